This is an optimization exercise on Yosys and OpenROAD, whose aim is small area, a short achievable clock period and few clock cycles per item, not a production implementation.
Where RTL was checked, it was by simulation tests only, not by an equivalence proof against the original.
Runs are listed by start time; runs that overlapped did not see each other's results, and the first one shown may already differ from the original design.
Not every run is shown, and edits may drop behaviour that the tests do not exercise.
No functional check of the RTL was part of runs 2, 4 and 6.

--- run.sh ---
#!/bin/bash
# synth_recipe.tcl (not shown) runs the flow's synth.tcl, then flattens the netlist and writes it again
# the make line also repeats each setting of config.mk as NAME=value (left out here)
make -C /OpenROAD-flow-scripts/flow DESIGN_CONFIG=/design/flow/config.mk WORK_HOME=/design/flow/orfs CLKGATE_MAP_FILE= SYNTH_SCRIPT=/design/flow/synth_recipe.tcl finish
--- design.v ---
module comp_merge (
    input  wire         clk,
    input  wire         rst,            
    input  wire [23:0]  cfg_order,      
    input  wire [3:0]   cfg_spr_pos,    
    input  wire [63:0]  cfg_alpha,      
    input  wire [35:0]  cfg_bg,         
    input  wire         in_valid,
    output wire         in_ready,
    input  wire [8:0]   in_vis,         
    input  wire [17:0]  in_prio,        
    input  wire [71:0]  in_alpha,       
    input  wire [323:0] in_col,         
    output reg          out_valid,
    output reg  [35:0]  out_col
);
    reg [3:0] pos [0:8];
    integer n, k;
    always @(*) begin
        for (n = 0; n < 8; n = n + 1) begin
            pos[n] = 4'd0;
            for (k = 0; k < 8; k = k + 1)
                if (cfg_order[3*k +: 3] == n[2:0])
                    pos[n] = (k < cfg_spr_pos) ? k[3:0] : k[3:0] + 4'd1;
        end
        pos[8] = cfg_spr_pos;
    end
    reg         busy;
    reg  [8:0]  pend;                   
    reg  [1:0]  prio_q  [0:8];
    reg  [7:0]  alpha_q [0:8];
    reg  [35:0] col_q   [0:8];
    reg  [11:0] dst_r, dst_g, dst_b;
    assign in_ready = ~busy;
    reg  [5:0] key     [0:8];
    reg  [3:0] sel;
    reg  [5:0] best;
    integer i;
    always @(*) begin
        for (i = 0; i < 9; i = i + 1)
            key[i] = {prio_q[i], pos[i]};
        sel  = 4'd0;
        best = 6'h3f;
        for (i = 0; i < 9; i = i + 1)
            if (pend[i] && key[i] <= best) begin
                sel  = i[3:0];
                best = key[i];
            end
    end
    wire [7:0]  p_alpha = alpha_q[sel];
    wire [35:0] p_col   = col_q[sel];
    wire [7:0]  plane_a = (sel == 4'd8) ? 8'd255 : cfg_alpha[8*sel[2:0] +: 8];
    wire [15:0] a_prod = p_alpha * plane_a;
    wire [16:0] a_num  = {a_prod, 1'b0} + 17'd255;
    wire [16:0] a_quo  = a_num / 17'd510;
    wire [7:0]  a      = a_quo[7:0];
    wire [7:0]  na     = 8'd255 - a;
    wire [19:0] mix_r = a * p_col[11:0]  + na * dst_r + 20'd127;
    wire [19:0] mix_g = a * p_col[23:12] + na * dst_g + 20'd127;
    wire [19:0] mix_b = a * p_col[35:24] + na * dst_b + 20'd127;
    wire [19:0] quo_r = mix_r / 20'd255;
    wire [19:0] quo_g = mix_g / 20'd255;
    wire [19:0] quo_b = mix_b / 20'd255;
    wire [11:0] new_r = quo_r[11:0];
    wire [11:0] new_g = quo_g[11:0];
    wire [11:0] new_b = quo_b[11:0];
    integer j;
    always @(posedge clk) begin
        if (rst) begin
            busy      <= 1'b0;
            pend      <= 9'd0;
            out_valid <= 1'b0;
        end else begin
            out_valid <= 1'b0;
            if (!busy) begin
                if (in_valid) begin
                    busy  <= 1'b1;
                    pend  <= in_vis;
                    dst_r <= cfg_bg[11:0];
                    dst_g <= cfg_bg[23:12];
                    dst_b <= cfg_bg[35:24];
                    for (j = 0; j < 9; j = j + 1) begin
                        prio_q[j]  <= in_prio[2*j +: 2];
                        alpha_q[j] <= in_alpha[8*j +: 8];
                        col_q[j]   <= in_col[36*j +: 36];
                    end
                end
            end else if (pend == 9'd0) begin
                busy      <= 1'b0;
                out_valid <= 1'b1;
                out_col   <= {dst_b, dst_g, dst_r};
            end else begin
                pend[sel] <= 1'b0;
                dst_r     <= new_r;
                dst_g     <= new_g;
                dst_b     <= new_b;
            end
        end
    end
endmodule
--- constraint.sdc ---
create_clock -name core_clock -period 50.0 [get_ports {clk}]
set_input_delay 10.0000 -clock core_clock [delete_from_list [all_inputs] [get_ports {clk}]]
set_output_delay 10.0000 -clock core_clock [all_outputs]
set_load 0.01 [all_outputs]
--- config.mk ---
export PLATFORM = sky130hd
export DESIGN_NAME = comp_merge
export DESIGN_NICKNAME = comp_merge
export VERILOG_FILES = /design/flow/design.v
export SDC_FILE = /design/flow/constraint.sdc
export NUM_CORES = 4
export LEC_CHECK = 0
export CAP_MARGIN = 20
export CORE_MARGIN = 2
export CORE_UTILIZATION = 40
export SLEW_MARGIN = 20
==> results of run 1 <==
-- synth_stat cells (102+ instances only) --
master / n
edfxtp_1: 486
clkbuf_1: 184
nor3_1: 131
xnor2_1: 124
a21oi_1: 275
o21ai_0: 171
inv_1: 734
nor2_1: 501
nand3_1: 110
and2_1: 177
nand2b_1: 102
ha_1: 283
nand2_1: 689
fa_1: 513
-- cell usage in the layout, fill, tap and decap left out, types with 114 or more instances in the layout --
master / count
nor3_1: 114
buf_4: 1106
nor2_1: 477
clkdlybuf4s50_1: 589
ha_1: 277
xnor2_1: 120
and2_1: 171
fa_1: 511
o21ai_0: 142
inv_1: 733
a21oi_1: 234
nand2_1: 681
edfxtp_1: 486
-- timing repair --
item,in CTS,in global routing
gates resized for setup,13,457
endpoints found under the setup margin,6,15
hold buffers,0,0
pin swaps,1,128
setup buffers,0,67
cloned,0,5
-- cells by family after synthesis --
kind of cell | count (synthesis) | share of synthesized area [%]
simple gates | 2160 | 19.3
compound gates | 1326 | 17.4
buf+inv | 953 | 6.61
fa+ha+maj | 799 | 25.2
flops | 497 | 27.0
xor+xnor | 174 | 2.79
mux | 88 | 1.71
-- worst reg2reg max path, delay by kind of cell, from the launching register on --
kind,cells,cell delay [ps]
compound gates,67,12830
xor+xnor,1,130
fa+ha+maj,23,8930
buf+inv,30,3530
flops,1,520
mux,8,1680
simple gates,50,10650
-- routing by layer --
metal | share of wire [%] | vias up
met5 | 0.11 | -
met4 | 3.1 | 36
met3 | 7.6 | 323
met2 | 47 | 1855
met1 | 42 | 26100
li1 | - | 24400
-- flip-flops by register name, summed over array words and instances (netlist names) --
name / cells
alpha_q: 72
busy: 1
col_q: 324
dst_b: 12
dst_g: 12
dst_r: 12
out_col: 36
out_valid: 1
pend: 9
prio_q: 18
-- final cells by class --
cell class,count,area [sq um],area share [%]
well taps,1781,2230,2.96
clock buffers,67,1490,1.98
flip-flops and latches,497,14800,19.7
repair buffers,1719,14600,19.4
clock inverters,36,398,0.529
diodes,15,37.5,0.0499
multi-input cells,4549,38900,51.7
inverters,734,2760,3.67
-- stage by stage --
stage	setup TNS, ps	cell area [sq um]	cells	hold slack, ps
floorplan	0	55100	5997	424
finish	0	75200	9398	606
detailed placement	-4270	70500	9208	580
CTS	0	72400	9311	587
global placement	-1700	70500	9207	561
global route	-1300	75100	9393	635
-- final timing paths --
| path | end | startpoint |
|---|---|---|
| worst min-delay path | pend[3]$_SDFFE_PP0P_ | pend[3]$_SDFFE_PP0P_ |
| worst max register to register | dst_r[0]$_DFFE_PP_ | pend[0]$_SDFFE_PP0P_ |
| worst max-delay path | dst_r[0]$_DFFE_PP_ | cfg_spr_pos[2] |
| worst min register to register | pend[3]$_SDFFE_PP0P_ | pend[3]$_SDFFE_PP0P_ |
==> impl_metrics.ini, run 1 <==
[floorplanning]
io-pin-count = 592
start_util_pct = 40.4
die_w_microns = 375
die_y_microns = 375
core_area_sq_um = 136000
rows = 135
die_area_sq_um = 140000

[setup_path]
cp_top_family = compound AO/OA/AOI/OAI gates
r2r_cells = 179
cp_slowest_stage_delay_ps = 600
rrSetupSlack_ps = 11530
cp_slowest_cell = or4b_4
path_class = input port to flip-flop
crit_fanout = 14
crit_buf_inv = 33
cp.depth = 188
worstPathArrival_ps = 49140
required_ps = 50490
crit_path_frequent_cell = buf_4
crit_path_start_kind = input port
crit_path_end_kind = flip-flop

[yosys]
avgSynthCellArea_sq_um = 9.16
synthArstFlopShare_pct = 0
syn_area_sq_um = 54900
syn-num-nets = 7347
synth_edf_count = 486
synth_top_cell_by_area = edfxtp_1
ys_seq_elements = 497
synth.area.top_cells = edfxtp_1 (27%), fa_1 (19%), ha_1 (6.4%)
yosys_warnings = 6
synth_top_cell_area_share_pct = 26.6
yosysSeqAreaShare_pct = 27.0
synth_cell_type_count = 126
synthCells = 5997
ys.flop_type = edfxtp_1

[global_route]
grt_use_total_pct = 29.5
grt_pass1_wl_mm = 319
top_usage_layer = met2
grt_overflow_total = 0
grt_use_met1_pct = 39.4
grt_use_met3_pct = 5.79
grt_antenna_before_repair = 35
grt_max_degree = 178
use_met2_pct = 48.5
grt_pass1_vias = 52900

[drt]
routed_wl_mm = 213
initialDrtViolationCount = 4427
wire_per_inst_microns = 22.7
ant_nets = 0
first_pass_iters = 9
num_vias = 52700
drc = 0
viasPerCell = 5.61

[sta]
period_minus_slack_ps = 48650
fmaxAchievable_mhz = 20.6
slew_headroom_pct = 27.4
setup_ws_ps = 1350
timing.final.crit_share_pct = 97.3
setup_viol = 0
hold_viol_final = 0
final.setup_skew_ps = 52.8
worst_pin_slew_ps = 1090
rsz0062_at_grt = yes
drv_slew = 0

[placed_design]
numPortBuffers = 591
post-place-ws_ps = -808
hpwl_mm = 173
place.gp.congestion = 0.951

[cts]
cts_sinks = 497
root_buffer = clkbuf_16
cts_tree = done
clockBufferDepth = 3
clk_pin_slew_ps = 70
clkLatencyLatePin_ps = 700
cts-htree-levels = 2
cts_made_buffers = 58

[final_layout]
syn_to_final_growth_pct = 36.9
num-fill-cells = 12400
drive_gt1_share_pct = 23.0
post-route-util_pct = 55.3
num-nets-final = 8909

[worst_hold_path]
hold_path_class = flip-flop to flip-flop
worstHoldPathCells = 2

[flow_run]
cap_violations = 0

[status]
status = timing/DRC/antenna clean
Testbench counts, summed over its fixed seeds: cycles 149,749, pixels 20,480.
Power of run 1 is not shown: default switching activity piles up to over one toggle a cycle in this logic, so the estimate is an artifact.
==> run 2: changes to the inputs <==
==> design.v (replaced) <==
module comp_merge (
    input  wire         clk,
    input  wire         rst,            
    input  wire [23:0]  cfg_order,      
    input  wire [3:0]   cfg_spr_pos,    
    input  wire [63:0]  cfg_alpha,      
    input  wire [35:0]  cfg_bg,         
    input  wire         in_valid,
    output wire         in_ready,
    input  wire [8:0]   in_vis,         
    input  wire [17:0]  in_prio,        
    input  wire [71:0]  in_alpha,       
    input  wire [323:0] in_col,         
    output reg          out_valid,
    output wire [35:0]  out_col
);
    reg [23:0] order_q;
    reg [3:0]  spr_q;
    reg [63:0] palpha_q;
    reg [35:0] bg_q;
    always @(posedge clk) begin
        order_q  <= cfg_order;
        spr_q    <= cfg_spr_pos;
        palpha_q <= cfg_alpha;
        bg_q     <= cfg_bg;
    end
    reg         s_valid, s_first, k_valid;
    reg [8:0]   s_vis,   k_vis;
    reg [17:0]  s_prio,  k_prio;
    reg [71:0]  s_alpha, k_alpha;
    reg [323:0] s_col,   k_col;
    reg [8:0]   pend;
    assign in_ready = ~k_valid;
    wire acc = in_valid & ~k_valid;
    reg [3:0] pos [0:8];
    integer n, k;
    always @(*) begin
        for (n = 0; n < 8; n = n + 1) begin
            pos[n] = 4'd0;
            for (k = 0; k < 8; k = k + 1)
                if (order_q[3*k +: 3] == n[2:0])
                    pos[n] = (k < spr_q) ? k[3:0] : k[3:0] + 4'd1;
        end
        pos[8] = spr_q;
    end
    wire [7:0] pa [0:8];                
    genvar g;
    generate
        for (g = 0; g < 8; g = g + 1) begin : g_pa
            assign pa[g] = palpha_q[8*g +: 8];
        end
    endgenerate
    assign pa[8] = 8'd255;
    reg [5:0] key [0:8];
    reg [8:0] lt  [0:8];                
    reg [8:0] opq, skip;
    integer i, j;
    always @(*) begin
        for (i = 0; i < 9; i = i + 1) begin
            key[i]  = {s_prio[2*i +: 2], pos[i]};
            opq[i]  = s_vis[i] & (&s_alpha[8*i +: 8]) & (&pa[i]);
            skip[i] = ~(|s_alpha[8*i +: 8]) | ~(|pa[i]);
        end
        for (i = 0; i < 9; i = i + 1)
            for (j = 0; j < 9; j = j + 1)
                lt[i][j] = (i != j) && (key[i] < key[j]);
    end
    reg [8:0] top, active;
    reg       above;
    always @(*) begin
        for (i = 0; i < 9; i = i + 1) begin
            above = 1'b1;               
            for (j = 0; j < 9; j = j + 1)
                if (j != i && opq[j] && !lt[j][i]) above = 1'b0;
            top[i]    = opq[i] & above;
            active[i] = s_vis[i] & ~skip[i] & ~opq[i] & above;
        end
    end
    wire [8:0] pend_eff = s_first ? active : pend;
    reg  [8:0] sel;
    always @(*) begin
        for (i = 0; i < 9; i = i + 1) begin
            sel[i] = pend_eff[i];
            for (j = 0; j < 9; j = j + 1)
                if (j != i && pend_eff[j] && !lt[i][j]) sel[i] = 1'b0;
        end
    end
    wire last = ((pend_eff & (pend_eff - 9'd1)) == 9'd0);
    reg [35:0] d0_top, p_col;
    reg [7:0]  p_alpha, p_pa;
    always @(*) begin
        d0_top  = 36'd0;
        p_col   = 36'd0;
        p_alpha = 8'd0;
        p_pa    = 8'd0;
        for (i = 0; i < 9; i = i + 1) begin
            d0_top  = d0_top  | ({36{top[i]}} & s_col[36*i +: 36]);
            p_col   = p_col   | ({36{sel[i]}} & s_col[36*i +: 36]);
            p_alpha = p_alpha | ({8{sel[i]}}  & s_alpha[8*i +: 8]);
            p_pa    = p_pa    | ({8{sel[i]}}  & pa[i]);
        end
    end
    wire [35:0] d0 = (|top) ? d0_top : bg_q;
    wire [15:0] av  = p_alpha * p_pa + 16'd127;
    wire [16:0] aw  = av + {8'd0, av[15:8]} + 17'd1;
    wire [7:0]  a1  = aw[15:8];
    wire s_done = s_valid & last;
    wire s_free = ~s_valid | last;
    always @(posedge clk) begin
        if (rst) begin
            s_valid <= 1'b0;
            k_valid <= 1'b0;
        end else begin
            if (s_free) begin
                s_valid <= k_valid | acc;
                k_valid <= 1'b0;
            end else if (acc) begin
                k_valid <= 1'b1;
            end
        end
        if (s_free) begin
            s_first <= 1'b1;
            if (k_valid) begin
                s_vis <= k_vis;  s_prio <= k_prio;  s_alpha <= k_alpha;  s_col <= k_col;
            end else begin
                s_vis <= in_vis; s_prio <= in_prio; s_alpha <= in_alpha; s_col <= in_col;
            end
        end else begin
            s_first <= 1'b0;
            pend    <= pend_eff & ~sel;
        end
        if (!k_valid) begin
            k_vis <= in_vis; k_prio <= in_prio; k_alpha <= in_alpha; k_col <= in_col;
        end
    end
    reg        t_valid, t_start, t_last;
    reg [7:0]  t_a;
    reg [35:0] t_col, t_d0;
    always @(posedge clk) begin
        if (rst) t_valid <= 1'b0;
        else     t_valid <= s_valid;
        t_start <= s_first;
        t_last  <= last;
        t_a     <= a1;
        t_col   <= p_col;
        t_d0    <= d0;
    end
    reg  [35:0] dst;
    wire [35:0] d_in = t_start ? t_d0 : dst;
    wire [35:0] d_new;
    generate
        for (g = 0; g < 3; g = g + 1) begin : g_ch
            wire [11:0] c  = t_col[12*g +: 12];
            wire [11:0] d  = d_in[12*g +: 12];
            wire [12:0] e  = {1'b1, c} - {1'b0, d};           
            wire [20:0] m  = t_a * e;
            wire [20:0] u  = m - {1'b0, t_a, 12'd0} + 21'd1044607;
            wire [12:0] h  = u[20:8];
            wire [13:0] y  = h + u[7:0];
            wire [5:0]  h2 = y[13:8];
            wire [8:0]  y2 = h2 + y[7:0];
            assign d_new[12*g +: 12] = h[11:0] + h2 + (y2 >= 9'd255) + d;
        end
    endgenerate
    always @(posedge clk) begin
        if (rst) out_valid <= 1'b0;
        else     out_valid <= t_valid & t_last;
        if (t_valid) dst <= d_new;
    end
    assign out_col = dst;
endmodule
==> run 2 against run 1 <==
  * Setup slack improved by 34000 ps
  * First-iteration DRC count rose by 15%
  * Fmax increased to 3.4 times the previous value
  * Design area increased by 1.4%
  * Synthesized cell count decreased by 5.1%
  * Global-route usage down 2.9 points
  * Sequential cell count grew 609
  * Utilization shrank 7.2 points
  * Sequential share of layout area grew 16 points
  * Clock skew grew 53 ps
  * Wire length increased by 3.1%
  * Non-clock buffer count is 1056 lower
  * Critical path type is now flip-flop to flip-flop
  * Largest cell class unchanged
  * Highest routed layer unchanged
==> impl_metrics.ini, run 2 <==
[placed_design]
numPortBuffers = 591
place.gp.congestion = 0.957
hpwl_mm = 164
post_dp_cell_area_sq_um = 72200

[yosys]
yosysSeqAreaShare_pct = 42.1
ys.flop_type = dfxtp_1
synthTopCellsByCount = dfxtp_1 (638), ha_1 (560), inv_1 (535)
synth_edf_count = 468
synth_cell_type_count = 98
avgSynthCellArea_sq_um = 11.2
synthArstFlopShare_pct = 0
syn-num-nets = 7113
syn_area_sq_um = 63800
ys_seq_elements = 1106
yosysMostFrequentCell = dfxtp_1
synthCells = 5693
synth_top_cell_area_share_pct = 22.0
yosys_warnings = 4
synth_top_cell_by_area = edfxtp_1
synth.area.top_cells = edfxtp_1 (22%), dfxtp_1 (20%), ha_1 (11%)

[global_route]
grt_use_total_pct = 26.6
grt_max_degree = 178
grt_pass1_wl_mm = 320
grt_pass1_vias = 48700
grt_antenna_before_repair = 54
grt_overflow_total = 0

[final_layout]
final_area_sq_um = 76200
syn_to_final_growth_pct = 19.5
final_cell_mix = dfxtp_1 (635), clkdlybuf4s50_1 (591), ha_1 (560), inv_1 (535), edfxtp_1 (468)
num-nets-final = 7707
final_common_cell = dfxtp_1
largestRegisters = k_col: 324 flops, s_col: 324 flops
drive_gt1_share_pct = 11.8

[status]
status = timing/DRC/antenna clean

[drt]
viasPerCell = 5.69
routed_wl_mm = 220
drc = 0
ant_nets = 0
first_pass_iters = 10
num_vias = 48200
wire_per_inst_microns = 25.9
initialDrtViolationCount = 5112

[sta]
setup_viol = 0
final.setup_skew_ps = 106
fin_setup_tns_ps = 0
worst_pin_slew_ps = 1160
hold_viol_final = 0
rsz0062_at_grt = no
fmaxAchievable_mhz = 69.1
period_minus_slack_ps = 14480
slew_headroom_pct = 21.8
drv_slew = 0
timing.final.crit_share_pct = 29.0

[cts]
cts.repair.resized = 0
cts_made_buffers = 114
cts_tree = done
clkLatencyLatePin_ps = 810
cts_setup_buffers = 0
cts_hold_buffers = 0
root_buffer = clkbuf_16
clk_pin_slew_ps = 70
cts_sinks = 1106
clockBufferDepth = 3
cts-htree-levels = 3

[setup_path]
cp_slowest_cell = xor2_1
crit_buf_inv = 4
crit_path_end_kind = flip-flop
cp_top_family = adder cells
crit_path_frequent_cell = a21oi_1
crit_path_start_kind = flip-flop
required_ps = 50520
path_class = flip-flop to flip-flop
cp_slowest_stage_delay_ps = 670
crit_fanout = 36
worstPathArrival_ps = 15000

[floorplanning]
die_y_microns = 403
die_area_sq_um = 163000
die_w_microns = 403
start_util_pct = 40.3
io-pin-count = 592
core_area_sq_um = 158000
rows = 146

[flow_run]
cap_violations = 0

[worst_hold_path]
hold_path_class = flip-flop to flip-flop
run 2: cell count changes in the layout (fill, tap and decap cells not counted), moves of 85 or more:
cell	previous run	this run
a22oi_1	20	105
fa_1	511	306
ha_1	277	560
nand2_1	681	350
buf_4	1106	70
mux2_2	18	427
nor2_1	477	235
dfxtp_1	10	635
inv_1	733	535
run 2: kinds of logic after synthesis:
| group | share of synthesized area, % |
|---|---|
| AO/OA/AOI/OAI | 11.7 |
| flip-flops | 42.1 |
| XOR/XNOR | 2.32 |
| adder cells (fa/ha/maj) | 20.7 |
| buffers and inverters | 4.31 |
| multiplexers | 8.12 |
| AND/OR/NAND/NOR | 10.8 |
run 2: final cells by class:
cell class / instances / area (sq um)
Clock buffer: 166 / 3360
Clock inverter: 50 / 577
Multi-Input combinational cell: 3867 / 34300
Inverter: 535 / 2010
Sequential cell: 1106 / 26800
Antenna cell: 24 / 60.1
Timing Repair Buffer: 663 / 6470
Tap cell: 2072 / 2590
Fill cell: 14200 / 82200
run 2: worst paths after layout:
kind	startpoint	to	slack, ps	cells after the start
setup / recovery	t_start$_DFF_P_	dst[35]$_DFFE_PP_	35520	60
hold / removal	k_col[175]$_DFF_P_	k_col[175]$_DFF_P_	470	1
setup reg to reg	t_start$_DFF_P_	dst[35]$_DFFE_PP_	35520	60
hold reg to reg	k_col[175]$_DFF_P_	k_col[175]$_DFF_P_	470	1
run 2: metrics by stage:
step | worst slack (ps) | util (%) | cells | hold WS (ps)
2_1_floorplan | 33480 | - | 5693 | 395
3_3_place_gp | 35870 | 45.6 | 8242 | 452
3_5_place_dp | 35620 | 45.6 | 8242 | 456
4_1_cts | 35580 | 48.1 | 8458 | 473
5_1_grt | 34480 | 48.1 | 8477 | 485
6_report | 35520 | 48.1 | 8483 | 470
run 2: metal layers:
metal	wire [microns]	global-route usage, %
met1	94700	36.5
met2	97900	41.5
met3	18600	5.09
met4	8450	10.6
met5	266	0
Power of run 2 is left out for the same reason.
==> run 3: changes to the inputs <==
--- a/design.v
+++ b/design.v
@@ -39,6 +39,6 @@
             pos[n] = 4'd0;
             for (k = 0; k < 8; k = k + 1)
-                if (order_q[3*k +: 3] == n[2:0])
-                    pos[n] = (k < spr_q) ? k[3:0] : k[3:0] + 4'd1;
+                pos[n] = pos[n] | ({4{order_q[3*k +: 3] == n[2:0]}} &
+                                   ((k < spr_q) ? k[3:0] : k[3:0] + 4'd1));
         end
         pos[8] = spr_q;
@@ -154,11 +154,7 @@
             wire [11:0] d  = d_in[12*g +: 12];
             wire [12:0] e  = {1'b1, c} - {1'b0, d};           
-            wire [20:0] m  = t_a * e;
-            wire [20:0] u  = m - {1'b0, t_a, 12'd0} + 21'd1044607;
-            wire [12:0] h  = u[20:8];
-            wire [13:0] y  = h + u[7:0];
-            wire [5:0]  h2 = y[13:8];
-            wire [8:0]  y2 = h2 + y[7:0];
-            assign d_new[12*g +: 12] = h[11:0] + h2 + (y2 >= 9'd255) + d;
+            wire [20:0] u  = t_a * e - {1'b0, t_a, 12'd0} + 21'd1044607;
+            wire [29:0] s  = {u, 8'd0} + u + u[20:8] + 30'd256 + {d, 16'd0};
+            assign d_new[12*g +: 12] = s[27:16];
         end
     endgenerate
==> run 3 against run 2 <==
  * Still clean on timing, DRC and antenna
  * Design area grew 1.2%
  * Synthesized area grew 1.3%
  * Hold slack lost 62 ps
  * Register-to-register slack gained 1700 ps
  * First-iteration DRC count grew 11%
  * Global-route usage shrank 0.30 points
  * Critical path depth shrank 13
  * Utilization shrank 0.084 points
  * Fmax grew 13%
  * Sequential cell count is the same
  * Highest routed layer unchanged
==> impl_metrics.ini, run 3 <==
[global_route]
top_usage_layer = met2
grt_max_degree = 157
grt_overflow_total = 0
grt_use_total_pct = 26.3
grt_pass1_wl_mm = 320
grt_use_met1_pct = 36.4
grt_use_met3_pct = 4.48
grt_antenna_before_repair = 26
grt_pass1_vias = 48900
use_met2_pct = 41.2

[sta]
hold_viol_final = 0
setup_viol = 0
final.setup_skew_ps = 89.9
fin_setup_tns_ps = 0
timing.final.crit_share_pct = 25.6
slew_headroom_pct = 18.5
fmaxAchievable_mhz = 78.3
drv_slew = 0
worst_pin_slew_ps = 1220
period_minus_slack_ps = 12780
rsz0062_at_grt = no

[cts]
cts-htree-levels = 3
clkLatencyLatePin_ps = 760
cts_hold_buffers = 0
cts_tree = done
root_buffer = clkbuf_16
clk_pin_slew_ps = 60
cts_made_buffers = 112
cts_setup_buffers = 0
clockBufferDepth = 3
cts_sinks = 1106
cts.repair.resized = 0

[drt]
drc = 0
wire_per_inst_microns = 25.7
num_vias = 48700
viasPerCell = 5.68
routed_wl_mm = 220
ant_nets = 0
first_pass_iters = 12
initialDrtViolationCount = 5649

[yosys]
syn_area_sq_um = 64600
avgSynthCellArea_sq_um = 11.3
synthCells = 5738
yosysMostFrequentCell = ha_1
synth.area.top_cells = edfxtp_1 (22%), dfxtp_1 (20%), ha_1 (13%)
synthTopCellsByCount = ha_1 (650), dfxtp_1 (638), inv_1 (553)
syn-num-nets = 7251
yosysSeqAreaShare_pct = 41.5
synth_top_cell_area_share_pct = 21.8
ys.flop_type = dfxtp_1
synth_top_cell_by_area = edfxtp_1
synth_edf_count = 468
synthArstFlopShare_pct = 0
yosys_warnings = 4
ys_seq_elements = 1106
synth_cell_type_count = 100

[setup_path]
path_class = flip-flop to flip-flop
r2r_cells = 47
crit_path_frequent_cell = o21ai_0
cp_slowest_cell = nor2_1
rrSetupSlack_ps = 37220
r2r_start = t_start$_DFF_P_
crit_path_start_kind = flip-flop
rr_endpoint = dst[23]$_DFFE_PP_
crit_fanout = 29
required_ps = 50550
cp_slowest_stage_delay_ps = 640
crit_path_end_kind = flip-flop
cp_top_family = compound AO/OA/AOI/OAI gates
worstPathArrival_ps = 13320
crit_buf_inv = 4

[floorplanning]
start_util_pct = 40.2
die_w_microns = 406
core_area_sq_um = 161000
rows = 147
io-pin-count = 592
die_area_sq_um = 165000
die_y_microns = 406

[final_layout]
drive_gt1_share_pct = 11.9
largestRegisters = k_col: 324 flops, s_col: 324 flops
num-nets-final = 7821
syn_to_final_growth_pct = 19.3
post-route-util_pct = 48.0
final_cell_mix = ha_1 (650), dfxtp_1 (635), clkdlybuf4s50_1 (591), inv_1 (553), edfxtp_1 (468)
final_common_cell = ha_1

[worst_hold_path]
hold_path_class = flip-flop to flip-flop
min_delay_worst_endpoint = t_d0[23]$_DFF_P_
hp-start = bg_q[23]$_DFF_P_
worstHoldPathCells = 1

[status]
status = timing/DRC/antenna clean

[placed_design]
hpwl_mm = 168
numPortBuffers = 591
place.gp.congestion = 0.962

[flow_run]
cap_violations = 0
==> run 3: changes by cell type after synthesis, moves of 25 or more <==
cell	before	now
a222oi_1	79	136
and3_1	60	31
xnor2_1	128	91
nand3_1	110	79
a22o_1	88	47
a21oi_1	240	199
ha_1	560	650
o21a_1	10	69
nand2_1	351	407
nand4_1	68	93
a221oi_1	96	42
==> run 3: routing by layer <==
metal | vias up | part of all wire, %
li1 | 21900 | -
met1 | 24000 | 43
met2 | 2306 | 45
met3 | 488 | 8.0
met4 | 18 | 3.9
met5 | - | 0.056
==> run 3: area by class of cell <==
class / count / area [sq um]
Clock inverter: 59 / 779
Fill cell: 14400 / 83500
Inverter: 554 / 2080
Multi-Input combinational cell: 3883 / 35000
Antenna cell: 11 / 27.5
Clock buffer: 152 / 3260
Tap cell: 2160 / 2700
Timing Repair Buffer: 651 / 6380
Sequential cell: 1106 / 26800
==> run 3: stage by stage <==
stage | cells | area, sq um | setup slack (ps) | hold WS, ps
after global routing | 8575 | 77100 | 36280 | 415
after global placement | 8354 | 73000 | 37320 | 428
after floorplan | 5738 | 64600 | 7330 | 395
after detailed placement | 8354 | 73000 | 37180 | 426
after CTS | 8565 | 77100 | 37200 | 404
final | 8576 | 77100 | 37220 | 408
==> run 3: how the worst max path moves through the flow <==
stage / startpoint / to / slack (ps) / depth (start not counted)
after CTS: t_start$_DFF_P_ / dst[23]$_DFFE_PP_ / 37200 / 47
final: t_start$_DFF_P_ / dst[23]$_DFFE_PP_ / 37220 / 47
after global routing: t_start$_DFF_P_ / dst[23]$_DFFE_PP_ / 36280 / 47
after detailed placement: t_start$_DFF_P_ / dst[23]$_DFFE_PP_ / 37180 / 47
after global placement: t_start$_DFF_P_ / dst[23]$_DFFE_PP_ / 37320 / 47
after floorplan: spr_q[3]$_DFF_P_ / pend[0]$_DFFE_PN_ / 7330 / 21
==> run 3: worst reg2reg max path, delay by kind of cell, from the launching register on <==
kind                       cells  cell delay [ps]
xor gates and xnor gates       2              530
buffers and inverters          4              740
DFF                            1              490
muxes                          1              530
adders and majority gates     10             3980
AOI/OAI and AO/OA             23             4930
and+or+nand+nor                7             1440
==> run 3: logic make-up (layout without fill, tap and decap cells) <==
family / count (synthesis) / in the layout / share of synthesized area [%]
muxes: 463 / 463 / 8.00
adders and majority gates: 960 / 960 / 22.2
and+or+nand+nor: 1348 / 1348 / 10.6
DFF: 1106 / 1106 / 41.5
other: 0 / 11 / 0
AOI/OAI and AO/OA: 986 / 986 / 11.5
xor gates and xnor gates: 126 / 126 / 1.71
buffers and inverters: 749 / 1416 / 4.42
Testbench counts for the RTL of run 3, summed over its fixed seeds: cycles 34,632, pixels 20,480.
Power of run 3 is left out for the same reason.
==> run 4: changes to the inputs <==
==> design.v (replaced) <==
module comp_merge (
    input  wire         clk,
    input  wire         rst,            
    input  wire [23:0]  cfg_order,      
    input  wire [3:0]   cfg_spr_pos,    
    input  wire [63:0]  cfg_alpha,      
    input  wire [35:0]  cfg_bg,         
    input  wire         in_valid,
    output wire         in_ready,
    input  wire [8:0]   in_vis,         
    input  wire [17:0]  in_prio,        
    input  wire [71:0]  in_alpha,       
    input  wire [323:0] in_col,         
    output reg          out_valid,
    output wire [35:0]  out_col
);
    integer i, j, k, m;
    genvar  g;
    reg [7:0] slot_oh [0:7];            
    reg [8:0] below_d [0:8];
    always @(*) begin
        for (i = 0; i < 8; i = i + 1)
            for (k = 0; k < 8; k = k + 1)
                slot_oh[i][k] = (cfg_order[3*k +: 3] == i[2:0]);
        for (i = 0; i < 9; i = i + 1)
            below_d[i] = 9'd0;
        for (i = 0; i < 8; i = i + 1) begin
            for (j = i + 1; j < 8; j = j + 1)
                for (k = 0; k < 8; k = k + 1)
                    for (m = k + 1; m < 8; m = m + 1)
                        below_d[i][j] = below_d[i][j] | (slot_oh[i][k] & slot_oh[j][m]);
            for (k = 0; k < 8; k = k + 1)
                below_d[i][8] = below_d[i][8] | (slot_oh[i][k] & (k < cfg_spr_pos));
        end
    end
    reg [8:0]  below [0:8];             
    reg [63:0] palpha_q;
    reg [35:0] bg_q;
    always @(posedge clk) begin
        for (i = 0; i < 9; i = i + 1)
            for (j = i + 1; j < 9; j = j + 1)
                below[i][j] <= below_d[i][j];
        palpha_q <= cfg_alpha;
        bg_q     <= cfg_bg;
    end
    wire [7:0] pa [0:8];                
    generate
        for (g = 0; g < 8; g = g + 1) begin : g_pa
            assign pa[g] = palpha_q[8*g +: 8];
        end
    endgenerate
    assign pa[8] = 8'd255;
    reg         ready, k_valid;
    reg [8:0]   k_vis;
    reg [17:0]  k_prio;
    reg [71:0]  k_alpha, s_alpha;
    reg [323:0] k_col,   s_col;
    reg [8:0]   pend;                   
    reg         s_busy;                 
    reg [8:0]   lt_q [0:8];             
    assign in_ready = ready;
    wire acc   = in_valid & ready;
    wire k_act = k_valid & ~s_busy;     
    reg [8:0] lt [0:8];
    reg [8:0] opq, skip;
    reg       a1, a0, b1, b0;
    always @(*) begin
        for (i = 0; i < 9; i = i + 1) begin
            opq[i]  = k_vis[i] & (&k_alpha[8*i +: 8]) & (&pa[i]);
            skip[i] = ~(|k_alpha[8*i +: 8]) | ~(|pa[i]);
            lt[i][i] = 1'b0;
        end
        for (i = 0; i < 9; i = i + 1)
            for (j = i + 1; j < 9; j = j + 1) begin
                a1 = k_prio[2*i+1];  a0 = k_prio[2*i];
                b1 = k_prio[2*j+1];  b0 = k_prio[2*j];
                lt[i][j] = (~a1 & b1) | (~(a1 ^ b1) & ~a0 & b0) |
                           (~(a1 ^ b1) & ~(a0 ^ b0) & below[i][j]);
                lt[j][i] = ~lt[i][j];
            end
    end
    reg [8:0] top, active, sel_k;
    reg       above;
    always @(*) begin
        for (i = 0; i < 9; i = i + 1) begin
            above = 1'b1;               
            for (j = 0; j < 9; j = j + 1)
                if (j != i && opq[j] && !lt[j][i]) above = 1'b0;
            top[i]    = opq[i] & above;
            active[i] = k_vis[i] & ~skip[i] & ~opq[i] & above;
        end
        for (i = 0; i < 9; i = i + 1) begin
            sel_k[i] = active[i];
            for (j = 0; j < 9; j = j + 1)
                if (j != i && active[j] && !lt[i][j]) sel_k[i] = 1'b0;
        end
    end
    reg [8:0] sel_s;
    reg [8:0] lts [0:8];
    always @(*) begin
        for (i = 0; i < 9; i = i + 1) begin
            lts[i][i] = 1'b0;
            for (j = i + 1; j < 9; j = j + 1) begin
                lts[i][j] = lt_q[i][j];
                lts[j][i] = ~lt_q[i][j];
            end
        end
        for (i = 0; i < 9; i = i + 1) begin
            sel_s[i] = pend[i];
            for (j = 0; j < 9; j = j + 1)
                if (j != i && pend[j] && !lts[i][j]) sel_s[i] = 1'b0;
        end
    end
    reg [35:0] d0_top, col_k, col_s;
    reg [7:0]  alpha_k, alpha_s, pa_k, pa_s;
    always @(*) begin
        d0_top  = 36'd0;
        col_k   = 36'd0;
        col_s   = 36'd0;
        alpha_k = 8'd0;
        alpha_s = 8'd0;
        pa_k    = 8'd0;
        pa_s    = 8'd0;
        for (i = 0; i < 9; i = i + 1) begin
            d0_top  = d0_top  | ({36{top[i]}}   & k_col[36*i +: 36]);
            col_k   = col_k   | ({36{sel_k[i]}} & k_col[36*i +: 36]);
            col_s   = col_s   | ({36{sel_s[i]}} & s_col[36*i +: 36]);
            alpha_k = alpha_k | ({8{sel_k[i]}}  & k_alpha[8*i +: 8]);
            alpha_s = alpha_s | ({8{sel_s[i]}}  & s_alpha[8*i +: 8]);
            pa_k    = pa_k    | ({8{sel_k[i]}}  & pa[i]);
            pa_s    = pa_s    | ({8{sel_s[i]}}  & pa[i]);
        end
    end
    wire [35:0] d0      = (|top) ? d0_top : bg_q;
    wire [35:0] p_col   = s_busy ? col_s   : col_k;
    wire [7:0]  p_alpha = s_busy ? alpha_s : alpha_k;
    wire [7:0]  p_pa    = s_busy ? pa_s    : pa_k;
    wire [15:0] av  = p_alpha * p_pa + 16'd127;
    wire [16:0] aw  = av + {8'd0, av[15:8]} + 17'd1;
    wire [7:0]  a1v = aw[15:8];
    wire [8:0] pend_next = s_busy ? (pend & ~sel_s) : k_act ? (active & ~sel_k) : 9'd0;
    wire       busy_next = |pend_next;
    wire       kv_next   = (k_valid & ~k_act) | acc;
    always @(posedge clk) begin
        if (rst) begin
            ready   <= 1'b1;
            k_valid <= 1'b0;
            pend    <= 9'd0;
            s_busy  <= 1'b0;
        end else begin
            ready   <= ~(kv_next & busy_next);
            k_valid <= kv_next;
            pend    <= pend_next;
            s_busy  <= busy_next;
        end
        if (ready) begin
            k_vis <= in_vis; k_prio <= in_prio; k_alpha <= in_alpha; k_col <= in_col;
        end
        if (!s_busy) begin
            s_alpha <= k_alpha; s_col <= k_col;
            for (i = 0; i < 9; i = i + 1)
                for (j = i + 1; j < 9; j = j + 1)
                    lt_q[i][j] <= lt[i][j];
        end
    end
    reg        t_valid, t_start, t_last;
    reg [7:0]  t_a;
    reg [35:0] t_col, t_d0;
    always @(posedge clk) begin
        if (rst) t_valid <= 1'b0;
        else     t_valid <= s_busy | k_act;
        t_start <= ~s_busy;
        t_last  <= ~busy_next;
        t_a     <= a1v;
        t_col   <= p_col;
        t_d0    <= d0;
    end
    reg  [35:0] dst;
    wire [35:0] d_in = t_start ? t_d0 : dst;
    wire [35:0] d_new;
    generate
        for (g = 0; g < 3; g = g + 1) begin : g_ch
            wire [11:0] c  = t_col[12*g +: 12];
            wire [11:0] d  = d_in[12*g +: 12];
            wire [12:0] e  = {1'b1, c} - {1'b0, d};           
            wire [20:0] u  = t_a * e - {1'b0, t_a, 12'd0} + 21'd1044607;
            wire [29:0] s  = {u, 8'd0} + u + u[20:8] + 30'd256 + {d, 16'd0};
            assign d_new[12*g +: 12] = s[27:16];
        end
    endgenerate
    always @(posedge clk) begin
        if (rst) out_valid <= 1'b0;
        else     out_valid <= t_valid & t_last;
        if (t_valid) dst <= d_new;
    end
    assign out_col = dst;
endmodule
==> flow/run.sh (new file) <==
#!/bin/bash
# The standard layout (standard.sh: ORFS synthesis to finish, unchanged
# SDC), with two optimisation settings passed to ORFS:
#  - SETUP_SLACK_MARGIN: repair_timing aims for this much setup slack against
#    the design's clock, so the critical paths get sized and buffered;
#  - BUFFER_PORTS_ARGS: every input and output port still gets its own buffer,
#    a buf_1 instead of the default cell.
# All tool output goes to flow_make.log in this folder (ORFS's per-step logs
# stay under orfs/logs).
set -euo pipefail
bash standard.sh \
    SETUP_SLACK_MARGIN=38.5 \
    "BUFFER_PORTS_ARGS=-buffer_cell sky130_fd_sc_hd__buf_1" \
    finish > flow_make.log 2>&1
==> standard.sh (new file) <==
#!/bin/bash
# synth_recipe.tcl (not shown) runs the flow's synth.tcl, then flattens the netlist and writes it again
# the make line also repeats each setting of config.mk as NAME=value (left out here)
make -C /OpenROAD-flow-scripts/flow DESIGN_CONFIG=/design/flow/config.mk WORK_HOME=/design/flow/orfs CLKGATE_MAP_FILE= SYNTH_SCRIPT=/design/flow/synth_recipe.tcl "${@:-finish}"
--- a/config.mk
+++ b/config.mk
@@ -8,4 +8,4 @@
 export CAP_MARGIN = 20
 export CORE_MARGIN = 2
-export CORE_UTILIZATION = 40
+export CORE_UTILIZATION = 55
 export SLEW_MARGIN = 20
removed: run.sh
==> run 4 against run 3 <==
  * Design area down 3.4%
  * Synthesized cell count down 1.8%
  * Wire length up 12%
  * Clock skew up 5.1 ps
  * Cell count down 8.0%
  * Sequential share of layout area up 7.4 points
  * Utilization up 15 points
  * Via count up 7.7%
  * Critical path type is now input port to flip-flop
  * Critical endpoint is now below[3][8]$_DFF_P_
  * Critical path depth down 41
==> impl_metrics.ini, run 4 <==
[cts]
cts_tree = done
clkLatencyLatePin_ps = 800
clk_pin_slew_ps = 80
root_buffer = clkbuf_16
cts_hold_buffers = 0
cts_sinks = 1123
cts-htree-levels = 3
cts_made_buffers = 113
clockBufferDepth = 3

[drt]
drc = 0
initialDrtViolationCount = 7451
wire_per_inst_microns = 31.3
first_pass_iters = 7
ant_nets = 0
num_vias = 52500
viasPerCell = 6.66
routed_wl_mm = 247

[worst_hold_path]
worstHoldPathCells = 2
hp-start = t_last$_DFF_P_
min_delay_worst_endpoint = out_valid$_SDFF_PP0_
hold_path_class = flip-flop to flip-flop

[sta]
rsz0062_at_grt = yes
fmaxAchievable_mhz = 87.1
timing.final.crit_share_pct = 23.0
hold_viol_final = 0
drv_slew = 0
final.setup_skew_ps = 95.0
fin_setup_tns_ps = 0
setup_viol = 0
period_minus_slack_ps = 11480
slew_headroom_pct = 21.8
worst_pin_slew_ps = 1170

[final_layout]
seq_area_sq_um = 31400
num-fill-cells = 9485
multi_input_area_sq_um = 31800
final_cell_mix = edfxtp_1 (891), buf_1 (583), inv_1 (521), ha_1 (476), nand2_1 (441)
num-nets-final = 7571
final_common_cell = edfxtp_1
drive_gt1_share_pct = 8.14
largestRegisters = k_col: 324 flops, s_col: 324 flops
syn_to_final_growth_pct = 14.1

[yosys]
synthTopCellsByCount = edfxtp_1 (891), inv_1 (523), ha_1 (478)
yosysSeqAreaShare_pct = 48.1
synth_edf_count = 891
syn_area_sq_um = 65300
synth_top_cell_by_area = edfxtp_1
avgSynthCellArea_sq_um = 11.6
syn-num-nets = 6975
ys_seq_elements = 1123
ys.flop_type = edfxtp_1
synthCells = 5634
yosys_warnings = 7
synth_top_cell_area_share_pct = 41.0
yosysMostFrequentCell = edfxtp_1
synth.area.top_cells = edfxtp_1 (41%), fa_1 (9.5%), ha_1 (9.2%)
synthArstFlopShare_pct = 0
synth_cell_type_count = 95

[status]
status = timing/DRC/antenna clean

[placed_design]
numPortBuffers = 591
hpwl_mm = 181
place.gp.congestion = 1.04

[floorplanning]
die_w_microns = 349
core_area_sq_um = 118000
start_util_pct = 55.4
die_y_microns = 349
io-pin-count = 592
die_area_sq_um = 122000
rows = 126

[setup_path]
crit_path_end_kind = flip-flop
rrSetupSlack_ps = 38860
rr_endpoint = dst[11]$_DFFE_PP_
required_ps = 50630
r2r_cells = 51
r2r_start = t_start$_DFF_P_
worstPathArrival_ps = 12110
crit_fanout = 11
crit_path_start_kind = input port
path_class = input port to flip-flop

[global_route]
grt_use_total_pct = 39.8
grt_pass1_vias = 50300
grt_antenna_before_repair = 34
grt_max_degree = 151
grt_pass1_wl_mm = 347
grt_overflow_total = 0

[flow_run]
cap_violations = 0
## run 4: cell types whose count changed after synthesis, moves of 36 or more
cell / delta
edfxtp_1: +423
mux2_2: -423
dfxtp_1: -406
ha_1: -172
a221oi_1: +162
a22o_1: +127
a222oi_1: -108
a22oi_1: +72
clkbuf_1: +68
nand3_1: +52
nand2_1: +40
a211oi_1: +36
a31oi_1: +36
## run 4: kinds of logic after synthesis
logic type	share of synthesized area, %
buf+inv	4.48
flops	48.1
compound gates	15.3
fa+ha+maj	18.7
xor+xnor	1.80
simple gates	11.0
mux	0.604
## run 4: worst max-delay path, stage by stage
cell	delay [ps]
buf_1	330
nand3b_1	490
o21ai_0	370
or3_1	420
a222oi_1	300
o2111ai_1	190
## run 4: repair_timing
action,CTS,global route
gates cloned,1,1
setup endpoints to repair,19,40
pin swaps,1,36
setup buffers,3,42
gates resized for setup,31,104
## run 4: per-stage QoR
step	setup WS (ps)	instance area (sq um)	cells	hold WS (ps)	utilization, %
2_1_floorplan	36890	65400	5634	395	-
3_3_place_gp	37540	69500	7604	397	58.9
3_5_place_dp	37440	69500	7604	404	58.9
4_1_cts	38400	73700	7821	412	62.5
5_1_grt	38170	74500	7881	461	63.2
6_report	38520	74500	7887	414	63.2
## run 4: area by class of cell
class	count	area share (%)
antenna	23	0.0772
inverter	528	2.67
tap	1536	2.58
clock buffer	136	4.05
sequential	1123	42.2
clock inverter	77	1.27
multi-input combinational	3739	42.7
timing repair buffer	725	4.50
## run 4: routing by layer
layer | vias to the layer above | share of wire, % | global-route usage (%)
met5 | - | 0.011 | 0
met4 | 4 | 5.5 | 19.3
met3 | 721 | 14 | 11.9
met2 | 3833 | 43 | 58.8
met1 | 25700 | 37 | 53.7
li1 | 22200 | - | -
## run 4: worst max-delay path by stage
stage,start,end,slack (ps)
2_1_floorplan,ready$_SDFF_PP1_,in_ready,36890
3_3_place_gp,cfg_order[19],below[3][5]$_DFF_P_,37540
3_5_place_dp,cfg_order[19],below[3][5]$_DFF_P_,37440
4_1_cts,t_start$_DFF_P_,dst[23]$_DFFE_PP_,38400
5_1_grt,t_start$_DFF_P_,dst[23]$_DFFE_PP_,38170
6_report,cfg_order[2],below[3][8]$_DFF_P_,38520
Power of run 4 is left out for the same reason.
==> run 5: changes to the inputs <==
==> design.v: back to that of run 3 <==
==> run 5 against run 4 <==
  * Still clean on timing, DRC and antenna
  * First-iteration DRC count down 17%
  * Setup slack improved by 65 ps
  * Clock skew is 8.5 ps higher
  * Critical path type is now flip-flop to output pin
  * Largest cell class unchanged
==> impl_metrics.ini, run 5 <==
[drt]
first_pass_iters = 10
viasPerCell = 6.14
drc = 0
num_vias = 49200
initialDrtViolationCount = 6182
wire_per_inst_microns = 26.5
ant_nets = 0
routed_wl_mm = 213

[status]
status = timing/DRC/antenna clean

[global_route]
grt_pass1_wl_mm = 308
grt_max_degree = 167
grt_overflow_total = 0
grt_antenna_before_repair = 60
grt_use_total_pct = 34.3
grt_pass1_vias = 48200

[cts]
cts-htree-levels = 3
root_buffer = clkbuf_16
clockBufferDepth = 3
cts_hold_buffers = 0
clkLatencyLatePin_ps = 760
clk_pin_slew_ps = 60
cts_made_buffers = 109
cts_tree = done
cts_sinks = 1106

[sta]
setup_viol = 0
fin_setup_tns_ps = 0
hold_viol_final = 0
drv_slew = 0
final.setup_skew_ps = 104
rsz0062_at_grt = yes
period_minus_slack_ps = 11420
slew_headroom_pct = 24.8
timing.final.crit_share_pct = 22.8
fmaxAchievable_mhz = 87.6
worst_pin_slew_ps = 1130

[setup_path]
rrSetupSlack_ps = 38980
cp_slowest_cell = edfxtp_1
worstPathArrival_ps = 1420
crit_path_start_kind = flip-flop
cp_cell_sequence = buf_1
crit_fanout = 2
cp_top_family = flip-flops
crit_path_end_kind = output pin
crit_buf_inv = 1
path_class = flip-flop to output pin
required_ps = 40000
cp_slowest_stage_delay_ps = 490

[final_layout]
final_common_cell = ha_1
num-nets-final = 7880
final_cells = 8012
syn_to_final_growth_pct = 14.6
drive_gt1_share_pct = 14.7
final_cell_mix = ha_1 (647), dfxtp_1 (627), buf_1 (591), inv_1 (547), edfxtp_1 (468)
largestRegisters = k_col: 324 flops, s_col: 324 flops

[floorplanning]
io-pin-count = 592
start_util_pct = 55.5
rows = 125
die_w_microns = 347
core_area_sq_um = 116000
die_y_microns = 347
die_area_sq_um = 120000

[yosys]
yosysSeqAreaShare_pct = 41.5
synth_top_cell_area_share_pct = 21.8
synth_cell_type_count = 100
ys_seq_elements = 1106
yosysMostFrequentCell = ha_1
avgSynthCellArea_sq_um = 11.3
synthArstFlopShare_pct = 0
synthCells = 5738
yosys_warnings = 4
syn_area_sq_um = 64600
synthTopCellsByCount = ha_1 (650), dfxtp_1 (638), inv_1 (553)
synth_top_cell_by_area = edfxtp_1
syn-num-nets = 7251
synth.area.top_cells = edfxtp_1 (22%), dfxtp_1 (20%), ha_1 (13%)
ys.flop_type = dfxtp_1
synth_edf_count = 468

[flow_run]
cap_violations = 0

[placed_design]
hpwl_mm = 157
place.gp.congestion = 1.02
numPortBuffers = 591
dp.cells = 7708

[worst_hold_path]
hold_path_class = flip-flop to flip-flop
-- run 5: cell count changes after synthesis, sizes merged, moves of 127 or more --
cell | before | now
edfxtp | 891 | 468
mux2 | 3 | 426
dfxtp | 232 | 638
ha | 478 | 650
a221oi | 204 | 43
a22o | 174 | 47
-- run 5: per-stage QoR --
step                      hold slack, ps  cell area [sq um]  util, %  setup WS, ps
after CTS                            444              72600     62.4         38420
after global placement               429              68600     59.0         37680
after global routing                 461              74000     63.6         38370
after detailed placement             428              68600     59.0         37410
final                                441              74000     63.6         38580
after floorplan                      395              64800        -         37690
-- run 5: kinds of logic (layout without fill, tap and decap cells) --
logic type	Yosys count	after routing	synth area share, %
compound gates	986	986	11.5
xor+xnor	126	126	1.71
fa+ha+maj	960	960	22.2
buf+inv	749	1473	4.42
flops	1106	1106	41.5
mux	463	463	8.00
other cells	0	26	0
simple gates	1348	1348	10.6
-- run 5: final cells by class --
cell class / count / area [sq um]
clock buffers: 162 / 3220
multi-input cells: 3883 / 36000
fillers: 9486 / 42400
flip-flops and latches: 1106 / 26800
inverters: 554 / 2080
repair buffers: 713 / 3390
diodes: 26 / 65.1
well taps: 1524 / 1910
clock inverters: 44 / 477
-- run 5: path summary, 6_finish.rpt --
path,start,endpoint,cells after the start
min reg2reg,bg_q[31]$_DFF_P_,t_d0[31]$_DFF_P_,1
max reg2reg,spr_q[3]$_DFF_P_,t_a[1]$_DFF_P_,40
min,bg_q[31]$_DFF_P_,t_d0[31]$_DFF_P_,1
max,dst[10]$_DFFE_PP_,out_col[10],1
-- run 5: worst register-to-register path: cells and delay by family, from the launching register on --
kind,cells,cell delay (ps)
flip-flops,1,340
XOR/XNOR,2,440
adder cells (fa/ha/maj),6,2240
AND/OR/NAND/NOR,10,2490
AO/OA/AOI/OAI,16,4400
buffers and inverters,6,1040
-- run 5: per-layer routing --
metal  up-vias  part of all wire (%)  wire (microns)  GRT usage (%)
met3       612                    10           21200           7.95
met4        60                   4.3            9210           13.1
met2      2575                    44           93500           52.9
met5         -                  0.17             367              0
met1     23900                    42           88300           47.1
li1      22100                     -               -              -
-- run 5: what timing repair did --
item	CTS	global route
endpoints found under the hold margin	0	0
resized for setup	47	169
setup buffers	3	64
setup endpoints to repair	27	29
cloned	1	4
pin swaps	2	54
Testbench counts for the RTL of run 5, summed over its fixed seeds: cycles 34,632, pixels 20,480.
Power of run 5 is left out for the same reason.
==> run 6: changes to the inputs <==
--- a/design.v
+++ b/design.v
@@ -15,13 +15,30 @@
     output wire [35:0]  out_col
 );
-    reg [23:0] order_q;
-    reg [3:0]  spr_q;
+    integer i, j, k;
+    integer m;
+    reg [7:0] slot_oh [0:7];            
+    reg [8:0] below_d [0:8];
+    always @(*) begin
+        for (i = 0; i < 8; i = i + 1)
+            for (k = 0; k < 8; k = k + 1)
+                slot_oh[i][k] = (cfg_order[3*k +: 3] == i[2:0]);
+        for (i = 0; i < 9; i = i + 1)
+            below_d[i] = 9'd0;
+        for (i = 0; i < 8; i = i + 1) begin
+            for (j = i + 1; j < 8; j = j + 1)
+                for (k = 0; k < 8; k = k + 1)
+                    for (m = k + 1; m < 8; m = m + 1)
+                        below_d[i][j] = below_d[i][j] | (slot_oh[i][k] & slot_oh[j][m]);
+            for (k = 0; k < 8; k = k + 1)
+                below_d[i][8] = below_d[i][8] | (slot_oh[i][k] & (k < cfg_spr_pos));
+        end
+    end
+    reg [8:0]  below [0:8];             
     reg [63:0] palpha_q;
-    reg [35:0] bg_q;
     always @(posedge clk) begin
-        order_q  <= cfg_order;
-        spr_q    <= cfg_spr_pos;
+        for (i = 0; i < 9; i = i + 1)
+            for (j = i + 1; j < 9; j = j + 1)
+                below[i][j] <= below_d[i][j];
         palpha_q <= cfg_alpha;
-        bg_q     <= cfg_bg;
     end
     reg         s_valid, s_first, k_valid;
@@ -33,15 +50,4 @@
     assign in_ready = ~k_valid;
     wire acc = in_valid & ~k_valid;
-    reg [3:0] pos [0:8];
-    integer n, k;
-    always @(*) begin
-        for (n = 0; n < 8; n = n + 1) begin
-            pos[n] = 4'd0;
-            for (k = 0; k < 8; k = k + 1)
-                pos[n] = pos[n] | ({4{order_q[3*k +: 3] == n[2:0]}} &
-                                   ((k < spr_q) ? k[3:0] : k[3:0] + 4'd1));
-        end
-        pos[8] = spr_q;
-    end
     wire [7:0] pa [0:8];                
     genvar g;
@@ -52,17 +58,21 @@
     endgenerate
     assign pa[8] = 8'd255;
-    reg [5:0] key [0:8];
-    reg [8:0] lt  [0:8];                
+    reg [8:0] lt [0:8];
     reg [8:0] opq, skip;
-    integer i, j;
+    reg       pi1, pi0, pj1, pj0;
     always @(*) begin
         for (i = 0; i < 9; i = i + 1) begin
-            key[i]  = {s_prio[2*i +: 2], pos[i]};
             opq[i]  = s_vis[i] & (&s_alpha[8*i +: 8]) & (&pa[i]);
             skip[i] = ~(|s_alpha[8*i +: 8]) | ~(|pa[i]);
+            lt[i][i] = 1'b0;
         end
         for (i = 0; i < 9; i = i + 1)
-            for (j = 0; j < 9; j = j + 1)
-                lt[i][j] = (i != j) && (key[i] < key[j]);
+            for (j = i + 1; j < 9; j = j + 1) begin
+                pi1 = s_prio[2*i+1];  pi0 = s_prio[2*i];
+                pj1 = s_prio[2*j+1];  pj0 = s_prio[2*j];
+                lt[i][j] = (~pi1 & pj1) | (~(pi1 ^ pj1) & ~pi0 & pj0) |
+                           (~(pi1 ^ pj1) & ~(pi0 ^ pj0) & below[i][j]);
+                lt[j][i] = ~lt[i][j];
+            end
     end
     reg [8:0] top, active;
@@ -101,5 +111,5 @@
         end
     end
-    wire [35:0] d0 = (|top) ? d0_top : bg_q;
+    wire [35:0] d0 = (|top) ? d0_top : cfg_bg;
     wire [15:0] av  = p_alpha * p_pa + 16'd127;
     wire [16:0] aw  = av + {8'd0, av[15:8]} + 17'd1;
@@ -162,5 +172,5 @@
         if (rst) out_valid <= 1'b0;
         else     out_valid <= t_valid & t_last;
-        if (t_valid) dst <= d_new;
+        dst <= d_new;                   
     end
     assign out_col = dst;
==> flow/run.sh (replaced) <==
#!/bin/bash
# The standard layout (standard.sh: ORFS synthesis to finish, unchanged
# SDC), with optimisation settings passed to ORFS:
#  - SETUP_SLACK_MARGIN: repair_timing aims for this much setup slack against
#    the design's clock, so the critical paths get sized and buffered;
#  - BUFFER_PORTS_ARGS: every input and output port still gets its own buffer,
#    a buf_1 instead of the default cell;
#  - CTS_ARGS: larger sink clusters and no dummy loads in the clock tree.
# All tool output goes to flow_make.log in this folder (ORFS's per-step logs
# stay under orfs/logs).
set -euo pipefail
bash standard.sh \
    SETUP_SLACK_MARGIN=38.5 \
    "BUFFER_PORTS_ARGS=-buffer_cell sky130_fd_sc_hd__buf_1" \
    "CTS_ARGS=-sink_clustering_enable -repair_clock_nets -dont_use_dummy_load -sink_clustering_size 26 -sink_clustering_max_diameter 70" \
    finish > flow_make.log 2>&1
==> run 6 against run 5 <==
  * Synthesized cell count is 3.8% lower
  * Synthesized area shrank 4.9%
  * Still clean on timing, DRC and antenna
  * First-iteration DRC count shrank 19%
  * Critical path type is now input port to flip-flop
==> impl_metrics.ini, run 6 <==
[drt]
routed_wl_mm = 206
ant_nets = 0
wire_per_inst_microns = 27.2
drc = 0
first_pass_iters = 10
viasPerCell = 6.20
num_vias = 46900
initialDrtViolationCount = 4980

[floorplanning]
core_area_sq_um = 111000
io-pin-count = 592
die_area_sq_um = 114000
die_y_microns = 338
rows = 122
start_util_pct = 55.5
die_w_microns = 338

[yosys]
muxShareOfSynthArea_pct = 8.38
yosys_warnings = 5
avgSynthCellArea_sq_um = 11.1
syn-num-nets = 6862
synth_cell_type_count = 95
synth-adder-area-share_pct = 20.0
yosysMostFrequentCell = dfxtp_1
synth_top_cell_by_area = edfxtp_1
synth-simple-area-share_pct = 10.8
synth_top_cell_area_share_pct = 21.1
synth_edf_count = 432
synthTopCellsByCount = dfxtp_1 (646), inv_1 (500), ha_1 (478)
yosysSeqAreaShare_pct = 42.2
ys.flop_type = dfxtp_1
synthArstFlopShare_pct = 0
synth-compound-area-share_pct = 12.1
synth.area.top_cells = edfxtp_1 (21%), dfxtp_1 (21%), fa_1 (10%)
synth_comb_area_leader = adder cells
synthCells = 5521
synth_xor_area_share_pct = 1.95
ys_seq_elements = 1078
syn_area_sq_um = 61400

[cts]
cts_made_buffers = 66
cts_tree = done
clk_pin_slew_ps = 90
cts_sinks = 1078
cts-htree-levels = 3
root_buffer = clkbuf_16
clkLatencyLatePin_ps = 690
clockBufferDepth = 3

[sta]
fmaxAchievable_mhz = 86.8
slew_headroom_pct = 21.8
final.setup_skew_ps = 121
worst_pin_slew_ps = 1160
rsz0062_at_grt = yes
drv_slew = 0
timing.final.crit_share_pct = 23.0
period_minus_slack_ps = 11520
fin_setup_tns_ps = 0
hold_viol_final = 0
setup_viol = 0
setup_ws_ps = 38480

[final_layout]
num-nets-final = 7386
final_cell_mix = dfxtp_1 (644), buf_1 (582), inv_1 (500), ha_1 (478), edfxtp_1 (432)
final_area_sq_um = 67700
largestRegisters = k_col: 324 flops, s_col: 324 flops
final_common_cell = dfxtp_1
drive_gt1_share_pct = 12.7
syn_to_final_growth_pct = 10.2

[placed_design]
post_dp_cell_area_sq_um = 65300
place.gp.congestion = 1.03
post-place-ws_ps = 37700
numPortBuffers = 591
hpwl_mm = 155

[setup_path]
cp_cell_sequence = buf_1 -> nor3b_1 -> inv_1 -> nand2_1 -> a21oi_1 -> o21ai_0 -> a21oi_1 -> o21ai_0
cp_top_family = simple AND/OR/NAND/NOR gates
cp_slowest_stage_delay_ps = 670
required_ps = 50550
cp_slowest_cell = nor3b_1
worstPathArrival_ps = 12070
crit_buf_inv = 2
crit_fanout = 9
crit_path_start_kind = input port
path_class = input port to flip-flop
crit_path_end_kind = flip-flop

[global_route]
grt_pass1_wl_mm = 300
grt_antenna_before_repair = 79
grt_pass1_vias = 46000
grt_max_degree = 175
grt_use_total_pct = 35.2
grt_overflow_total = 0

[status]
status = timing/DRC/antenna clean

[flow_run]
cap_violations = 0

[worst_hold_path]
hold_path_class = flip-flop to flip-flop
## run 6: cell types whose count changed after synthesis, sizes merged, moves of 22 or more
cell	before	now
a22o	47	73
nand2	407	337
inv	554	501
edfxtp	468	432
ha	650	478
o21ai	108	135
clkbuf	144	204
a222oi	136	93
nor3	72	50
a221oi	43	87
## run 6: area by class of cell
class	instances	area, sq um
inverter	501	1880
clock buffer	66	1650
multi-input combinational	3704	33300
sequential	1078	25900
timing repair buffer	694	3070
fill	9143	43000
antenna	26	65.1
tap	1488	1860
## run 6: layer usage
metal | up-vias | wire length (microns) | GRT usage (%)
met3 | 536 | 24100 | 11.6
met5 | - | 636 | 0
li1 | 21000 | - | -
met4 | 94 | 8110 | 12.8
met1 | 22900 | 84600 | 48.0
met2 | 2389 | 88400 | 52.3
## run 6: worst paths after layout
check,startpoint,end,slack (ps),cells after the start
setup reg to reg,s_prio[1]$_DFFE_PP_,t_a[4]$_DFF_P_,39020,37
setup / recovery,cfg_order[16],below[2][7]$_DFF_P_,38480,8
hold / removal,k_col[253]$_DFF_P_,k_col[253]$_DFF_P_,470,1
hold reg to reg,k_col[253]$_DFF_P_,k_col[253]$_DFF_P_,470,1
## run 6: stage by stage
step	std cells	hold slack (ps)	utilization (%)
3_3_place_gp	7436	452	59.0
2_1_floorplan	5521	395	-
5_1_grt	7548	482	61.2
4_1_cts	7502	469	60.7
3_5_place_dp	7436	455	59.0
6_report	7557	467	61.2
## run 6: repair_timing
action,4_1_cts,5_1_grt
endpoints found under the setup margin,28,55
hold buffers,0,0
pin swaps,0,15
hold endpoints to repair,0,0
gates cloned,0,1
setup buffers,0,28
gates resized for setup,25,64
## run 6: kinds of logic (layout without fill, tap and decap cells)
| group | after synthesis | count (layout) |
|---|---|---|
| compound gates | 1019 | 1019 |
| xor+xnor | 137 | 137 |
| fa+ha+maj | 799 | 799 |
| buf+inv | 739 | 1261 |
| flops | 1078 | 1078 |
| mux | 461 | 461 |
| other cells | 0 | 26 |
| simple gates | 1288 | 1288 |
Power of run 6 is left out for the same reason.
==> run 7: changes to the inputs <==
--- a/design.v
+++ b/design.v
@@ -16,29 +16,40 @@
 );
     integer i, j, k;
-    integer m;
-    reg [7:0] slot_oh [0:7];            
-    reg [8:0] below_d [0:8];
+    reg [2:0] slot_d [0:7];
     always @(*) begin
-        for (i = 0; i < 8; i = i + 1)
+        for (i = 0; i < 8; i = i + 1) begin
+            slot_d[i] = 3'd0;
             for (k = 0; k < 8; k = k + 1)
-                slot_oh[i][k] = (cfg_order[3*k +: 3] == i[2:0]);
-        for (i = 0; i < 9; i = i + 1)
-            below_d[i] = 9'd0;
-        for (i = 0; i < 8; i = i + 1) begin
-            for (j = i + 1; j < 8; j = j + 1)
-                for (k = 0; k < 8; k = k + 1)
-                    for (m = k + 1; m < 8; m = m + 1)
-                        below_d[i][j] = below_d[i][j] | (slot_oh[i][k] & slot_oh[j][m]);
-            for (k = 0; k < 8; k = k + 1)
-                below_d[i][8] = below_d[i][8] | (slot_oh[i][k] & (k < cfg_spr_pos));
+                slot_d[i] = slot_d[i] | ({3{cfg_order[3*k +: 3] == i[2:0]}} & k[2:0]);
         end
     end
-    reg [8:0]  below [0:8];             
+    reg [2:0]  slot_q [0:7];
+    reg [3:0]  spr_q;
     reg [63:0] palpha_q;
     always @(posedge clk) begin
+        for (i = 0; i < 8; i = i + 1)
+            slot_q[i] <= slot_d[i];
+        spr_q    <= cfg_spr_pos;
+        palpha_q <= cfg_alpha;
+    end
+    reg [8:0] below [0:8];
+    reg [2:0] sa, sb;
+    always @(*) begin
         for (i = 0; i < 9; i = i + 1)
-            for (j = i + 1; j < 9; j = j + 1)
-                below[i][j] <= below_d[i][j];
-        palpha_q <= cfg_alpha;
+            below[i] = 9'd0;
+        for (i = 0; i < 8; i = i + 1) begin
+            for (j = i + 1; j < 8; j = j + 1) begin
+                sa = slot_q[i];
+                sb = slot_q[j];
+                below[i][j] = (~sa[2] & sb[2]) |
+                              (~(sa[2] ^ sb[2]) & ((~sa[1] & sb[1]) |
+                                                   (~(sa[1] ^ sb[1]) & ~sa[0] & sb[0])));
+            end
+            sa = slot_q[i];
+            below[i][8] = spr_q[3] |
+                          (~sa[2] & spr_q[2]) |
+                          (~(sa[2] ^ spr_q[2]) & ((~sa[1] & spr_q[1]) |
+                                                  (~(sa[1] ^ spr_q[1]) & ~sa[0] & spr_q[0])));
+        end
     end
     reg         s_valid, s_first, k_valid;
@@ -163,6 +174,6 @@
             wire [11:0] c  = t_col[12*g +: 12];
             wire [11:0] d  = d_in[12*g +: 12];
-            wire [12:0] e  = {1'b1, c} - {1'b0, d};           
-            wire [20:0] u  = t_a * e - {1'b0, t_a, 12'd0} + 21'd1044607;
+            wire [12:0] e  = {1'b0, c} - {1'b0, d};           
+            wire [20:0] u  = t_a * e[11:0] - {1'b0, t_a & {8{e[12]}}, 12'd0} + 21'd1044607;
             wire [29:0] s  = {u, 8'd0} + u + u[20:8] + 30'd256 + {d, 16'd0};
             assign d_new[12*g +: 12] = s[27:16];
==> run 7 against run 6 <==
  * Still clean
  * Clock-buffer cell count is 4 higher
  * Global-route usage is 1.6 points lower
  * Setup slack better by 66 ps
==> impl_metrics.ini, run 7 <==
[drt]
routed_wl_mm = 192
first_pass_iters = 10
initialDrtViolationCount = 4659
ant_nets = 0
wire_per_inst_microns = 26.3
drc = 0
num_vias = 45000
viasPerCell = 6.17

[yosys]
synth_edf_count = 432
ys.flop_type = dfxtp_1
synth.area.top_cells = edfxtp_1 (21%), dfxtp_1 (21%), ha_1 (12%)
avgSynthCellArea_sq_um = 11.6
synthCells = 5242
yosys_warnings = 5
yosysSeqAreaShare_pct = 42.5
ys_seq_elements = 1070
yosysMostFrequentCell = dfxtp_1
synthArstFlopShare_pct = 0
synth_cell_type_count = 103
syn-num-nets = 6643
synth_top_cell_area_share_pct = 21.4
synth_top_cell_by_area = edfxtp_1
syn_area_sq_um = 60600
synthTopCellsByCount = dfxtp_1 (638), ha_1 (559), inv_1 (538)

[final_layout]
multi_input_area_sq_um = 32500
final_cell_mix = dfxtp_1 (636), buf_1 (588), ha_1 (559), inv_1 (538), mux2_2 (462)
num-nets-final = 7189
largestRegisters = k_col: 324 flops, s_col: 324 flops
drive_gt1_share_pct = 13.0
seq_area_sq_um = 25800
final_common_cell = dfxtp_1
syn_to_final_growth_pct = 10.3
num-fill-cells = 9027

[cts]
cts-htree-levels = 3
clockBufferDepth = 3
cts_made_buffers = 70
root_buffer = clkbuf_16
cts_hold_buffers = 0
clkLatencyLatePin_ps = 690
cts_tree = done
clk_pin_slew_ps = 80
cts_sinks = 1070

[floorplanning]
start_util_pct = 55.6
die_w_microns = 336
die_y_microns = 336
die_area_sq_um = 113000
core_area_sq_um = 109000
rows = 121
io-pin-count = 592

[setup_path]
worstPathArrival_ps = 1460
crit_path_start_kind = flip-flop
crit_path_end_kind = output pin
path_class = flip-flop to output pin
required_ps = 40000
crit_fanout = 16
rrSetupSlack_ps = 38940

[flow_run]
cap_violations = 0

[global_route]
use_met2_pct = 50.9
grt_pass1_vias = 44300
grt_overflow_total = 0
grt_pass1_wl_mm = 280
top_usage_layer = met2
grt_max_degree = 80
grt_use_total_pct = 33.6
grt_use_met3_pct = 8.80
grt_use_met1_pct = 46.9
grt_antenna_before_repair = 82

[sta]
fin_setup_tns_ps = 0
drv_slew = 0
timing.final.crit_share_pct = 22.9
period_minus_slack_ps = 11460
holdWs_ps = 434
slew_headroom_pct = 22.2
setup_viol = 0
worst_pin_slew_ps = 1160
rsz0062_at_grt = yes
final.setup_skew_ps = 117
fmaxAchievable_mhz = 87.3
hold_viol_final = 0

[status]
status = timing/DRC/antenna clean

[placed_design]
place.gp.congestion = 0.965
numPortBuffers = 588
hpwl_mm = 143

[worst_hold_path]
hold_path_class = flip-flop to flip-flop
run 7: cell families (layout without fill, tap and decap cells):
logic type	after synthesis	in the layout	share of synthesized area [%]
buffers and inverters	743	1287	4.80
multiplexers	495	495	9.12
other	0	31	0
flip-flops	1070	1070	42.5
XOR/XNOR	131	131	1.91
adder cells (fa/ha/maj)	850	850	21.1
AO/OA/AOI/OAI	871	871	11.0
AND/OR/NAND/NOR	1082	1082	9.60
run 7: path summary, 6_finish.rpt:
path,startpoint,endpoint,depth (start not counted)
max,k_valid$_SDFFE_PP0P_,in_ready,2
min,t_last$_DFF_P_,out_valid$_SDFF_PP0_,2
min reg2reg,t_last$_DFF_P_,out_valid$_SDFF_PP0_,2
max reg2reg,s_prio[7]$_DFFE_PP_,t_a[3]$_DFF_P_,39
run 7: final cells by class:
class                      count  area share [%]
tap                         1476            2.76
timing repair buffer         672            4.31
clock buffer                  70            2.62
antenna                       31           0.116
multi-input combinational   3429            48.6
inverter                     545            3.06
sequential                  1070            38.5
run 7: layer usage:
layer | share of wire, % | vias up
li1 | - | 20100
met3 | 10 | 439
met5 | 0.29 | -
met2 | 44 | 2048
met4 | 2.9 | 90
met1 | 43 | 22300
run 7: what timing repair did:
item | CTS | global route
pin swaps | 3 | 15
cloned | 0 | 0
resized for setup | 24 | 83
setup buffers | 8 | 17
setup endpoints to repair | 28 | 34
run 7: through the flow:
step / std cells / setup slack (ps) / utilization [%] / area, sq um
finish: 7293 / 38540 / 61.3 / 66900
global placement: 7167 / 37250 / 59.0 / 64400
CTS: 7245 / 38510 / 60.8 / 66400
global route: 7280 / 38420 / 61.3 / 66900
detailed placement: 7167 / 37160 / 59.0 / 64400
floorplan: 5242 / 38650 / - / 60600
run 7: critical path, stage by stage (launching register included):
cell and delay, ps:
dfxtp_4 570, inv_1 80, buf_1 130
Testbench counts for the RTL of run 7, summed over its fixed seeds: cycles 34,632, pixels 20,480.
Power of run 7 is left out for the same reason.
==> run 8: changes to the inputs <==
--- a/flow/run.sh
+++ b/flow/run.sh
@@ -11,5 +11,5 @@
 set -euo pipefail
 bash standard.sh \
-    SETUP_SLACK_MARGIN=38.5 \
+    SETUP_SLACK_MARGIN=38.8 \
     "BUFFER_PORTS_ARGS=-buffer_cell sky130_fd_sc_hd__buf_1" \
     "CTS_ARGS=-sink_clustering_enable -repair_clock_nets -dont_use_dummy_load -sink_clustering_size 26 -sink_clustering_max_diameter 70" \
--- a/config.mk
+++ b/config.mk
@@ -8,4 +8,4 @@
 export CAP_MARGIN = 20
 export CORE_MARGIN = 2
-export CORE_UTILIZATION = 55
+export CORE_UTILIZATION = 60
 export SLEW_MARGIN = 20
==> run 8 against run 7 <==
  * Die area down 8.2%
  * Clock skew down 18 ps
  * First-iteration DRC count up 19%
  * Global-route usage up 2.5 points
  * Cell count down 2.6%
  * Sequential cell count unchanged
  * Utilization up 5.5 points
  * Sequential share of layout area up 0.078 points
  * Non-clock buffer count unchanged
  * Critical endpoint unchanged
  * Highest routed layer unchanged
==> impl_metrics.ini, run 8 <==
[status]
status = timing/DRC/antenna clean

[yosys]
syn_area_sq_um = 60600
ys.flop_type = dfxtp_1
synth_top_cell_by_area = edfxtp_1
yosys_warnings = 5
synthTopCellsByCount = dfxtp_1 (638), ha_1 (559), inv_1 (538)
yosysSeqAreaShare_pct = 42.5
yosysMostFrequentCell = dfxtp_1
ys_seq_elements = 1070
synth.area.top_cells = edfxtp_1 (21%), dfxtp_1 (21%), ha_1 (12%)
synth_cell_type_count = 103
synth_edf_count = 432
syn-num-nets = 6643
synthCells = 5242
avgSynthCellArea_sq_um = 11.6
synthArstFlopShare_pct = 0
synth_top_cell_area_share_pct = 21.4

[cts]
clockBufferDepth = 3
clkLatencyLatePin_ps = 720
cts-htree-levels = 2
cts_made_buffers = 59
clk_pin_slew_ps = 90
root_buffer = clkbuf_16
cts_tree = done
cts_sinks = 1070
cts_hold_buffers = 0

[sta]
slew_headroom_pct = 8.37
rsz0062_at_grt = yes
fin_setup_tns_ps = 0
setup_viol = 0
hold_viol_final = 0
worst_pin_slew_ps = 1370
drv_slew = 0
fmaxAchievable_mhz = 88.8
final.setup_skew_ps = 98.7
timing.final.crit_share_pct = 22.5
period_minus_slack_ps = 11260

[placed_design]
numPortBuffers = 588
place.gp.congestion = 0.958
hpwl_mm = 140
dp.cells = 6983

[setup_path]
cp-endpoint = in_ready
required_ps = 40000
crit_fanout = 2
r2r_start = t_start$_DFF_P_
crit_path_start = k_valid$_SDFFE_PP0P_
crit_path_end_kind = output pin
crit_path_start_kind = flip-flop
worstPathArrival_ps = 1260
rr_endpoint = dst[9]$_DFF_P_
rrSetupSlack_ps = 39180
path_class = flip-flop to output pin
r2r_cells = 49

[global_route]
grt_max_degree = 199
grt_pass1_wl_mm = 279
grt_pass1_vias = 44200
grt_overflow_total = 0
grt_antenna_before_repair = 68
grt_use_total_pct = 36.1

[drt]
viasPerCell = 6.33
initialDrtViolationCount = 5565
wire_per_inst_microns = 26.7
routed_wl_mm = 189
drc = 0
ant_nets = 0
first_pass_iters = 8
num_vias = 45000

[floorplanning]
core_area_sq_um = 100000
die_area_sq_um = 104000
rows = 116
start_util_pct = 60.6
die_w_microns = 322
die_y_microns = 322
io-pin-count = 592

[final_layout]
final_common_cell = dfxtp_1
num-nets-final = 7178
largestRegisters = k_col: 324 flops, s_col: 324 flops
num-fill-cells = 7840
final_cells = 7106
final_cell_mix = dfxtp_1 (611), ha_1 (555), buf_1 (552), inv_1 (536), mux2_2 (461)
syn_to_final_growth_pct = 10.3
drive_gt1_share_pct = 14.5

[worst_hold_path]
hold_path_class = flip-flop to flip-flop

[flow_run]
cap_violations = 0
## run 8: cell counts after synthesis
Identical to the previous run, type by type.
## run 8: final cells by class
class                      instances  area, sq um  area share [%]
multi-input combinational       3429        32800            49.0
sequential                      1070        25800            38.6
timing repair buffer             672         3090            4.62
inverter                         545         2050            3.06
tap                             1298         1620            2.43
clock buffer                      59         1480            2.21
antenna                           33         82.6           0.123
## run 8: how the worst min path moves through the flow
stage                       start                   end  slack, ps  cells after the start
6_report       t_valid$_SDFF_PP0_  out_valid$_SDFF_PP0_        450                      2
5_1_grt        t_valid$_SDFF_PP0_  out_valid$_SDFF_PP0_        460                      2
4_1_cts        t_valid$_SDFF_PP0_  out_valid$_SDFF_PP0_        440                      2
3_5_place_dp   t_valid$_SDFF_PP0_  out_valid$_SDFF_PP0_        420                      2
3_3_place_gp   t_valid$_SDFF_PP0_  out_valid$_SDFF_PP0_        420                      2
2_1_floorplan     s_first$_DFF_P_       t_start$_DFF_P_        330                      0
## run 8: kinds of logic after synthesis
| logic type | share of synthesized area (%) |
|---|---|
| adder cells (fa/ha/maj) | 21.1 |
| multiplexers | 9.12 |
| AND/OR/NAND/NOR | 9.60 |
| XOR/XNOR | 1.91 |
| buffers and inverters | 4.80 |
| flip-flops | 42.5 |
| AO/OA/AOI/OAI | 11.0 |
## run 8: metrics by stage
step	area (sq um)	hold slack, ps	setup slack [ps]	util [%]
floorplan	60600	329	38880	-
global placement	64200	421	37800	64.1
detailed placement	64200	425	37610	64.1
CTS	66000	436	38700	65.9
global route	66900	462	38640	66.8
finish	66900	450	38740	66.8
## run 8: metal layers
layer | GRT usage (%) | share of wire, %
met1 | 50.8 | 42
met2 | 55.2 | 44
met3 | 8.22 | 10
met4 | 12.2 | 3.3
met5 | 0 | 0.22
## run 8: worst max-delay path: stages (launching register included)
cell and delay, ps:
dfxtp_4 430, inv_2 50, buf_6 110
## run 8: what timing repair did
action                     CTS  global route
gates resized for setup    112           131
setup buffers                7            22
setup endpoints to repair   69            42
pin swaps                    2            27
cloned                       0             1
Power of run 8 is left out for the same reason.
==> run 9: changes to the inputs <==
--- a/config.mk
+++ b/config.mk
@@ -8,4 +8,4 @@
 export CAP_MARGIN = 20
 export CORE_MARGIN = 2
-export CORE_UTILIZATION = 60
+export CORE_UTILIZATION = 70
 export SLEW_MARGIN = 20
==> run 9 against run 8 <==
  * Wire length is 0.33% higher
  * Synthesized cell count stayed put
  * Hold slack worse by 0.71 ps
  * Utilization is 11 points higher
  * Fmax is 0.26% higher
  * Cell count is 2.2% lower
  * Sequential cell count stayed put
  * First-iteration DRC count is 10% higher
  * Clock-buffer cell count is 5 lower
  * Design area is 0.71% lower
==> impl_metrics.ini, run 9 <==
[status]
status = timing/DRC/antenna clean

[setup_path]
required_ps = 40000
crit_fanout = 2
path_class = flip-flop to output pin
cp_slowest_stage_delay_ps = 400
crit_path_end_kind = output pin
crit_buf_inv = 2
worstPathArrival_ps = 1230
crit_path_start_kind = flip-flop
cp_slowest_cell = dfxtp_4
cp_top_family = flip-flops
cp_cell_sequence = inv_2 -> buf_6

[drt]
viasPerCell = 6.66
first_pass_iters = 12
ant_nets = 0
wire_per_inst_microns = 27.3
routed_wl_mm = 190
initialDrtViolationCount = 6139
drc = 0
num_vias = 46300

[yosys]
synth_edf_count = 432
synthCells = 5242
yosysSeqAreaShare_pct = 42.5
yosys_warnings = 5
synthArstFlopShare_pct = 0
syn-num-nets = 6643
synth.area.top_cells = edfxtp_1 (21%), dfxtp_1 (21%), ha_1 (12%)
synthTopCellsByCount = dfxtp_1 (638), ha_1 (559), inv_1 (538)
avgSynthCellArea_sq_um = 11.6
synth_top_cell_area_share_pct = 21.4
synth_cell_type_count = 103
ys.flop_type = dfxtp_1
synth_top_cell_by_area = edfxtp_1
yosysMostFrequentCell = dfxtp_1
syn_area_sq_um = 60600
ys_seq_elements = 1070

[flow_run]
cap_violations = 0

[sta]
timing.final.crit_share_pct = 22.5
final.setup_skew_ps = 147
hold_viol_final = 0
period_minus_slack_ps = 11230
worst_pin_slew_ps = 1140
setup_viol = 0
fmaxAchievable_mhz = 89.1
drv_slew = 0
slew_headroom_pct = 24.1
rsz0062_at_grt = yes
fin_setup_tns_ps = 0

[cts]
cts_sinks = 1070
cts_made_buffers = 54
clk_pin_slew_ps = 100
clkLatencyLatePin_ps = 710
cts_hold_buffers = 0
cts_tree = done
root_buffer = clkbuf_16
cts-htree-levels = 2
clockBufferDepth = 3

[final_layout]
num-nets-final = 7165
syn_to_final_growth_pct = 9.50
final_common_cell = dfxtp_1
final_cell_mix = dfxtp_1 (627), buf_1 (571), ha_1 (557), inv_1 (537), mux2_2 (461)
largestRegisters = k_col: 324 flops, s_col: 324 flops
drive_gt1_share_pct = 13.5

[floorplanning]
die_y_microns = 298
io-pin-count = 592
start_util_pct = 70.9
rows = 107
core_area_sq_um = 85500
die_w_microns = 298
die_area_sq_um = 89000

[global_route]
grt_pass1_vias = 46700
grt_antenna_before_repair = 89
grt_max_degree = 182
grt_use_total_pct = 41.7
grt_overflow_total = 0
grt_pass1_wl_mm = 280

[placed_design]
hpwl_mm = 139
place.gp.congestion = 0.981
numPortBuffers = 588

[worst_hold_path]
hold_path_class = flip-flop to flip-flop
run 9: cell counts after synthesis:
Identical to the previous run, type by type.
run 9: worst paths after layout:
kind | start | slack [ps] | endpoint | cells past startpoint
max reg2reg | t_start$_DFF_P_ | 39130 | dst[11]$_DFF_P_ | 48
min | t_last$_DFF_P_ | 450 | out_valid$_SDFF_PP0_ | 2
max | k_valid$_SDFFE_PP0P_ | 38770 | in_ready | 2
min reg2reg | t_last$_DFF_P_ | 450 | out_valid$_SDFF_PP0_ | 2
run 9: layer usage:
metal / track usage (%) / wire (microns) / share of wire, % / up-vias
li1: - / - / - / 20100
met1: 55.0 / 70900 / 37 / 22600
met2: 64.2 / 85000 / 45 / 2869
met3: 12.1 / 24300 / 13 / 657
met4: 18.7 / 9310 / 4.9 / 86
met5: 0 / 565 / 0.30 / -
run 9: repair_timing:
action	CTS	global route
pin swaps	1	26
endpoints found under the setup margin	58	42
cloned	0	1
setup buffers	6	17
gates resized for setup	68	128
run 9: cell families after synthesis:
kind of cell             after synthesis  synth area share (%)
multiplexers                         495                  9.12
flip-flops                          1070                  42.5
buffers and inverters                743                  4.80
adder cells (fa/ha/maj)              850                  21.1
XOR/XNOR                             131                  1.91
AO/OA/AOI/OAI                        871                  11.0
AND/OR/NAND/NOR                     1082                  9.60
run 9: final cells by class:
cell class | count | area, sq um
timing repair buffer | 664 | 2910
inverter | 545 | 2050
fill | 5511 | 19100
antenna | 45 | 113
clock buffer | 54 | 1350
sequential | 1070 | 25800
multi-input combinational | 3429 | 32800
tap | 1144 | 1430
run 9: worst register-to-register path: cells and delay by family (launching register included):
| kind | cells | cell delay [ps] |
|---|---|---|
| xor+xnor | 3 | 530 |
| compound gates | 22 | 4170 |
| simple gates | 4 | 520 |
| mux | 1 | 200 |
| buf+inv | 7 | 550 |
| fa+ha+maj | 11 | 4310 |
| flops | 1 | 460 |
run 9: through the flow:
step / cell area [sq um] / utilization (%) / hold WS [ps] / cells / setup WS [ps]
2_1_floorplan: 60600 / - / 329 / 5242 / 38880
3_3_place_gp: 63900 / 74.8 / 425 / 6828 / 37850
3_5_place_dp: 63900 / 74.8 / 428 / 6828 / 37730
4_1_cts: 65600 / 76.7 / 444 / 6888 / 38760
5_1_grt: 66400 / 77.6 / 480 / 6943 / 38700
6_report: 66400 / 77.6 / 449 / 6951 / 38770
Power of run 9 is left out for the same reason.
==> run 10: changes to the inputs <==
--- a/design.v
+++ b/design.v
@@ -53,12 +53,12 @@
         end
     end
-    reg         s_valid, s_first, k_valid;
-    reg [8:0]   s_vis,   k_vis;
-    reg [17:0]  s_prio,  k_prio;
-    reg [71:0]  s_alpha, k_alpha;
-    reg [323:0] s_col,   k_col;
+    reg         t_valid;                
+    reg         s_valid, s_first, ready;
+    reg [8:0]   s_vis;
+    reg [17:0]  s_prio;
+    reg [71:0]  s_alpha;
+    reg [323:0] s_col;
     reg [8:0]   pend;
-    assign in_ready = ~k_valid;
-    wire acc = in_valid & ~k_valid;
+    assign in_ready = ready;
     wire [7:0] pa [0:8];                
     genvar g;
@@ -126,34 +126,56 @@
     wire [16:0] aw  = av + {8'd0, av[15:8]} + 17'd1;
     wire [7:0]  a1  = aw[15:8];
-    wire s_done = s_valid & last;
-    wire s_free = ~s_valid | last;
+    integer   ii, jj;
+    reg [8:0] ilt [0:8];                
+    reg [8:0] iopq, ix, iabove, ixabove;
+    reg       qi1, qi0, qj1, qj0;
+    always @(*) begin
+        for (ii = 0; ii < 9; ii = ii + 1) begin
+            iopq[ii] = in_vis[ii] & (&in_alpha[8*ii +: 8]) & (&pa[ii]);
+            ix[ii]   = in_vis[ii] & (|in_alpha[8*ii +: 8]) & (|pa[ii]) & ~iopq[ii];
+            ilt[ii][ii] = 1'b0;
+        end
+        for (ii = 0; ii < 9; ii = ii + 1)
+            for (jj = ii + 1; jj < 9; jj = jj + 1) begin
+                qi1 = in_prio[2*ii+1];  qi0 = in_prio[2*ii];
+                qj1 = in_prio[2*jj+1];  qj0 = in_prio[2*jj];
+                ilt[ii][jj] = (~qi1 & qj1) | (~(qi1 ^ qj1) & ~qi0 & qj0) |
+                              (~(qi1 ^ qj1) & ~(qi0 ^ qj0) & below[ii][jj]);
+                ilt[jj][ii] = ~ilt[ii][jj];
+            end
+        for (ii = 0; ii < 9; ii = ii + 1) begin
+            iabove[ii]  = 1'b1;         
+            ixabove[ii] = 1'b0;         
+            for (jj = 0; jj < 9; jj = jj + 1)
+                if (jj != ii) begin
+                    iabove[ii]  = iabove[ii]  & (~iopq[jj] | ilt[jj][ii]);
+                    ixabove[ii] = ixabove[ii] | (ix[jj] & ilt[ii][jj]);
+                end
+        end
+    end
+    wire in_flight = s_valid | t_valid;
+    wire in_one    = in_flight & ~(|(ix & iabove & ixabove));
+    wire [8:0] pend_next = pend_eff & ~sel;
+    wire       one_left  = ((pend_next & (pend_next - 9'd1)) == 9'd0);
     always @(posedge clk) begin
         if (rst) begin
             s_valid <= 1'b0;
-            k_valid <= 1'b0;
+            ready   <= 1'b1;
+        end else if (ready) begin
+            s_valid <= in_valid;
+            ready   <= ~in_valid | in_one;
         end else begin
-            if (s_free) begin
-                s_valid <= k_valid | acc;
-                k_valid <= 1'b0;
-            end else if (acc) begin
-                k_valid <= 1'b1;
-            end
-        end
-        if (s_free) begin
+            s_valid <= ~last;
+            ready   <= last | one_left;
+        end
+        if (ready) begin
             s_first <= 1'b1;
-            if (k_valid) begin
-                s_vis <= k_vis;  s_prio <= k_prio;  s_alpha <= k_alpha;  s_col <= k_col;
-            end else begin
-                s_vis <= in_vis; s_prio <= in_prio; s_alpha <= in_alpha; s_col <= in_col;
-            end
+            s_vis <= in_vis; s_prio <= in_prio; s_alpha <= in_alpha; s_col <= in_col;
         end else begin
             s_first <= 1'b0;
-            pend    <= pend_eff & ~sel;
-        end
-        if (!k_valid) begin
-            k_vis <= in_vis; k_prio <= in_prio; k_alpha <= in_alpha; k_col <= in_col;
-        end
-    end
-    reg        t_valid, t_start, t_last;
+            pend    <= pend_next;
+        end
+    end
+    reg        t_start, t_last;
     reg [7:0]  t_a;
     reg [35:0] t_col, t_d0;
--- a/config.mk
+++ b/config.mk
@@ -8,4 +8,4 @@
 export CAP_MARGIN = 20
 export CORE_MARGIN = 2
-export CORE_UTILIZATION = 70
+export CORE_UTILIZATION = 60
 export SLEW_MARGIN = 20
==> run 10 against run 9 <==
  * Sequential share of layout area shrank 7.9 points
  * Critical path depth grew 13
  * First-iteration DRC count grew 6.2%
  * Setup slack lost 630 ps
  * Clock skew shrank 10 ps
  * Die area shrank 5.0%
  * Design area shrank 16%
  * Hold slack gained 73 ps
  * Clock-buffer cell count shrank 12
  * Critical endpoint is now ready$_SDFF_PP1_
==> impl_metrics.ini, run 10 <==
[status]
status = timing/DRC/antenna clean

[final_layout]
drive_gt1_share_pct = 10.4
final_cell_mix = ha_1 (593), inv_1 (541), buf_1 (502), edfxtp_1 (432), nand2_1 (362)
largest_reg_flops = 324
num-nets-final = 6731
syn_to_final_growth_pct = 13.3
seq_area_sq_um = 17300
multi_input_area_sq_um = 30400
num-fill-cells = 6447
post-route-util_pct = 68.4
regMostFlops = s_col
largestRegisters = s_col: 324 flops, s_alpha: 72 flops, palpha_q: 64 flops
final_common_cell = ha_1

[worst_hold_path]
worstHoldPathCells = 2
hold_path_class = flip-flop to flip-flop
min_delay_worst_endpoint = t_col[16]$_DFF_P_
hp-start = s_col[124]$_DFFE_PP_

[global_route]
grt_overflow_total = 0
grt_use_met3_pct = 11.9
grt_pass1_wl_mm = 260
grt_pass1_vias = 41400
top_usage_layer = met2
grt_max_degree = 155
grt_use_met1_pct = 55.1
use_met2_pct = 61.3
grt_antenna_before_repair = 36
grt_use_total_pct = 41.1

[placed_design]
post-place-ws_ps = 36580
hpwl_mm = 134
numPortBuffers = 588
place.gp.congestion = 1.06

[setup_path]
r2r_start = slot_q[0][2]$_DFF_P_
cp_top_family = compound AO/OA/AOI/OAI gates
crit_path_end_kind = flip-flop
rr_endpoint = t_a[7]$_DFF_P_
r2r_cells = 34
crit_path_start_kind = input port
worstPathArrival_ps = 12400
crit_buf_inv = 3
cp_slowest_cell = nor4_2
path_class = input port to flip-flop
cp_slowest_stage_delay_ps = 310
rrSetupSlack_ps = 39200
crit_fanout = 4
crit_path_frequent_cell = buf_6
required_ps = 50550
cp_cell_sequence = buf_6 -> nor4_2 -> nand2_1 -> nand4_1 -> inv_2 -> a22o_1 -> a221oi_2 -> nand3_1 -> and3_4 -> a21oi_4 -> o21ai_2 -> o31ai_4 -> buf_6 -> a21oi_2 -> a31oi_1

[sta]
slew_headroom_pct = 25.9
final.setup_skew_ps = 136
fin_setup_tns_ps = 0
timing.final.crit_share_pct = 23.7
setup_viol = 0
drv_slew = 0
period_minus_slack_ps = 11860
holdWs_ps = 522
rsz0062_at_grt = yes
hold_viol_final = 0
setup_ws_ps = 38140
worst_pin_slew_ps = 1110
fmaxAchievable_mhz = 84.3

[yosys]
syn-num-nets = 6133
synth_cell_type_count = 103
synthCells = 4696
yosysMostFrequentCell = ha_1
ys.flop_type = edfxtp_1
synthArstFlopShare_pct = 0
synth_top_cell_area_share_pct = 26.3
ys_seq_elements = 647
synth_top_cell_by_area = edfxtp_1
synth_edf_count = 432
yosys_warnings = 6
synth.area.top_cells = edfxtp_1 (26%), ha_1 (15%), fa_1 (12%)
synthTopCellsByCount = ha_1 (595), inv_1 (561), edfxtp_1 (432)
yosysSeqAreaShare_pct = 35.0
avgSynthCellArea_sq_um = 10.5
syn_area_sq_um = 49300

[cts]
cts_made_buffers = 42
cts-htree-levels = 2
clockBufferDepth = 3
clk_pin_slew_ps = 100
clkLatencyLatePin_ps = 640
cts_tree = done
cts_sinks = 647
root_buffer = clkbuf_16

[drt]
viasPerCell = 6.65
initialDrtViolationCount = 6520
ant_nets = 0
wire_per_inst_microns = 27.9
num_vias = 42500
routed_wl_mm = 178
first_pass_iters = 14
drc = 0

[floorplanning]
start_util_pct = 60.4
die_y_microns = 291
core_area_sq_um = 81700
rows = 105
io-pin-count = 592
die_area_sq_um = 84500
die_w_microns = 291

[flow_run]
cap_violations = 0
run 10: changes by cell type in the layout (fill, tap and decap cells not counted), moves of 69 or more:
cell	previous run	this run
a222oi_1	80	178
nand2_1	277	362
dfxtp_1	627	206
mux2_2	461	3
buf_1	571	502
a22oi_1	187	60
run 10: kinds of logic (layout without fill, tap and decap cells):
group / count (synthesis) / count (layout) / synth area share [%]
AOI/OAI and AO/OA: 1024 / 1024 / 16.1
adders and majority gates: 894 / 894 / 27.0
and+or+nand+nor: 1234 / 1234 / 13.1
xor gates and xnor gates: 133 / 133 / 2.42
muxes: 36 / 36 / 0.738
other: 0 / 25 / 0
DFF: 647 / 647 / 35.0
buffers and inverters: 728 / 1324 / 5.63
run 10: worst max path at each step:
| stage | start | cells after the start | to | slack, ps |
|---|---|---|---|---|
| 6_report | in_alpha[21] | 15 | ready$_SDFF_PP1_ | 38140 |
| 5_1_grt | in_alpha[21] | 15 | ready$_SDFF_PP1_ | 38020 |
| 4_1_cts | in_vis[8] | 13 | ready$_SDFF_PP1_ | 38250 |
| 3_5_place_dp | in_vis[0] | 13 | ready$_SDFF_PP1_ | 36580 |
| 3_3_place_gp | in_vis[0] | 13 | ready$_SDFF_PP1_ | 36500 |
| 2_1_floorplan | ready$_SDFF_PP1_ | 0 | in_ready | 36870 |
run 10: metal layers:
| metal | vias to the layer above | share of wire (%) |
|---|---|---|
| met5 | - | 0.094 |
| met4 | 26 | 6.0 |
| met3 | 604 | 13 |
| met2 | 2919 | 43 |
| met1 | 20400 | 38 |
| li1 | 18600 | - |
run 10: through the flow:
step                instances  cell area [sq um]
CTS                      6331              54800
global route             6378              55900
global placement         6242              52700
finish                   6387              55900
detailed placement       6242              52700
floorplan                4696              49400
run 10: worst min-delay path: stages (launching register included):
cell      delay [ps]
edfxtp_1         360
a222oi_1          70
nand3_1           80
run 10: timing repair:
| action | 4_1_cts | 5_1_grt |
|---|---|---|
| resized for setup | 217 | 219 |
| setup buffers | 46 | 31 |
| gates cloned | 1 | 0 |
| hold buffers | 0 | 0 |
| setup endpoints to repair | 33 | 34 |
| pin swaps | 39 | 63 |
run 10: layout make-up:
class	count	share of cell area [%]
diodes	25	0.112
clock buffers	42	1.88
inverters	567	3.84
multi-input cells	3321	54.4
flip-flops and latches	647	30.9
well taps	1070	2.40
repair buffers	715	6.46
Testbench counts for the RTL of run 10, summed over its fixed seeds: cycles 34,842, pixels 20,480.
Power of run 10 is left out for the same reason.
==> run 11: changes to the inputs <==
--- a/design.v
+++ b/design.v
@@ -54,5 +54,5 @@
     end
     reg         t_valid;                
-    reg         s_valid, s_first, ready;
+    reg         s_valid, s_first;
     reg [8:0]   s_vis;
     reg [17:0]  s_prio;
@@ -60,4 +60,6 @@
     reg [323:0] s_col;
     reg [8:0]   pend;
+    reg         r_base, r_acc, r_lo, r_hi;
+    wire        ready = r_base | (r_acc & ~r_lo & ~r_hi);
     assign in_ready = ready;
     wire [7:0] pa [0:8];                
@@ -154,6 +156,6 @@
         end
     end
-    wire in_flight = s_valid | t_valid;
-    wire in_one    = in_flight & ~(|(ix & iabove & ixabove));
+    wire       in_flight = s_valid | t_valid;
+    wire [8:0] in_two    = ix & iabove & ixabove;
     wire [8:0] pend_next = pend_eff & ~sel;
     wire       one_left  = ((pend_next & (pend_next - 9'd1)) == 9'd0);
@@ -161,12 +163,17 @@
         if (rst) begin
             s_valid <= 1'b0;
-            ready   <= 1'b1;
+            r_base  <= 1'b1;
+            r_acc   <= 1'b0;
         end else if (ready) begin
             s_valid <= in_valid;
-            ready   <= ~in_valid | in_one;
+            r_base  <= ~in_valid;
+            r_acc   <= in_valid & in_flight;
         end else begin
             s_valid <= ~last;
-            ready   <= last | one_left;
-        end
+            r_base  <= last | one_left;
+            r_acc   <= 1'b0;
+        end
+        r_lo <= |in_two[4:0];
+        r_hi <= |in_two[8:5];
         if (ready) begin
             s_first <= 1'b1;
--- a/flow/run.sh
+++ b/flow/run.sh
@@ -11,5 +11,5 @@
 set -euo pipefail
 bash standard.sh \
-    SETUP_SLACK_MARGIN=38.8 \
+    SETUP_SLACK_MARGIN=38.7 \
     "BUFFER_PORTS_ARGS=-buffer_cell sky130_fd_sc_hd__buf_1" \
     "CTS_ARGS=-sink_clustering_enable -repair_clock_nets -dont_use_dummy_load -sink_clustering_size 26 -sink_clustering_max_diameter 70" \
--- a/config.mk
+++ b/config.mk
@@ -8,4 +8,4 @@
 export CAP_MARGIN = 20
 export CORE_MARGIN = 2
-export CORE_UTILIZATION = 60
+export CORE_UTILIZATION = 68
 export SLEW_MARGIN = 20
==> run 11 against run 10 <==
  * Still clean on timing, DRC and antenna
  * First-iteration DRC count grew 20%
  * Clock skew shrank 24 ps
  * Setup slack gained 300 ps
  * Register-to-register slack lost 350 ps
  * Die area shrank 11%
  * Wire length grew 3.4%
==> impl_metrics.ini, run 11 <==
[status]
status = timing/DRC/antenna clean

[flow_run]
cap_violations = 0

[drt]
first_pass_iters = 14
routed_wl_mm = 184
ant_nets = 0
initialDrtViolationCount = 7842
viasPerCell = 7.07
drc = 0
wire_per_inst_microns = 29.2
num_vias = 44600

[yosys]
syn_area_sq_um = 49700
synthCells = 4712
yosysSeqAreaShare_pct = 34.9
ys.flop_type = edfxtp_1
synthArstFlopShare_pct = 0
syn-num-nets = 6149
synth_top_cell_area_share_pct = 26.1
ys_seq_elements = 650
synth_cell_type_count = 103
yosysMostFrequentCell = ha_1
yosys_warnings = 6
avgSynthCellArea_sq_um = 10.5
synth_edf_count = 432
synth.area.top_cells = edfxtp_1 (26%), ha_1 (15%), fa_1 (12%)
synthTopCellsByCount = ha_1 (595), inv_1 (554), edfxtp_1 (432)
synth_top_cell_by_area = edfxtp_1

[setup_path]
path_class = input port to flip-flop
crit_path_start = in_alpha[44]
rrSetupSlack_ps = 38850
r2r_cells = 50
crit_fanout = 3
crit_path_end_kind = flip-flop
required_ps = 50410
r2r_start = t_start$_DFF_P_
worstPathArrival_ps = 11970
cp-endpoint = r_lo$_DFF_P_
rr_endpoint = dst[35]$_DFF_P_
crit_path_start_kind = input port

[cts]
cts-htree-levels = 2
cts_sinks = 650
clkLatencyLatePin_ps = 630
cts_made_buffers = 40
clockBufferDepth = 3
root_buffer = clkbuf_16
cts_tree = done
clk_pin_slew_ps = 60

[floorplanning]
rows = 99
io-pin-count = 592
start_util_pct = 68.4
core_area_sq_um = 72600
die_w_microns = 274
die_area_sq_um = 75200
die_y_microns = 274

[global_route]
grt_antenna_before_repair = 27
grt_overflow_total = 0
grt_max_degree = 183
grt_pass1_vias = 43600
grt_use_total_pct = 47.3
grt_pass1_wl_mm = 264

[sta]
slew_headroom_pct = 14.3
period_minus_slack_ps = 11560
fin_setup_tns_ps = 0
hold_viol_final = 0
rsz0062_at_grt = yes
setup_viol = 0
drv_slew = 0
final.setup_skew_ps = 112
worst_pin_slew_ps = 1290
timing.final.crit_share_pct = 23.1
fmaxAchievable_mhz = 86.5
setup_ws_ps = 38440

[final_layout]
largestRegisters = s_col: 324 flops, s_alpha: 72 flops, palpha_q: 64 flops
regMostFlops = s_col
num-nets-final = 6756
syn_to_final_growth_pct = 12.0
largest_reg_flops = 324
final_cell_mix = ha_1 (595), inv_1 (548), buf_1 (544), edfxtp_1 (432), nand2_1 (350)
drive_gt1_share_pct = 7.67
final_common_cell = ha_1

[placed_design]
hpwl_mm = 136
numPortBuffers = 588
post-place-ws_ps = 37080
place.gp.congestion = 1.03

[worst_hold_path]
hold_path_class = flip-flop to flip-flop
## run 11: cell types whose count changed after synthesis, sizes merged, moves of 37 or more
| cell | delta |
|---|---|
| and2 | +46 |
| nor2 | -37 |
| a222oi | -97 |
| a22oi | +100 |
| a221o | +39 |
| a21oi | -40 |
| o21ai | -37 |
## run 11: timing repair
action                                  4_1_cts  5_1_grt
endpoints found under the setup margin       20       28
hold buffers                                  0        0
hold endpoints to repair                      0        0
setup buffers                                36       37
cloned                                        0        1
pin swaps                                    39       50
resized for setup                           130      133
## run 11: layout make-up
class / instances / area [sq um]
Tap cell: 959 / 1200
Sequential cell: 650 / 17300
Antenna cell: 27 / 67.6
Fill cell: 4720 / 17000
Inverter: 557 / 2090
Multi-Input combinational cell: 3361 / 30500
Timing Repair Buffer: 709 / 3390
Clock buffer: 40 / 1000
## run 11: routing by layer
layer  part of all wire, %  global-route usage (%)  up-vias
met5                 0.024                       0        -
met4                   7.6                    28.3        6
met3                    15                    16.0      990
met2                    43                    71.2     3811
met1                    34                    59.1    21100
li1                      -                       -    18600
## run 11: worst min path at each step
| stage | startpoint | end | slack, ps | cells after the start |
|---|---|---|---|---|
| after floorplan | t_last$_DFF_P_ | out_valid$_SDFF_PP0_ | 400 | 2 |
| after global placement | s_valid$_SDFF_PP0_ | t_valid$_SDFF_PP0_ | 450 | 1 |
| after detailed placement | t_last$_DFF_P_ | out_valid$_SDFF_PP0_ | 450 | 2 |
| after CTS | t_last$_DFF_P_ | out_valid$_SDFF_PP0_ | 450 | 2 |
| after global routing | t_last$_DFF_P_ | out_valid$_SDFF_PP0_ | 480 | 2 |
| final | t_last$_DFF_P_ | out_valid$_SDFF_PP0_ | 460 | 2 |
## run 11: metrics by stage
step	cells	hold slack (ps)	cell area, sq um	util [%]
5_1_grt	6296	482	55600	76.6
2_1_floorplan	4712	402	49700	-
3_5_place_dp	6160	451	52900	72.9
6_report	6303	463	55600	76.6
4_1_cts	6236	451	54700	75.3
3_3_place_gp	6160	446	52900	72.9
## run 11: cell families (layout without fill, tap and decap cells)
kind of cell             Yosys count  count (layout)  synth area share, %
AND/OR/NAND/NOR                 1262            1262                 13.6
AO/OA/AOI/OAI                   1009            1009                 15.7
adder cells (fa/ha/maj)          913             913                 27.2
buffers and inverters            701            1306                 5.38
flip-flops                       650             650                 34.9
XOR/XNOR                         141             141                 2.49
multiplexers                      36              36                0.733
other                              0              27                    0
## run 11: worst max-delay path, stage by stage
cell and delay (ps):
buf_8 80, nand4_1 160, nor4_4 290, nand4_1 200
nand4_1 260, o22ai_1 140, a221o_1 290, nor3_2 140
nor4_2 60, a31oi_1 220, nand3_1 150
Testbench counts for the RTL of run 11, summed over its fixed seeds: cycles 34,842, pixels 20,480.
Power of run 11 is left out for the same reason.

[what the ideal ports hide]
The results above use ideal ports. As a check the final layouts listed here were re-extracted and re-timed, cells and wires unchanged. Step 1 sets driving cells, clkbuf_16 on the clock port and buf_2 on the other inputs (assumed; they add their load-dependent delay and slew). Step 2 moves the port delays by t, midway between the first and last clock arrival at a register: inputs arrive t later, outputs are due t later. That takes back most of the time a late clock gives input paths. a / b / c = no drivers / after step 1 / after step 2; a / b = the first two.
run	shift t [ns]	setup WS [ns]	worst hold slack (ns)	worst setup path after step 2	slew at the worst register clock pin (ns)
run 1	0.756	1.352 / 1.364 / 0.609	0.606 / 0.606 / 0.606	input to register	0.07 / 0.07
run 2	0.847	35.524 / 35.524 / 35.524	0.470 / 0.470 / 0.470	register to register	0.07 / 0.07
run 3	0.800	37.224 / 37.224 / 37.224	0.408 / 0.408 / 0.408	register to register	0.07 / 0.07
run 4	0.830	38.519 / 38.439 / 37.742	0.414 / 0.414 / 0.414	input to register	0.08 / 0.08
run 5	0.793	38.584 / 38.501 / 38.985	0.441 / 0.441 / 0.441	register to register	0.07 / 0.07
run 6	0.713	38.476 / 38.481 / 37.812	0.467 / 0.467 / 0.467	input to register	0.10 / 0.10
run 7	0.710	38.542 / 38.462 / 38.714	0.434 / 0.434 / 0.434	input to register	0.10 / 0.10
run 8	0.737	38.742 / 38.665 / 38.700	0.450 / 0.450 / 0.450	input to register	0.10 / 0.10
run 9	0.713	38.771 / 38.698 / 38.672	0.449 / 0.449 / 0.449	input to register	0.10 / 0.10
run 10	0.650	38.143 / 38.169 / 37.519	0.522 / 0.522 / 0.522	input to register	0.11 / 0.11
run 11	0.652	38.440 / 38.395 / 37.743	0.463 / 0.463 / 0.463	input to register	0.11 / 0.11
After both steps every run listed still meets setup and hold. The setup slack of run 4, which loses most, moves by -0.080 ns with the drivers and by -0.777 ns with both steps.
